Background: an optimization exercise with open tools, aiming at small area, a short achievable clock period and few clock cycles per item. Do not read the settings as production practice.
Only simulation tests tie the RTL to the original design; equivalence was not proved.
The runs stand in the order in which they began. Some may have run side by side, so a run need not build on the results above it, and the first need not be the original design.
The series may have gaps, and a smaller design here may also do less where the tests do not look.

===== config.mk =====
export PLATFORM = sky130hd
export DESIGN_NAME = spread_hash
export DESIGN_NICKNAME = spread_hash
export VERILOG_FILES = /design/flow/design.v
export SDC_FILE = /design/flow/constraint.sdc
export NUM_CORES = 4
export LEC_CHECK = 0
export ABC_CLOCK_PERIOD_IN_PS = 4000
export CAP_MARGIN = 30
export CORE_MARGIN = 2
export CORE_UTILIZATION = 35
export PLACE_DENSITY = 0.5
export SETUP_SLACK_MARGIN = 5
export SLEW_MARGIN = 30

===== design.v =====
module spread_hash (
    input  wire         clk,
    input  wire         rst,           
    input  wire         start,
    output wire         ready,
    input  wire         cfg_alg,       
    input  wire [8:0]   cfg_fields,    
    input  wire [31:0]  cfg_seed,      
    input  wire [415:0] cfg_key,       
    input  wire         tunnel,        
    input  wire         o_l3,          
    input  wire         o_v6,          
    input  wire [127:0] o_src,         
    input  wire [127:0] o_dst,
    input  wire [7:0]   o_proto,
    input  wire [19:0]  o_flow,        
    input  wire         o_l4,          
    input  wire [15:0]  o_sport,
    input  wire [15:0]  o_dport,
    input  wire         i_l3,
    input  wire         i_v6,
    input  wire [127:0] i_src,
    input  wire [127:0] i_dst,
    input  wire [7:0]   i_proto,
    input  wire [19:0]  i_flow,
    input  wire         i_l4,
    input  wire [15:0]  i_sport,
    input  wire [15:0]  i_dport,
    input  wire         tk_valid,
    input  wire [23:0]  tk,
    output reg          done,
    output reg  [31:0]  hash
);
    localparam KW = 375;                          
    localparam [255:0] CTL_ROM_T0 = 256'h777f7ffe88808001777f7ffe01171117777f7ffe01171117777f7fff777f7fff;
    localparam [255:0] CTL_ROM_T1 = 256'h777f7fff0000000188808000011711178880800001171117777f7fff777f7fff;
    localparam [255:0] CTL_ROM_T2 = 256'h888080000000000100000000011711170000000001171117777f7fff777f7fff;
    localparam [255:0] CTL_ROM_T3 = 256'h88808001777f7ffe88808001fee8eee888808001fee8eee88880800088808000;
    localparam [255:0] CTL_ROM_T4 = 256'h188808000fffffffe00000000fffffffe000000000000000000000000;
    localparam [255:0] CTL_ROM_T5 = 256'hfffffffe00000000000000000000000000000000000000000000000000000000;
    localparam [255:0] CTL_ROM_T6 = 256'h9999666699996666999966669999666699996666999966669999666699996666;
    localparam [255:0] CTL_ROM_T7 = 256'h1ee187781ee187781ee187781ee187781ee187781ee187781ee187781ee18778;
    localparam [255:0] CTL_ROM_T8 = 256'h89979116899791168997911676686ee98997911676686ee98997911689979116;
    localparam [255:0] CTL_ROM_T9 = 256'h111000601110006;
    localparam [255:0] CTL_ROM_T10 = 256'h110011601100116;
    localparam [255:0] CTL_ROM_T11 = 256'h100000001;
    function [11:0] ctl_rom(input [7:0] f);
        ctl_rom = {CTL_ROM_T11[f], CTL_ROM_T10[f], CTL_ROM_T9[f], CTL_ROM_T8[f], CTL_ROM_T7[f], CTL_ROM_T6[f], CTL_ROM_T5[f], CTL_ROM_T4[f], CTL_ROM_T3[f], CTL_ROM_T2[f], CTL_ROM_T1[f], CTL_ROM_T0[f]};
    endfunction
    localparam [15:0] TAIL_ROM_T0 = 16'h55aa;
    localparam [15:0] TAIL_ROM_T1 = 16'h3c96;
    localparam [15:0] TAIL_ROM_T2 = 16'h6ae8;
    localparam [15:0] TAIL_ROM_T3 = 16'h8000;
    localparam [15:0] TAIL_ROM_T4 = 16'hff00;
    localparam [15:0] TAIL_ROM_T5 = 16'h3c3c;
    localparam [15:0] TAIL_ROM_T6 = 16'hc0c0;
    function [6:0] tail_rom(input [3:0] f);
        tail_rom = {TAIL_ROM_T6[f], TAIL_ROM_T5[f], TAIL_ROM_T4[f], TAIL_ROM_T3[f], TAIL_ROM_T2[f], TAIL_ROM_T1[f], TAIL_ROM_T0[f]};
    endfunction
    localparam [7:0] AT_ROM_T0 = 8'h14;
    localparam [7:0] AT_ROM_T1 = 8'hbf;
    localparam [7:0] AT_ROM_T2 = 8'h68;
    localparam [7:0] AT_ROM_T3 = 8'h80;
    localparam [7:0] AT_ROM_T4 = 8'h40;
    localparam [7:0] AT_ROM_T5 = 8'h28;
    localparam [7:0] AT_ROM_T6 = 8'h80;
    function [6:0] at_rom(input [2:0] f);
        at_rom = {AT_ROM_T6[f], AT_ROM_T5[f], AT_ROM_T4[f], AT_ROM_T3[f], AT_ROM_T2[f], AT_ROM_T1[f], AT_ROM_T0[f]};
    endfunction
    wire use_inner = cfg_fields[7] & tunnel;
    wire         in_l3 = use_inner ? i_l3 : o_l3;
    wire         in_v6 = use_inner ? i_v6 : o_v6;
    wire         in_l4 = (use_inner ? i_l4 : o_l4) & in_l3;
    wire in_ps = cfg_fields[0] & in_l3;
    wire in_pd = cfg_fields[1] & in_l3;
    wire in_pp = cfg_fields[2] & in_l3;
    wire in_p1 = cfg_fields[3] & in_l4;
    wire in_p2 = cfg_fields[4] & in_l4;
    wire in_pf = cfg_fields[5] & in_l3 & in_v6;
    wire in_pt = cfg_fields[6] & tk_valid;
    function [1:0] cmp16(input [15:0] a, input [15:0] b);
        reg [15:0] g, e;
        integer lv, n;
        begin
            g = a & ~b;
            e = ~(a ^ b);
            for (lv = 8; lv >= 1; lv = lv / 2)
                for (n = 0; n < lv; n = n + 1) begin
                    g[n] = g[2*n+1] | (e[2*n+1] & g[2*n]);
                    e[n] = e[2*n+1] & e[2*n];
                end
            cmp16 = {g[0], e[0]};
        end
    endfunction
    function [17:0] grp(input [127:0] s, input [127:0] d, input [15:0] sp, input [15:0] dp);
        integer m;
        begin
            for (m = 0; m < 8; m = m + 1)
                grp[2*(m+1) +: 2] = cmp16(s[16*m +: 16], d[16*m +: 16]);
            grp[1:0] = cmp16(sp, dp);
        end
    endfunction
    wire [17:0] in_cg = use_inner ? grp(i_src, i_dst, i_sport, i_dport)
                                  : grp(o_src, o_dst, o_sport, o_dport);
    function [7:0] flags_of(input [6:0] f, input l3, input v6, input l4, input tkv);
        flags_of = {f[0] & l3, f[1] & l3, v6, f[2] & l3, f[3] & l3 & l4,
                    f[4] & l3 & l4, f[5] & l3 & v6, f[6] & tkv};
    endfunction
    wire [11:0] cv_o = ctl_rom(flags_of(cfg_fields[6:0], o_l3, o_v6, o_l4, tk_valid));
    wire [11:0] cv_i = ctl_rom(flags_of(cfg_fields[6:0], i_l3, i_v6, i_l4, tk_valid));
    wire in_one = use_inner ? (cv_i[5:3] == 3'd0) : (cv_o[5:3] == 3'd0);
    reg [415:0] key_stream;
    integer j;
    always @(*) begin
        for (j = 0; j < 52; j = j + 1)
            key_stream[415 - 8*j -: 8] = cfg_key[8*j +: 8];
    end
    reg         alg, v6, l4, sym;
    reg [17:0]  cg;                
    reg         ps, pd, pp, p1, p2, pf, pt;
    reg [127:0] src, dst;
    reg [15:0]  sport, dport;
    reg [7:0]   proto;
    reg [19:0]  flow;
    reg [23:0]  tkey;
    reg [31:0]  seed;
    reg [KW-1:0] ks;               
    reg        busy;
    reg [2:0]  cnt;                
    reg        ready_r;
    assign ready = ready_r;
    wire accept  = start & ready_r & ~rst;
    wire [11:0] cv = ctl_rom({ps, pd, v6, pp, p1, p2, pf, pt});
    wire       empty  = cv[11];
    wire [1:0] short  = cv[10:9];
    wire [2:0] zpad   = cv[8:6];
    wire [2:0] last   = cv[5:3];
    wire [2:0] lastm1 = cv[2:0];
    wire fin     = busy & (cnt == last);
    wire first   = (cnt == 3'd0);
    function [1:0] merge2(input [1:0] hi, input [1:0] lo);
        merge2 = {hi[1] | (hi[0] & lo[1]), hi[0] & lo[0]};
    endfunction
    wire [1:0] a76 = merge2(cg[17:16], cg[15:14]);
    wire [1:0] a54 = merge2(cg[13:12], cg[11:10]);
    wire [1:0] a32 = merge2(cg[9:8], cg[7:6]);
    wire [1:0] a10 = merge2(cg[5:4], cg[3:2]);
    wire [1:0] a72 = merge2(a76, merge2(a54, a32));
    wire lo_gt = a10[1] | (a10[0] & l4 & cg[1]);
    wire swap = sym & (v6 ? (a72[1] | (a72[0] & lo_gt)) : lo_gt);
    wire [1:0] o_p1 = {1'b0, pp};
    wire [1:0] o_p2 = {p1, pp};
    wire [6:0] tr   = tail_rom({pp, p1, p2, pf});
    wire [2:0] o_fl = tr[6:4];
    wire [3:0] o_tk = tr[3:0];
    wire [23:0] flow_b = {4'd0, flow};
    reg [7:0] tb [0:10];
    reg s1h, s1l, s2h, s2l;
    integer t;
    always @(*) begin
        for (t = 0; t < 11; t = t + 1) begin
            s1h = p1 && t < 4 && o_p1 == t;
            s1l = p1 && t >= 1 && t < 5 && o_p1 == t - 1;
            s2h = p2 && t < 4 && o_p2 == t;
            s2l = p2 && t >= 1 && t < 5 && o_p2 == t - 1;
            tb[t] = 8'd0;
            if (pp && t == 0)                          tb[t] = tb[t] | proto;
            if ((s1h && !swap) || (s2h && swap))       tb[t] = tb[t] | sport[15:8];
            if ((s1l && !swap) || (s2l && swap))       tb[t] = tb[t] | sport[7:0];
            if ((s1h && swap) || (s2h && !swap))       tb[t] = tb[t] | dport[15:8];
            if ((s1l && swap) || (s2l && !swap))       tb[t] = tb[t] | dport[7:0];
            if (pf && t < 8 && o_fl == t)                 tb[t] = tb[t] | flow_b[23:16];
            if (pf && t >= 1 && t < 9 && o_fl == t - 1)   tb[t] = tb[t] | flow_b[15:8];
            if (pf && t >= 2 && t < 10 && o_fl == t - 2)  tb[t] = tb[t] | flow_b[7:0];
            if (pt && o_tk == t)                          tb[t] = tb[t] | tkey[23:16];
            if (pt && t >= 1 && o_tk == t - 1)            tb[t] = tb[t] | tkey[15:8];
            if (pt && t >= 2 && o_tk == t - 2)            tb[t] = tb[t] | tkey[7:0];
        end
    end
    wire [6:0] ar  = at_rom({ps, pd, v6});
    wire [2:0] tc  = ar[6:4];
    wire [2:0] tc1 = ar[3:1];
    wire       th  = ar[0];
    wire rs0 = v6 & ps & (cnt == 3'd0);
    wire rs1 = v6 & ps & (cnt == 3'd1);
    wire rd0 = v6 & pd & (cnt == (ps ? 3'd2 : 3'd0));
    wire rd1 = v6 & pd & (cnt == (ps ? 3'd3 : 3'd1));
    wire a4  = ~v6 & first;
    reg [63:0] cur;                
    reg [7:0]  by;
    reg        rs4, rd4;
    integer l;
    always @(*) begin
        for (l = 0; l < 8; l = l + 1) begin
            rs4 = a4 & ps & (l < 4);
            rd4 = a4 & pd & (ps ? (l >= 4) : (l < 4));
            by = 8'd0;
            if ((rs0 & ~swap) | (rd0 & swap)) by = by | src[127 - 8*l -: 8];
            if ((rs1 & ~swap) | (rd1 & swap)) by = by | src[63 - 8*l -: 8];
            if ((rd0 & ~swap) | (rs0 & swap)) by = by | dst[127 - 8*l -: 8];
            if ((rd1 & ~swap) | (rs1 & swap)) by = by | dst[63 - 8*l -: 8];
            if ((rs4 & ~swap) | (rd4 & swap)) by = by | src[31 - 8*(l%4) -: 8];
            if ((rd4 & ~swap) | (rs4 & swap)) by = by | dst[31 - 8*(l%4) -: 8];
            if (!th) begin
                if (cnt == tc) by = by | tb[l];
                if (l < 3 && cnt == tc1) by = by | tb[l+8];
            end else begin
                if (l >= 4 && cnt == tc) by = by | tb[l-4];
                if (l < 7 && cnt == tc1) by = by | tb[l+4];
            end
            cur[63 - 8*l -: 8] = by;
        end
    end
    wire [63:0] curc = cur ^ ((alg & first) ?
                       {seed[7:0], seed[15:8], seed[23:16], seed[31:24], 32'd0} : 64'd0);
    reg [63:0] d1;                 
    reg [63:0] d2;                 
    reg [94:0] w1;                 
    reg        e_fin, e_first, e_alg, e_empty;
    reg [2:0]  e_z;                
    reg [1:0]  e_short;            
    reg [31:0] tacc;               
    function [7:0] hk8(input [14:0] v, input [7:0] x);
        integer a, c;
        begin
            for (a = 0; a < 8; a = a + 1) begin
                hk8[a] = 1'b0;
                for (c = 0; c < 8; c = c + 1)
                    hk8[a] = hk8[a] ^ (x[c] & v[a + c]);
            end
        end
    endfunction
    function [15:0] hk16(input [30:0] v, input [15:0] x);
        reg [7:0] p, q0, q1;
        begin
            p  = hk8(v[22:8], x[7:0] ^ x[15:8]);
            q0 = hk8(v[14:0] ^ v[22:8], x[7:0]);
            q1 = hk8(v[30:16] ^ v[22:8], x[15:8]);
            hk16 = {p ^ q1, p ^ q0};
        end
    endfunction
    function [31:0] hk32(input [62:0] v, input [31:0] x);
        reg [15:0] p, q0, q1;
        begin
            p  = hk16(v[46:16], x[15:0] ^ x[31:16]);
            q0 = hk16(v[30:0] ^ v[46:16], x[15:0]);
            q1 = hk16(v[62:32] ^ v[46:16], x[31:16]);
            hk32 = {p ^ q1, p ^ q0};
        end
    endfunction
    wire [31:0] t_sum  = hk32(w1[62:0], d1[31:0]) ^ hk32(w1[94:32], d1[63:32]);
    wire [31:0] t_next = (e_first ? 32'd0 : tacc) ^ t_sum;
    wire [127:0] pair = {(e_first ? 64'd0 : d2), d1};
    wire [127:0] sh1 = e_z[0] ? {8'd0,  pair[127:8]}  : pair;
    wire [127:0] sh2 = e_z[1] ? {16'd0, sh1[127:16]}  : sh1;
    wire [127:0] sh4 = e_z[2] ? {32'd0, sh2[127:32]}  : sh2;
    wire [63:0] cchunk = sh4[63:0];
    wire [31:0] y_d;
    reg [31:0] y;
    reg        f_fin, f_first, f_alg, f_empty;
    reg [1:0]  f_short;
    reg [31:0] cacc;               
    wire [63:0] sv = f_first ? 64'd0 :
                     {cacc[7:0], cacc[15:8], cacc[23:16], cacc[31:24], 32'd0};
    wire [31:0] y_s;
    wire xd_0 = cchunk[42] ^ cchunk[54];
    wire xd_1 = cchunk[23] ^ cchunk[30];
    wire xd_2 = cchunk[15] ^ cchunk[24];
    wire xd_3 = cchunk[52] ^ cchunk[57];
    wire xd_4 = cchunk[51] ^ cchunk[56];
    wire xd_5 = cchunk[1] ^ cchunk[26];
    wire xd_6 = cchunk[12] ^ cchunk[25];
    wire xd_7 = cchunk[55] ^ cchunk[6];
    wire xd_8 = cchunk[4] ^ cchunk[53];
    wire xd_9 = cchunk[38] ^ cchunk[9];
    wire xd_10 = cchunk[37] ^ cchunk[8];
    wire xd_11 = cchunk[33] ^ cchunk[39];
    wire xd_12 = cchunk[21] ^ cchunk[28];
    wire xd_13 = cchunk[18] ^ cchunk[2];
    wire xd_14 = cchunk[13] ^ cchunk[14];
    wire xd_15 = cchunk[5] ^ xd_0;
    wire xd_16 = cchunk[36] ^ xd_1;
    wire xd_17 = cchunk[34] ^ xd_2;
    wire xd_18 = cchunk[22] ^ cchunk[35];
    wire xd_19 = cchunk[19] ^ cchunk[32];
    wire xd_20 = cchunk[60] ^ cchunk[7];
    wire xd_21 = cchunk[3] ^ cchunk[46];
    wire xd_22 = cchunk[29] ^ cchunk[45];
    wire xd_23 = cchunk[17] ^ cchunk[40];
    wire xd_24 = cchunk[31] ^ xd_10;
    wire xd_25 = cchunk[27] ^ xd_9;
    wire xd_26 = cchunk[20] ^ xd_4;
    wire xd_27 = cchunk[16] ^ cchunk[63];
    wire xd_28 = cchunk[10] ^ cchunk[47];
    wire xd_29 = cchunk[59] ^ xd_13;
    wire xd_30 = cchunk[58] ^ xd_8;
    wire xd_31 = cchunk[50] ^ xd_18;
    wire xd_32 = cchunk[41] ^ xd_6;
    wire xd_33 = cchunk[11] ^ cchunk[62];
    wire xd_34 = cchunk[0] ^ xd_14;
    wire xd_35 = xd_5 ^ xd_7;
    wire xd_36 = cchunk[48] ^ xd_19;
    wire xd_37 = cchunk[44] ^ xd_12;
    wire xd_38 = xd_22 ^ xd_31;
    wire xd_39 = xd_17 ^ xd_3;
    wire xd_40 = xd_16 ^ xd_23;
    wire xd_41 = xd_11 ^ xd_26;
    wire xd_42 = cchunk[61] ^ xd_28;
    wire xd_43 = cchunk[49] ^ xd_20;
    wire xd_44 = cchunk[43] ^ xd_37;
    wire xd_45 = cchunk[27] ^ cchunk[55];
    wire xd_46 = cchunk[1] ^ cchunk[3];
    wire xd_47 = cchunk[15] ^ xd_21;
    wire xd_48 = xd_32 ^ xd_40;
    wire xd_49 = xd_27 ^ xd_34;
    wire xd_50 = xd_17 ^ xd_35;
    wire xd_51 = xd_15 ^ xd_29;
    wire xd_52 = cchunk[5] ^ xd_30;
    wire xd_53 = cchunk[58] ^ xd_15;
    wire xd_54 = cchunk[53] ^ xd_42;
    wire xd_55 = cchunk[40] ^ xd_43;
    wire xd_56 = cchunk[31] ^ cchunk[32];
    wire xd_57 = cchunk[30] ^ xd_25;
    wire xd_58 = cchunk[11] ^ xd_38;
    wire xd_59 = xd_47 ^ xd_5;
    wire xd_60 = xd_33 ^ xd_56;
    wire xd_61 = xd_3 ^ xd_46;
    wire xd_62 = xd_24 ^ xd_33;
    wire xd_63 = xd_21 ^ xd_36;
    wire xd_64 = xd_12 ^ xd_6;
    wire xd_65 = xd_1 ^ xd_22;
    wire xd_66 = cchunk[57] ^ cchunk[7];
    wire xd_67 = cchunk[52] ^ xd_54;
    wire xd_68 = cchunk[51] ^ xd_11;
    wire xd_69 = cchunk[50] ^ xd_41;
    wire xd_70 = cchunk[49] ^ xd_3;
    wire xd_71 = cchunk[48] ^ cchunk[54];
    wire xd_72 = cchunk[45] ^ xd_19;
    wire xd_73 = cchunk[43] ^ xd_11;
    wire xd_74 = cchunk[42] ^ xd_39;
    wire xd_75 = cchunk[41] ^ xd_16;
    wire xd_76 = cchunk[39] ^ xd_24;
    wire xd_77 = cchunk[34] ^ xd_65;
    wire xd_78 = cchunk[33] ^ cchunk[38];
    wire xd_79 = cchunk[2] ^ xd_44;
    wire xd_80 = cchunk[29] ^ xd_34;
    wire xd_81 = cchunk[26] ^ xd_0;
    wire xd_82 = cchunk[22] ^ xd_66;
    wire xd_83 = cchunk[20] ^ xd_73;
    wire xd_84 = cchunk[19] ^ xd_59;
    wire xd_85 = cchunk[18] ^ xd_32;
    wire xd_86 = cchunk[17] ^ xd_7;
    wire xd_87 = cchunk[13] ^ cchunk[37];
    wire xd_88 = cchunk[10] ^ xd_71;
    wire xd_89 = cchunk[0] ^ xd_24;
    wire xd_90 = xd_83 ^ xd_88;
    wire xd_91 = xd_80 ^ xd_81;
    wire xd_92 = xd_64 ^ xd_8;
    wire xd_93 = xd_63 ^ xd_67;
    wire xd_94 = xd_62 ^ xd_68;
    wire xd_95 = xd_61 ^ xd_86;
    wire xd_96 = xd_60 ^ xd_69;
    wire xd_97 = xd_52 ^ xd_95;
    wire xd_98 = xd_50 ^ xd_57;
    wire xd_99 = xd_49 ^ xd_53;
    wire xd_100 = xd_45 ^ xd_85;
    wire xd_101 = xd_45 ^ xd_75;
    wire xd_102 = xd_42 ^ xd_87;
    wire xd_103 = xd_41 ^ xd_79;
    wire xd_104 = xd_4 ^ xd_48;
    wire xd_105 = xd_39 ^ xd_78;
    wire xd_106 = xd_38 ^ xd_89;
    wire xd_107 = xd_37 ^ xd_74;
    wire xd_108 = xd_36 ^ xd_99;
    wire xd_109 = xd_30 ^ xd_72;
    wire xd_110 = xd_29 ^ xd_90;
    wire xd_111 = xd_28 ^ xd_97;
    wire xd_112 = xd_27 ^ xd_84;
    wire xd_113 = xd_26 ^ xd_5;
    wire xd_114 = xd_2 ^ xd_9;
    wire xd_115 = xd_14 ^ xd_58;
    wire xd_116 = xd_113 ^ xd_25;
    wire xd_117 = xd_10 ^ xd_112;
    wire xd_118 = cchunk[9] ^ xd_77;
    wire xd_119 = cchunk[7] ^ xd_15;
    wire xd_120 = cchunk[61] ^ xd_114;
    wire xd_121 = cchunk[60] ^ xd_27;
    wire xd_122 = cchunk[59] ^ xd_18;
    wire xd_123 = cchunk[56] ^ xd_20;
    wire xd_124 = cchunk[53] ^ xd_108;
    wire xd_125 = cchunk[52] ^ cchunk[8];
    wire xd_126 = cchunk[51] ^ xd_6;
    wire xd_127 = cchunk[50] ^ xd_13;
    wire xd_128 = cchunk[4] ^ xd_53;
    wire xd_129 = cchunk[4] ^ xd_51;
    wire xd_130 = cchunk[47] ^ xd_70;
    wire xd_131 = cchunk[47] ^ xd_49;
    wire xd_132 = cchunk[47] ^ xd_129;
    wire xd_133 = cchunk[46] ^ xd_23;
    wire xd_134 = cchunk[44] ^ xd_21;
    wire xd_135 = cchunk[43] ^ cchunk[62];
    wire xd_136 = cchunk[41] ^ xd_127;
    wire xd_137 = cchunk[3] ^ cchunk[45];
    wire xd_138 = cchunk[35] ^ xd_55;
    wire xd_139 = cchunk[28] ^ xd_30;
    wire xd_140 = cchunk[27] ^ xd_96;
    wire xd_141 = cchunk[25] ^ xd_35;
    wire xd_142 = cchunk[21] ^ xd_105;
    wire xd_143 = cchunk[17] ^ xd_43;
    wire xd_144 = cchunk[17] ^ cchunk[6];
    wire xd_145 = cchunk[16] ^ xd_55;
    wire xd_146 = cchunk[16] ^ xd_134;
    wire xd_147 = cchunk[12] ^ xd_136;
    wire xd_148 = cchunk[11] ^ cchunk[6];
    wire xd_149 = cchunk[10] ^ xd_76;
    wire xd_150 = cchunk[0] ^ xd_92;
    assign y_d[0] = ^{cchunk[2], cchunk[42], cchunk[43], cchunk[61], xd_104, xd_106, xd_139, xd_84};
    assign y_d[1] = ^{cchunk[13], cchunk[29], xd_116, xd_132, xd_135, xd_146, xd_3, xd_75, xd_89};
    assign y_d[2] = ^{cchunk[14], cchunk[42], cchunk[56], xd_111, xd_121, xd_57, xd_72, xd_76, xd_79};
    assign y_d[3] = ^{cchunk[28], xd_110, xd_120, xd_146, xd_148, xd_22, xd_23, xd_52, xd_56, xd_82};
    assign y_d[4] = ^{cchunk[36], xd_145, xd_31, xd_44, xd_50, xd_51, xd_54, xd_94};
    assign y_d[5] = ^{cchunk[44], cchunk[46], xd_0, xd_123, xd_125, xd_139, xd_27, xd_60, xd_98};
    assign y_d[6] = ^{cchunk[48], cchunk[50], cchunk[59], cchunk[9], xd_101, xd_117, xd_128, xd_28, xd_68, xd_82};
    assign y_d[7] = ^{cchunk[20], cchunk[36], cchunk[49], cchunk[59], cchunk[5], cchunk[60], xd_32, xd_58, xd_93, xd_98};
    assign y_d[8] = ^{cchunk[2], cchunk[46], cchunk[6], xd_102, xd_138, xd_140, xd_150, xd_16, xd_81};
    assign y_d[9] = ^{cchunk[25], cchunk[2], cchunk[35], xd_1, xd_109, xd_119, xd_131, xd_133, xd_142, xd_33, xd_45};
    assign y_d[10] = ^{cchunk[14], cchunk[37], cchunk[61], cchunk[63], xd_132, xd_36, xd_69, xd_7, xd_77};
    assign y_d[11] = ^{cchunk[30], cchunk[31], cchunk[5], cchunk[8], xd_135, xd_138, xd_142, xd_26, xd_63, xd_7};
    assign y_d[12] = ^{cchunk[12], cchunk[42], cchunk[7], xd_103, xd_117, xd_118, xd_130, xd_144};
    assign y_d[13] = ^{cchunk[23], cchunk[36], cchunk[40], cchunk[7], xd_102, xd_107, xd_116, xd_36, xd_85};
    assign y_d[14] = ^{cchunk[10], cchunk[12], cchunk[1], cchunk[21], cchunk[38], cchunk[4], cchunk[61], xd_14, xd_140, xd_40, xd_47, xd_70};
    assign y_d[15] = ^{cchunk[22], xd_12, xd_131, xd_147, xd_39, xd_52, xd_94};
    assign y_d[16] = ^{cchunk[23], cchunk[29], cchunk[52], xd_122, xd_124, xd_126, xd_144, xd_17, xd_46, xd_9};
    assign y_d[17] = ^{cchunk[15], cchunk[35], xd_110, xd_125, xd_141, xd_143, xd_16, xd_34, xd_8};
    assign y_d[18] = ^{cchunk[11], cchunk[14], cchunk[24], cchunk[46], xd_100, xd_118, xd_128, xd_143, xd_18, xd_4, xd_44};
    assign y_d[19] = ^{cchunk[0], cchunk[41], cchunk[44], xd_111, xd_29, xd_4, xd_87};
    assign y_d[20] = ^{cchunk[14], cchunk[38], cchunk[40], xd_109, xd_123, xd_148, xd_51, xd_61};
    assign y_d[21] = ^{cchunk[28], cchunk[57], cchunk[59], xd_106, xd_141, xd_15, xd_20, xd_40, xd_41};
    assign y_d[22] = ^{cchunk[16], cchunk[18], cchunk[19], xd_137, xd_150, xd_20, xd_25, xd_31, xd_74, xd_86};
    assign y_d[23] = ^{cchunk[13], cchunk[15], cchunk[20], cchunk[30], xd_119, xd_137, xd_147, xd_149};
    assign y_d[24] = ^{cchunk[16], cchunk[2], cchunk[53], cchunk[56], cchunk[58], xd_10, xd_115, xd_12, xd_120, xd_35, xd_48};
    assign y_d[25] = ^{cchunk[51], cchunk[62], xd_149, xd_25, xd_29, xd_47, xd_48, xd_82, xd_91};
    assign y_d[26] = ^{cchunk[24], cchunk[36], cchunk[39], cchunk[55], xd_115, xd_121, xd_126, xd_13, xd_133, xd_25, xd_67};
    assign y_d[27] = ^{cchunk[18], cchunk[26], cchunk[28], cchunk[37], cchunk[39], cchunk[54], xd_104, xd_14, xd_2, xd_33, xd_93};
    assign y_d[28] = ^{cchunk[20], cchunk[63], xd_100, xd_130, xd_19, xd_2, xd_62, xd_78, xd_8, xd_91};
    assign y_d[29] = ^{cchunk[15], cchunk[34], cchunk[40], cchunk[50], cchunk[55], xd_124, xd_5, xd_57, xd_64, xd_83};
    assign y_d[30] = ^{cchunk[27], cchunk[31], cchunk[41], cchunk[49], xd_103, xd_122, xd_23, xd_50, xd_80, xd_88};
    assign y_d[31] = ^{cchunk[0], cchunk[14], cchunk[25], xd_101, xd_107, xd_13, xd_145, xd_46, xd_58};
    wire xs_0 = sv[42] ^ sv[54];
    wire xs_1 = sv[52] ^ sv[57];
    wire xs_2 = sv[51] ^ sv[56];
    wire xs_3 = sv[53] ^ sv[55];
    wire xs_4 = sv[37] ^ sv[47];
    wire xs_5 = sv[33] ^ sv[39];
    wire xs_6 = sv[32] ^ sv[38];
    wire xs_7 = sv[36] ^ sv[40];
    wire xs_8 = sv[35] ^ sv[60];
    wire xs_9 = sv[45] ^ sv[50];
    wire xs_10 = sv[61] ^ xs_7;
    wire xs_11 = sv[59] ^ xs_0;
    wire xs_12 = sv[46] ^ xs_2;
    wire xs_13 = xs_1 ^ xs_6;
    wire xs_14 = sv[58] ^ sv[63];
    wire xs_15 = sv[49] ^ xs_8;
    wire xs_16 = sv[43] ^ sv[44];
    wire xs_17 = sv[41] ^ xs_4;
    wire xs_18 = sv[34] ^ sv[48];
    wire xs_19 = sv[50] ^ xs_5;
    wire xs_20 = sv[62] ^ xs_12;
    wire xs_21 = sv[41] ^ xs_9;
    wire xs_22 = xs_14 ^ xs_3;
    wire xs_23 = sv[51] ^ xs_11;
    wire xs_24 = sv[45] ^ xs_16;
    wire xs_25 = sv[34] ^ xs_1;
    wire xs_26 = xs_8 ^ xs_9;
    wire xs_27 = xs_2 ^ xs_5;
    wire xs_28 = xs_18 ^ xs_6;
    wire xs_29 = xs_15 ^ xs_3;
    wire xs_30 = xs_10 ^ xs_20;
    wire xs_31 = xs_0 ^ xs_22;
    wire xs_32 = sv[56] ^ sv[60];
    wire xs_33 = sv[55] ^ xs_27;
    wire xs_34 = sv[55] ^ xs_15;
    wire xs_35 = sv[54] ^ sv[59];
    wire xs_36 = sv[53] ^ sv[58];
    wire xs_37 = sv[46] ^ sv[62];
    wire xs_38 = sv[42] ^ xs_25;
    wire xs_39 = sv[40] ^ xs_13;
    wire xs_40 = sv[38] ^ xs_3;
    wire xs_41 = sv[37] ^ xs_21;
    wire xs_42 = xs_35 ^ xs_5;
    wire xs_43 = xs_31 ^ xs_37;
    wire xs_44 = xs_26 ^ xs_40;
    wire xs_45 = xs_24 ^ xs_4;
    wire xs_46 = xs_19 ^ xs_4;
    wire xs_47 = xs_18 ^ xs_33;
    wire xs_48 = xs_17 ^ xs_3;
    wire xs_49 = xs_17 ^ xs_19;
    wire xs_50 = xs_14 ^ xs_49;
    wire xs_51 = xs_10 ^ xs_41;
    wire xs_52 = sv[57] ^ xs_7;
    wire xs_53 = sv[53] ^ xs_30;
    wire xs_54 = sv[52] ^ xs_29;
    wire xs_55 = sv[49] ^ xs_13;
    wire xs_56 = sv[48] ^ xs_42;
    wire xs_57 = sv[46] ^ sv[61];
    wire xs_58 = sv[45] ^ xs_39;
    wire xs_59 = sv[44] ^ xs_2;
    wire xs_60 = sv[42] ^ xs_13;
    wire xs_61 = sv[39] ^ sv[52];
    wire xs_62 = sv[37] ^ xs_52;
    wire xs_63 = sv[36] ^ xs_54;
    wire xs_64 = sv[35] ^ xs_51;
    wire xs_65 = sv[34] ^ xs_43;
    wire xs_66 = sv[32] ^ xs_53;
    assign y_s[0] = ^{sv[42], sv[43], xs_12, xs_36, xs_64};
    assign y_s[1] = ^{sv[36], sv[38], xs_1, xs_11, xs_16, xs_17, xs_20};
    assign y_s[2] = ^{sv[39], xs_22, xs_32, xs_45, xs_60};
    assign y_s[3] = ^{sv[40], sv[57], xs_24, xs_36, xs_56, xs_57, xs_6};
    assign y_s[4] = ^{sv[34], sv[62], xs_10, xs_16, xs_23, xs_29, xs_46};
    assign y_s[5] = ^{sv[44], sv[52], xs_32, xs_6, xs_65};
    assign y_s[6] = ^{sv[36], sv[46], sv[48], sv[55], sv[57], xs_23, xs_50};
    assign y_s[7] = ^{sv[47], sv[59], xs_21, xs_28, xs_57, xs_63};
    assign y_s[8] = ^{xs_0, xs_15, xs_46, xs_66};
    assign y_s[9] = ^{sv[33], sv[35], sv[47], xs_58, xs_65};
    assign y_s[10] = ^{sv[32], sv[61], sv[63], xs_11, xs_4, xs_47, xs_9};
    assign y_s[11] = ^{sv[33], sv[43], xs_18, xs_20, xs_34, xs_39};
    assign y_s[12] = ^{sv[49], sv[63], xs_12, xs_38, xs_45, xs_5};
    assign y_s[13] = ^{xs_10, xs_17, xs_18, xs_59, xs_60};
    assign y_s[14] = ^{xs_19, xs_30, xs_55};
    assign y_s[15] = ^{sv[51], sv[53], sv[62], xs_25, xs_50};
    assign y_s[16] = ^{sv[35], sv[52], sv[53], xs_14, xs_23, xs_28};
    assign y_s[17] = ^{sv[43], xs_56, xs_63};
    assign y_s[18] = ^{sv[34], sv[41], sv[58], xs_0, xs_12, xs_24, xs_34};
    assign y_s[19] = ^{sv[58], sv[59], xs_1, xs_48, xs_59};
    assign y_s[20] = ^{xs_11, xs_32, xs_36, xs_58};
    assign y_s[21] = ^{xs_11, xs_26, xs_33, xs_62};
    assign y_s[22] = ^{xs_38, xs_44};
    assign y_s[23] = ^{sv[39], xs_0, xs_41};
    assign y_s[24] = ^{sv[56], sv[58], xs_40, xs_64};
    assign y_s[25] = ^{sv[38], sv[39], sv[41], xs_23, xs_37, xs_62};
    assign y_s[26] = ^{sv[46], sv[47], sv[51], sv[63], xs_10, xs_44, xs_61};
    assign y_s[27] = ^{sv[48], sv[54], xs_17, xs_61, xs_66};
    assign y_s[28] = ^{sv[33], sv[62], sv[63], xs_0, xs_48, xs_55};
    assign y_s[29] = ^{sv[40], sv[43], xs_19, xs_28, xs_31};
    assign y_s[30] = ^{sv[35], sv[40], sv[41], sv[49], xs_16, xs_35, xs_47};
    assign y_s[31] = ^{sv[44], xs_21, xs_34, xs_38, xs_7};
    wire [31:0] c_next = y ^ y_s;
    wire [31:0] c_short = (f_short == 2'd1) ? {8'd0,  d2[39:32], d2[47:40], d2[55:48]} :
                          (f_short == 2'd2) ? {16'd0, d2[39:32], d2[47:40]} :
                          (f_short == 2'd3) ? {24'd0, d2[39:32]} : 32'd0;
    wire [31:0] c_fin = ~(c_next ^ c_short);
    always @(posedge clk) begin
        if (rst) begin
            busy    <= 1'b0;
            ready_r <= 1'b1;
            e_fin   <= 1'b0;
            f_fin   <= 1'b0;
            done    <= 1'b0;
        end else begin
            e_fin <= fin;
            f_fin <= e_fin;
            done  <= f_fin;
            if (accept) begin
                busy    <= 1'b1;
                ready_r <= in_one;
            end else if (fin) begin
                busy    <= 1'b0;
                ready_r <= 1'b1;
            end else if (busy) begin
                ready_r <= (cnt == lastm1);
            end
        end
    end
    always @(posedge clk) begin
        hash    <= f_empty ? 32'd0 : (f_alg ? c_fin : tacc);
        tacc    <= t_next;
        y       <= y_d;
        cacc    <= c_next;
        f_first <= e_first;
        f_alg   <= e_alg;
        f_empty <= e_empty;
        f_short <= e_short;
        d1      <= curc;
        d2      <= d1;
        w1      <= ks[KW-1 -: 95];
        e_first <= first;
        e_alg   <= alg;
        e_empty <= empty;
        e_z     <= zpad;
        e_short <= short;
        if (ready_r) begin
            cnt <= 3'd0;
            ks  <= key_stream[415 -: KW];
        end else begin
            cnt <= cnt + 3'd1;
            ks  <= {ks[KW-65:0], 64'd0};
        end
    end
    always @(posedge clk) begin
        if (ready_r) begin
            alg   <= cfg_alg;
            v6    <= in_v6;
            l4    <= in_l4;
            sym   <= cfg_fields[8] & in_l3;
            cg    <= in_cg;
            ps    <= in_ps;
            pd    <= in_pd;
            pp    <= in_pp;
            p1    <= in_p1;
            p2    <= in_p2;
            pf    <= in_pf;
            pt    <= in_pt;
            src   <= use_inner ? i_src   : o_src;
            dst   <= use_inner ? i_dst   : o_dst;
            sport <= use_inner ? i_sport : o_sport;
            dport <= use_inner ? i_dport : o_dport;
            proto <= use_inner ? i_proto : o_proto;
            flow  <= use_inner ? i_flow  : o_flow;
            tkey  <= tk;
            seed  <= cfg_seed;
        end
    end
endmodule

===== constraint.sdc =====
create_clock -name core_clock -period 16.0 [get_ports {clk}]
set_input_delay 3.2000 -clock core_clock [delete_from_list [all_inputs] [get_ports {clk}]]
set_output_delay 3.2000 -clock core_clock [all_outputs]
set_load 0.01 [all_outputs]

===== run.sh =====
#!/bin/bash
# synth_recipe.tcl (not shown) runs the flow's synth.tcl, then flattens the netlist and writes it again
# the make line also repeats each setting of config.mk as NAME=value (left out here)
make -C /OpenROAD-flow-scripts/flow DESIGN_CONFIG=/design/flow/config.mk WORK_HOME=/design/flow/orfs CLKGATE_MAP_FILE= SYNTH_SCRIPT=/design/flow/synth_recipe.tcl finish

==> results of run 1 <==
## critical path, cell delays in order
cell and delay (ns):
clkdlybuf4s50_1 1.01, and2_4 0.65, buf_4 0.72, buf_12 0.48, buf_4 0.81, o21ai_0 0.41
## layout make-up
type | count | area, µm² | share of cell area, %
Multi-Input combinational cell | 6773 | 49600 | 49.8
Sequential cell | 1139 | 26800 | 27.0
Timing Repair Buffer | 1355 | 13000 | 13.1
Clock buffer | 180 | 3810 | 3.83
Tap cell | 2992 | 3740 | 3.76
Inverter | 329 | 1230 | 1.24
Clock inverter | 71 | 1110 | 1.12
Antenna cell | 71 | 178 | 0.178
## state kept, by name, indices dropped and copies added (netlist names), 8 cells and up
name,flops
d2,56
sport,16
dst,128
tkey,24
dport,16
w1,95
ks,375
hash,32
tacc,32
cg,17
d1,64
flow,20
proto,8
y,32
src,128
cacc,32
seed,32
## metrics by stage
stage,std cells,util (%)
6_report,12910,44.4
2_1_floorplan,8688,-
4_1_cts,12838,44.3
3_5_place_dp,12587,42.1
5_1_grt,12875,44.3
3_3_place_gp,12583,41.8
## per-layer routing
metal	track usage, %	vias up	part of all wire, %
li1	-	31240	-
met1	46.9	34655	41
met2	57.5	3919	45
met3	9.65	865	9.5
met4	14.5	64	4.4
met5	0	-	0.14
## cells by family after synthesis
kind of cell,Yosys count
AO/OA/AOI/OAI,1108
XOR/XNOR,2214
adder cells (fa/ha/maj),307
buffers and inverters,776
flip-flops,1139
multiplexers,517
AND/OR/NAND/NOR,2627
## worst paths after layout
kind,startpoint,endpoint,slack (ns),cells after the start
worst max register to register,ready_r,ks[204],10.49,6
worst max-delay path,tunnel,dport[3],8.92,6
worst min-delay path,ks[354],w1[74],0.31,0
worst min register to register,ks[354],w1[74],0.31,0
## cell usage after synthesis, drive strengths merged (28+ instances only)
library cell / number / area [µm²]
a211oi: 28 / 210
a21o: 99 / 743
a21oi: 186 / 961
a221o: 30 / 300
a221oi: 39 / 359
a222oi: 106 / 1060
a22o: 40 / 350
a22oi: 147 / 1100
and2: 94 / 588
buf: 109 / 636
clkbuf: 338 / 1270
dfxtp: 739 / 14800
edfxtp: 400 / 12000
ha: 307 / 3840
inv: 329 / 1230
mux2: 332 / 3740
mux2i: 146 / 1570
mux4: 39 / 878
nand2: 1509 / 5660
nand2b: 95 / 594
nand3: 33 / 165
nand4: 66 / 413
nor2: 668 / 2510
nor2b: 80 / 500
nor3: 29 / 145
o211ai: 35 / 263
o21ai: 273 / 1400
xnor2: 1727 / 15400
xor2: 483 / 4410
==> flow_metrics.tcl, run 1 <==
set metrics [dict create \
    outcome "complete, no violations" \
    timing.final.ws_setup_ns 8.92 \
    final_area_mm2 0.0995 \
    synth_compound_area_share_pct 9.99 \
    synth-edff-count 400 \
    critPathLaunchType "input pin" \
    wire_per_inst_um 33.4 \
    place_congestion 1.01 \
    clock_path_buffers 3 \
    dpl_cell_area_mm2 0.0943 \
    pin_count 1159 \
    cts_inserted_buffers 137 \
    relSlewSlack_pct 21.0 \
    drt-initial-drc-count 9432 \
    postCtsHoldBufs 0 \
    cts_tree "done" \
    synth_comb_area_leader "XOR/XNOR gates" \
    yosys_warnings 2 \
    yosys.area_share.adder_pct 4.88 \
    critPathKind "in -> reg" \
    synthCells 8688 \
    grt_max_degree 211 \
    clock_sinks 1139 \
    synthArstFlopShare_pct 0 \
    ys_seq_area_share_pct 34.1 \
    grt_use_total_pct 36.3 \
    drc 0 \
    die_w_um 478 \
    antenna_found_initial 179 \
    avgSynthCellArea_um2 9.06 \
    fin_crit_ns 7.08 \
    cap_violations 0 \
    ys_types 94 \
    clock_latency_ns 0.85 \
    synth_mux_area_share_pct 7.86 \
    post-cts-setup-buffers 0 \
    dp_hpwl_mm 349 \
    via_per_inst 5.48 \
    place_ws_ns 8.27 \
    fmax_ghz 0.141 \
    end_kind "register" \
    area_growth_pct 26.5 \
    synthXorXnorAreaFrac_pct 25.3 \
    die_y_um 478 \
    timing.setup.tns_ns 0 \
    htree_num_levels 4 \
    mappedNetlistArea_mm2 0.0787 \
    rsz0062_at_grt "no" \
    finalSetupViolations 0 \
    fin_worst_skew_ns 0.0620 \
    rows 174 \
    cts_resized 0 \
    min_path_type "reg -> reg" \
    final_cell_mix "xnor2_1 (1620), nand2_1 (1507), clkdlybuf4s50_1 (1117)" \
    dr.pass1.iters 10 \
    grt_pass1_wl_mm 576 \
    synthSimpleGateAreaFrac_pct 13.9 \
    die_area_mm2 0.229 \
    fin_nets 11167 \
    mostFrequentLayoutCell "xnor2_1" \
    dr_total_vias 70743 \
    grt_pass1_vias 67631 \
    path_clk_slew_ns 0.06 \
    synth_ff_type "dfxtp_1" \
    root_buffer "clkbuf_16" \
    antenna_left 0 \
    fin_hold_ws_ns 0.315 \
    drt_wl_total_mm 431 \
    initial_core_util_pct 35.1 \
    core_mm2 0.224 \
    drive_gt1_share_pct 10.7 \
    synthesis.nets 10120 \
    final-max-slew-violation-count 0 \
    worst_pin_slew_ns 1.16 \
    arrival_ns 7.56 \
    period_share_pct 44.3 \
    overflow 0 \
    cp_max_fo 174 \
    fillCellCount 22005 \
    portBuffers 1117 \
    synth_seq_cells 1139 \
    worstPathRequired_ns 16.48 \
    hold_viol_final 0 \
]
Testbench counts, summed over its fixed seeds: cycles 9,350, items 3,200.
Power of run 1 is left out: the tool's default activity adds up to more than one toggle a clock period on the data nets, which glitch-free logic cannot reach.
==> run 2, diff against run 1 <==
==> design.v (replaced) <==
module spread_hash (
    input  wire         clk,
    input  wire         rst,           
    input  wire         start,
    output wire         ready,
    input  wire         cfg_alg,       
    input  wire [8:0]   cfg_fields,    
    input  wire [31:0]  cfg_seed,      
    input  wire [415:0] cfg_key,       
    input  wire         tunnel,        
    input  wire         o_l3,          
    input  wire         o_v6,          
    input  wire [127:0] o_src,         
    input  wire [127:0] o_dst,
    input  wire [7:0]   o_proto,
    input  wire [19:0]  o_flow,        
    input  wire         o_l4,          
    input  wire [15:0]  o_sport,
    input  wire [15:0]  o_dport,
    input  wire         i_l3,
    input  wire         i_v6,
    input  wire [127:0] i_src,
    input  wire [127:0] i_dst,
    input  wire [7:0]   i_proto,
    input  wire [19:0]  i_flow,
    input  wire         i_l4,
    input  wire [15:0]  i_sport,
    input  wire [15:0]  i_dport,
    input  wire         tk_valid,
    input  wire [23:0]  tk,
    output reg          done,
    output reg  [31:0]  hash
);
    localparam KW = 375;                          
    localparam [255:0] CTL_ROM_T0 = 256'hfffffffe777f7fff00000001ffffffff00000001ffffffffffffffffffffffff;
    localparam [255:0] CTL_ROM_T1 = 256'h777f7fff00000001ffffffff00000001ffffffffffffffffffffffff;
    localparam [255:0] CTL_ROM_T2 = 256'h188808000fffffffe00000000fffffffe000000000000000000000000;
    localparam [255:0] CTL_ROM_T3 = 256'hfffffffe00000000000000000000000000000000000000000000000000000000;
    localparam [255:0] CTL_ROM_T4 = 256'h9999666699996666999966669999666699996666999966669999666699996666;
    localparam [255:0] CTL_ROM_T5 = 256'h1ee187781ee187781ee187781ee187781ee187781ee187781ee187781ee18778;
    localparam [255:0] CTL_ROM_T6 = 256'h89979116899791168997911676686ee98997911676686ee98997911689979116;
    localparam [255:0] CTL_ROM_T7 = 256'h777f7ffe88808001777f7ffe01171117777f7ffe01171117777f7ffe777f7ffe;
    localparam [255:0] CTL_ROM_T8 = 256'h111000601110006;
    localparam [255:0] CTL_ROM_T9 = 256'h110011601100116;
    localparam [255:0] CTL_ROM_T10 = 256'h100000001;
    function [10:0] ctl_rom(input [7:0] f);
        ctl_rom = {CTL_ROM_T10[f], CTL_ROM_T9[f], CTL_ROM_T8[f], CTL_ROM_T7[f], CTL_ROM_T6[f], CTL_ROM_T5[f], CTL_ROM_T4[f], CTL_ROM_T3[f], CTL_ROM_T2[f], CTL_ROM_T1[f], CTL_ROM_T0[f]};
    endfunction
    localparam [15:0] TAIL_ROM_T0 = 16'h55aa;
    localparam [15:0] TAIL_ROM_T1 = 16'h3c96;
    localparam [15:0] TAIL_ROM_T2 = 16'h6ae8;
    localparam [15:0] TAIL_ROM_T3 = 16'h8000;
    localparam [15:0] TAIL_ROM_T4 = 16'hff00;
    localparam [15:0] TAIL_ROM_T5 = 16'h3c3c;
    localparam [15:0] TAIL_ROM_T6 = 16'hc0c0;
    function [6:0] tail_rom(input [3:0] f);
        tail_rom = {TAIL_ROM_T6[f], TAIL_ROM_T5[f], TAIL_ROM_T4[f], TAIL_ROM_T3[f], TAIL_ROM_T2[f], TAIL_ROM_T1[f], TAIL_ROM_T0[f]};
    endfunction
    localparam [7:0] AT_ROM_T0 = 8'hab;
    localparam [7:0] AT_ROM_T1 = 8'h14;
    localparam [7:0] AT_ROM_T2 = 8'h40;
    localparam [7:0] AT_ROM_T3 = 8'hd7;
    localparam [7:0] AT_ROM_T4 = 8'ha8;
    localparam [7:0] AT_ROM_T5 = 8'h28;
    localparam [7:0] AT_ROM_T6 = 8'h80;
    function [6:0] at_rom(input [2:0] f);
        at_rom = {AT_ROM_T6[f], AT_ROM_T5[f], AT_ROM_T4[f], AT_ROM_T3[f], AT_ROM_T2[f], AT_ROM_T1[f], AT_ROM_T0[f]};
    endfunction
    wire use_inner = cfg_fields[7] & tunnel;
    wire         in_l3 = use_inner ? i_l3 : o_l3;
    wire         in_v6 = use_inner ? i_v6 : o_v6;
    wire         in_l4 = (use_inner ? i_l4 : o_l4) & in_l3;
    wire in_ps = cfg_fields[0] & in_l3;
    wire in_pd = cfg_fields[1] & in_l3;
    wire in_pp = cfg_fields[2] & in_l3;
    wire in_p1 = cfg_fields[3] & in_l4;
    wire in_p2 = cfg_fields[4] & in_l4;
    wire in_pf = cfg_fields[5] & in_l3 & in_v6;
    wire in_pt = cfg_fields[6] & tk_valid;
    function [1:0] cmp16(input [15:0] a, input [15:0] b);
        reg [15:0] g, e;
        integer lv, n;
        begin
            g = a & ~b;
            e = ~(a ^ b);
            for (lv = 8; lv >= 1; lv = lv / 2)
                for (n = 0; n < lv; n = n + 1) begin
                    g[n] = g[2*n+1] | (e[2*n+1] & g[2*n]);
                    e[n] = e[2*n+1] & e[2*n];
                end
            cmp16 = {g[0], e[0]};
        end
    endfunction
    function [17:0] grp(input [127:0] s, input [127:0] d, input [15:0] sp, input [15:0] dp);
        integer m;
        begin
            for (m = 0; m < 8; m = m + 1)
                grp[2*(m+1) +: 2] = cmp16(s[16*m +: 16], d[16*m +: 16]);
            grp[1:0] = cmp16(sp, dp);
        end
    endfunction
    wire [17:0] in_cg = use_inner ? grp(i_src, i_dst, i_sport, i_dport)
                                  : grp(o_src, o_dst, o_sport, o_dport);
    function [7:0] flags_of(input [6:0] f, input l3, input v6, input l4, input tkv);
        flags_of = {f[0] & l3, f[1] & l3, v6, f[2] & l3, f[3] & l3 & l4,
                    f[4] & l3 & l4, f[5] & l3 & v6, f[6] & tkv};
    endfunction
    wire [10:0] cv_o = ctl_rom(flags_of(cfg_fields[6:0], o_l3, o_v6, o_l4, tk_valid));
    wire [10:0] cv_i = ctl_rom(flags_of(cfg_fields[6:0], i_l3, i_v6, i_l4, tk_valid));
    wire in_one = use_inner ? (cv_i[3:2] == 2'd0) : (cv_o[3:2] == 2'd0);
    reg [415:0] key_stream;
    integer j;
    always @(*) begin
        for (j = 0; j < 52; j = j + 1)
            key_stream[415 - 8*j -: 8] = cfg_key[8*j +: 8];
    end
    reg         alg, v6, l4, sym;
    reg [17:0]  cg;                
    reg         ps, pd, pp, p1, p2, pf, pt;
    reg [127:0] src, dst;
    reg [15:0]  sport, dport;
    reg [7:0]   proto;
    reg [19:0]  flow;
    reg [23:0]  tkey;
    reg [31:0]  seed;
    reg [KW-1:0] ks;               
    reg        busy;
    reg [1:0]  cnt;                
    reg        ready_r;
    assign ready = ready_r;
    wire accept  = start & ready_r & ~rst;
    wire [10:0] cv = ctl_rom({ps, pd, v6, pp, p1, p2, pf, pt});
    wire       empty  = cv[10];
    wire [1:0] short  = cv[9:8];
    wire [3:0] zpad   = cv[7:4];
    wire [1:0] last   = cv[3:2];
    wire [1:0] lastm1 = cv[1:0];
    wire fin     = busy & (cnt == last);
    wire first   = (cnt == 2'd0);
    function [1:0] merge2(input [1:0] hi, input [1:0] lo);
        merge2 = {hi[1] | (hi[0] & lo[1]), hi[0] & lo[0]};
    endfunction
    wire [1:0] a76 = merge2(cg[17:16], cg[15:14]);
    wire [1:0] a54 = merge2(cg[13:12], cg[11:10]);
    wire [1:0] a32 = merge2(cg[9:8], cg[7:6]);
    wire [1:0] a10 = merge2(cg[5:4], cg[3:2]);
    wire [1:0] a72 = merge2(a76, merge2(a54, a32));
    wire lo_gt = a10[1] | (a10[0] & l4 & cg[1]);
    wire swap = sym & (v6 ? (a72[1] | (a72[0] & lo_gt)) : lo_gt);
    wire [1:0] o_p1 = {1'b0, pp};
    wire [1:0] o_p2 = {p1, pp};
    wire [6:0] tr   = tail_rom({pp, p1, p2, pf});
    wire [2:0] o_fl = tr[6:4];
    wire [3:0] o_tk = tr[3:0];
    wire [23:0] flow_b = {4'd0, flow};
    reg [7:0] tb [0:10];
    reg s1h, s1l, s2h, s2l;
    integer t;
    always @(*) begin
        for (t = 0; t < 11; t = t + 1) begin
            s1h = p1 && t < 4 && o_p1 == t;
            s1l = p1 && t >= 1 && t < 5 && o_p1 == t - 1;
            s2h = p2 && t < 4 && o_p2 == t;
            s2l = p2 && t >= 1 && t < 5 && o_p2 == t - 1;
            tb[t] = 8'd0;
            if (pp && t == 0)                          tb[t] = tb[t] | proto;
            if ((s1h && !swap) || (s2h && swap))       tb[t] = tb[t] | sport[15:8];
            if ((s1l && !swap) || (s2l && swap))       tb[t] = tb[t] | sport[7:0];
            if ((s1h && swap) || (s2h && !swap))       tb[t] = tb[t] | dport[15:8];
            if ((s1l && swap) || (s2l && !swap))       tb[t] = tb[t] | dport[7:0];
            if (pf && t < 8 && o_fl == t)                 tb[t] = tb[t] | flow_b[23:16];
            if (pf && t >= 1 && t < 9 && o_fl == t - 1)   tb[t] = tb[t] | flow_b[15:8];
            if (pf && t >= 2 && t < 10 && o_fl == t - 2)  tb[t] = tb[t] | flow_b[7:0];
            if (pt && o_tk == t)                          tb[t] = tb[t] | tkey[23:16];
            if (pt && t >= 1 && o_tk == t - 1)            tb[t] = tb[t] | tkey[15:8];
            if (pt && t >= 2 && o_tk == t - 2)            tb[t] = tb[t] | tkey[7:0];
        end
    end
    wire [6:0] ar  = at_rom({ps, pd, v6});
    wire [1:0] tc  = ar[6:5];
    wire [1:0] tc1 = ar[4:3];
    wire [2:0] th  = ar[2:0];       
    wire rs0 = v6 & ps & (cnt == 2'd0);
    wire rd0 = v6 & pd & (cnt == (ps ? 2'd1 : 2'd0));
    wire a4  = ~v6 & first;
    reg [127:0] cur;               
    reg [7:0]  by;
    reg        rs4, rd4;
    integer l;
    always @(*) begin
        for (l = 0; l < 16; l = l + 1) begin
            rs4 = a4 & ps & (l < 4);
            rd4 = a4 & pd & (ps ? (l >= 4 && l < 8) : (l < 4));
            by = 8'd0;
            if ((rs0 & ~swap) | (rd0 & swap)) by = by | src[127 - 8*l -: 8];
            if ((rd0 & ~swap) | (rs0 & swap)) by = by | dst[127 - 8*l -: 8];
            if ((rs4 & ~swap) | (rd4 & swap)) by = by | src[31 - 8*(l%4) -: 8];
            if ((rd4 & ~swap) | (rs4 & swap)) by = by | dst[31 - 8*(l%4) -: 8];
            if (cnt == tc) begin
                if (th[0] && l < 11)            by = by | tb[l];
                if (th[1] && l >= 4 && l < 15)  by = by | tb[l-4];
                if (th[2] && l >= 8)            by = by | tb[l-8];
            end
            if (th[2] && l < 3 && cnt == tc1)   by = by | tb[l+8];
            cur[127 - 8*l -: 8] = by;
        end
    end
    wire [127:0] curc = cur ^ ((alg & first) ?
                        {seed[7:0], seed[15:8], seed[23:16], seed[31:24], 96'd0} : 128'd0);
    reg [127:0] d1;                
    reg [127:0] d2;                
    reg [158:0] w1;                
    reg        e_fin, e_first, e_alg, e_empty;
    reg [3:0]  e_z;                
    reg [1:0]  e_short;            
    reg [31:0] tacc;               
    function [7:0] hk8(input [14:0] v, input [7:0] x);
        integer a, c;
        begin
            for (a = 0; a < 8; a = a + 1) begin
                hk8[a] = 1'b0;
                for (c = 0; c < 8; c = c + 1)
                    hk8[a] = hk8[a] ^ (x[c] & v[a + c]);
            end
        end
    endfunction
    function [15:0] hk16(input [30:0] v, input [15:0] x);
        reg [7:0] p, q0, q1;
        begin
            p  = hk8(v[22:8], x[7:0] ^ x[15:8]);
            q0 = hk8(v[14:0] ^ v[22:8], x[7:0]);
            q1 = hk8(v[30:16] ^ v[22:8], x[15:8]);
            hk16 = {p ^ q1, p ^ q0};
        end
    endfunction
    function [31:0] hk32(input [62:0] v, input [31:0] x);
        reg [15:0] p, q0, q1;
        begin
            p  = hk16(v[46:16], x[15:0] ^ x[31:16]);
            q0 = hk16(v[30:0] ^ v[46:16], x[15:0]);
            q1 = hk16(v[62:32] ^ v[46:16], x[31:16]);
            hk32 = {p ^ q1, p ^ q0};
        end
    endfunction
    wire [31:0] t_sum  = hk32(w1[62:0], d1[31:0]) ^ hk32(w1[94:32], d1[63:32])
                       ^ hk32(w1[126:64], d1[95:64]) ^ hk32(w1[158:96], d1[127:96]);
    wire [31:0] t_next = (e_first ? 32'd0 : tacc) ^ t_sum;
    wire [255:0] pair = {(e_first ? 128'd0 : d2), d1};
    wire [255:0] sh1 = e_z[0] ? {8'd0,  pair[255:8]}  : pair;
    wire [255:0] sh2 = e_z[1] ? {16'd0, sh1[255:16]}  : sh1;
    wire [255:0] sh4 = e_z[2] ? {32'd0, sh2[255:32]}  : sh2;
    wire [255:0] sh8 = e_z[3] ? {64'd0, sh4[255:64]}  : sh4;
    reg [127:0] cchunk;
    reg        g_fin, g_first, g_alg, g_empty;
    reg [1:0]  g_short;
    wire [31:0] y_d;
    reg [31:0] y;
    reg        f_fin, f_first, f_alg, f_empty;
    reg [1:0]  f_short;
    reg [23:0] f_seed;             
    reg [31:0] t_hold;             
    reg [31:0] cacc;               
    wire [127:0] sv = f_first ? 128'd0 :
                      {cacc[7:0], cacc[15:8], cacc[23:16], cacc[31:24], 96'd0};
    wire [31:0] y_s;
    assign y_d[0] = ^(cchunk & 128'h1ECD5419185327DE252C6F38F6CA911F);
    assign y_d[1] = ^(cchunk & 128'h3D9AA93230A64EBC4B58DE70EC95233F);
    assign y_d[2] = ^(cchunk & 128'h7B345365604C9D7897B0BCE1D82B477E);
    assign y_d[3] = ^(cchunk & 128'hF768A6CAC0983AF12E6179C3B1578EFC);
    assign y_d[4] = ^(cchunk & 128'hF11C188C9962523C78EE9DBE95658DE6);
    assign y_d[5] = ^(cchunk & 128'hFDF464012B9683A6D5F05445DD018BD2);
    assign y_d[6] = ^(cchunk & 128'hE5249D1B4E7F20938ECDC6B24CC987BA);
    assign y_d[7] = ^(cchunk & 128'hD5846E2E84AD67F838B7E25D6F589E6A);
    assign y_d[8] = ^(cchunk & 128'hAB09DD5C085BCFF0716EC5BBDEB03CD5);
    assign y_d[9] = ^(cchunk & 128'h48DEEEA008E5B93FC6F0E54F4BABE8B5);
    assign y_d[10] = ^(cchunk & 128'h8F718958099954A1A9CDA4A7609C4074);
    assign y_d[11] = ^(cchunk & 128'h1FE312B11232A942539B494FC13881E8);
    assign y_d[12] = ^(cchunk & 128'h200B717B3D37755B831AFCA674BB93CE);
    assign y_d[13] = ^(cchunk & 128'h5EDBB6EF623DCD68231997751FBCB682);
    assign y_d[14] = ^(cchunk & 128'hA27B39C6DD29BD0F631E41D3C8B2FC1A);
    assign y_d[15] = ^(cchunk & 128'h44F7728CBB537A1FC63C82A69165F935);
    assign y_d[16] = ^(cchunk & 128'h88EEE51877A7F43E8C79044D23CBF26B);
    assign y_d[17] = ^(cchunk & 128'h10DDCB31EE4EE97D18F3089A4696E5D7);
    assign y_d[18] = ^(cchunk & 128'h3F77C37AC4CEF52515CA7E0C7BE65AB0);
    assign y_d[19] = ^(cchunk & 128'h6123D2EC90CECC950FB892200006247F);
    assign y_d[20] = ^(cchunk & 128'hC246A4D9219D992B1F702541000C48FE);
    assign y_d[21] = ^(cchunk & 128'h9A401CAA5B6914891BCC25BAF6D201E3);
    assign y_d[22] = ^(cchunk & 128'h2A4C6C4DAF810FCC12B4244C1B6F92D9);
    assign y_d[23] = ^(cchunk & 128'h4A558C8346503846004426A0C014B5AC);
    assign y_d[24] = ^(cchunk & 128'h8A674C1E95F3575225A4237877E3FB46);
    assign y_d[25] = ^(cchunk & 128'h15CF983C2AE7AFA44A4847F0EEC6F78D);
    assign y_d[26] = ^(cchunk & 128'h345365604C9D7897B0BCE1D82B477E04);
    assign y_d[27] = ^(cchunk & 128'h68A6CAC0983AF12E6179C3B1578EFC08);
    assign y_d[28] = ^(cchunk & 128'hD14C95813175E25DC2F28663AF1CF911);
    assign y_d[29] = ^(cchunk & 128'hA3992A0363EAC4BB84E50DC75E39F223);
    assign y_d[30] = ^(cchunk & 128'h47335506C6D4897709CB1B8EBD72E447);
    assign y_d[31] = ^(cchunk & 128'h8F66AA0C8CA913EF1296371C7BE5C88F);
    assign y_s[0] = ^(sv & 128'h1ECD5419000000000000000000000000);
    assign y_s[1] = ^(sv & 128'h3D9AA932000000000000000000000000);
    assign y_s[2] = ^(sv & 128'h7B345365000000000000000000000000);
    assign y_s[3] = ^(sv & 128'hF768A6CA000000000000000000000000);
    assign y_s[4] = ^(sv & 128'hF11C188C000000000000000000000000);
    assign y_s[5] = ^(sv & 128'hFDF46401000000000000000000000000);
    assign y_s[6] = ^(sv & 128'hE5249D1B000000000000000000000000);
    assign y_s[7] = ^(sv & 128'hD5846E2E000000000000000000000000);
    assign y_s[8] = ^(sv & 128'hAB09DD5C000000000000000000000000);
    assign y_s[9] = ^(sv & 128'h48DEEEA0000000000000000000000000);
    assign y_s[10] = ^(sv & 128'h8F718958000000000000000000000000);
    assign y_s[11] = ^(sv & 128'h1FE312B1000000000000000000000000);
    assign y_s[12] = ^(sv & 128'h200B717B000000000000000000000000);
    assign y_s[13] = ^(sv & 128'h5EDBB6EF000000000000000000000000);
    assign y_s[14] = ^(sv & 128'hA27B39C6000000000000000000000000);
    assign y_s[15] = ^(sv & 128'h44F7728C000000000000000000000000);
    assign y_s[16] = ^(sv & 128'h88EEE518000000000000000000000000);
    assign y_s[17] = ^(sv & 128'h10DDCB31000000000000000000000000);
    assign y_s[18] = ^(sv & 128'h3F77C37A000000000000000000000000);
    assign y_s[19] = ^(sv & 128'h6123D2EC000000000000000000000000);
    assign y_s[20] = ^(sv & 128'hC246A4D9000000000000000000000000);
    assign y_s[21] = ^(sv & 128'h9A401CAA000000000000000000000000);
    assign y_s[22] = ^(sv & 128'h2A4C6C4D000000000000000000000000);
    assign y_s[23] = ^(sv & 128'h4A558C83000000000000000000000000);
    assign y_s[24] = ^(sv & 128'h8A674C1E000000000000000000000000);
    assign y_s[25] = ^(sv & 128'h15CF983C000000000000000000000000);
    assign y_s[26] = ^(sv & 128'h34536560000000000000000000000000);
    assign y_s[27] = ^(sv & 128'h68A6CAC0000000000000000000000000);
    assign y_s[28] = ^(sv & 128'hD14C9581000000000000000000000000);
    assign y_s[29] = ^(sv & 128'hA3992A03000000000000000000000000);
    assign y_s[30] = ^(sv & 128'h47335506000000000000000000000000);
    assign y_s[31] = ^(sv & 128'h8F66AA0C000000000000000000000000);
    wire [31:0] c_next = y ^ y_s;
    wire [31:0] c_short = (f_short == 2'd1) ? {8'd0,  f_seed[7:0], f_seed[15:8], f_seed[23:16]} :
                          (f_short == 2'd2) ? {16'd0, f_seed[7:0], f_seed[15:8]} :
                          (f_short == 2'd3) ? {24'd0, f_seed[7:0]} : 32'd0;
    wire [31:0] c_fin = ~(c_next ^ c_short);
    always @(posedge clk) begin
        if (rst) begin
            busy    <= 1'b0;
            ready_r <= 1'b1;
            e_fin   <= 1'b0;
            g_fin   <= 1'b0;
            f_fin   <= 1'b0;
            done    <= 1'b0;
        end else begin
            e_fin <= fin;
            g_fin <= e_fin;
            f_fin <= g_fin;
            done  <= f_fin;
            if (accept) begin
                busy    <= 1'b1;
                ready_r <= in_one;
            end else if (fin) begin
                busy    <= 1'b0;
                ready_r <= 1'b1;
            end else if (busy) begin
                ready_r <= (cnt == lastm1);
            end
        end
    end
    always @(posedge clk) begin
        hash    <= f_empty ? 32'd0 : (f_alg ? c_fin : t_hold);
        tacc    <= t_next;
        t_hold  <= tacc;
        cchunk  <= sh8[127:0];
        y       <= y_d;
        cacc    <= c_next;
        g_first <= e_first;
        g_alg   <= e_alg;
        g_empty <= e_empty;
        g_short <= e_short;
        f_first <= g_first;
        f_alg   <= g_alg;
        f_empty <= g_empty;
        f_short <= g_short;
        f_seed  <= d2[119:96];
        d1      <= curc;
        d2      <= d1;
        w1      <= ks[KW-1 -: 159];
        e_first <= first;
        e_alg   <= alg;
        e_empty <= empty;
        e_z     <= zpad;
        e_short <= short;
        if (ready_r) begin
            cnt <= 2'd0;
            ks  <= key_stream[415 -: KW];
        end else begin
            cnt <= cnt + 2'd1;
            ks  <= {ks[KW-129:0], 128'd0};
        end
    end
    always @(posedge clk) begin
        if (ready_r) begin
            alg   <= cfg_alg;
            v6    <= in_v6;
            l4    <= in_l4;
            sym   <= cfg_fields[8] & in_l3;
            cg    <= in_cg;
            ps    <= in_ps;
            pd    <= in_pd;
            pp    <= in_pp;
            p1    <= in_p1;
            p2    <= in_p2;
            pf    <= in_pf;
            pt    <= in_pt;
            src   <= use_inner ? i_src   : o_src;
            dst   <= use_inner ? i_dst   : o_dst;
            sport <= use_inner ? i_sport : o_sport;
            dport <= use_inner ? i_dport : o_dport;
            proto <= use_inner ? i_proto : o_proto;
            flow  <= use_inner ? i_flow  : o_flow;
            tkey  <= tk;
            seed  <= cfg_seed;
        end
    end
endmodule
--- a/config.mk
+++ b/config.mk
@@ -9,6 +9,6 @@
 export CAP_MARGIN = 30
 export CORE_MARGIN = 2
-export CORE_UTILIZATION = 35
-export PLACE_DENSITY = 0.5
+export CORE_UTILIZATION = 32
+export PLACE_DENSITY = 0.48
 export SETUP_SLACK_MARGIN = 5
 export SLEW_MARGIN = 30
==> flow_metrics.tcl, run 2 <==
set metrics [dict create \
    die_y_um 602 \
    critPathLaunchType "input pin" \
    root_buffer "clkbuf_16" \
    yosys-top-cells-count "xnor2_1 (3258), nand2_1 (2350), nor2_1 (1275)" \
    place_congestion 1.05 \
    clock_path_buffers 4 \
    dr.pass1.iters 11 \
    crit_family "buffers and inverters" \
    area_growth_pct 22.6 \
    yosysMostFrequentCell "xnor2_1" \
    antenna_found_initial 146 \
    clock_latency_ns 0.93 \
    ys_seq_area_share_pct 30.1 \
    r2r-start "cg[12]" \
    ys_top_cells_by_area "xnor2_1 (25%), dfxtp_1 (20%), edfxtp_1 (10%)" \
    drt-initial-drc-count 15568 \
    rr_endpoint "d1[101]" \
    worstPathRequired_ns 16.57 \
    largestRegisters "ks (375), w1 (159)" \
    yosys.area.top_type_share_pct 24.9 \
    cts_tree "done" \
    grt_use_total_pct 37.2 \
    fin_nets 15898 \
    reg2reg_slack_ns 10.58 \
    worst_pin_slew_ns 1.23 \
    drt_wl_total_mm 702 \
    outcome "complete, no violations" \
    rsz0062_at_grt "no" \
    relSlewSlack_pct 17.6 \
    drive_gt1_share_pct 10.2 \
    die_area_mm2 0.363 \
    die_w_um 602 \
    drc 0 \
    reg2regPathDepth 12 \
    period_share_pct 35.5 \
    synthCells 13377 \
    dr_total_vias 105933 \
    wire_per_inst_um 36.1 \
    post-cts-setup-buffers 0 \
    regMostFlops "ks" \
    ys_types 72 \
    min_path_type "reg -> reg" \
    core_mm2 0.356 \
    avgSynthCellArea_um2 8.57 \
    synthesis.nets 14800 \
    pin_count 1159 \
    dp_hpwl_mm 550 \
    postCtsHoldBufs 0 \
    critical-path-max-stage-delay_ns 0.67 \
    synth-edff-count 400 \
    rows 219 \
    fin_worst_skew_ns 0.0744 \
    synth_top_area_cell "xnor2_1" \
    initial_core_util_pct 32.2 \
    grt_max_degree 123 \
    min-delay-start "ks[313]" \
    grt_pass1_wl_mm 916 \
    synth_ff_type "dfxtp_1" \
    whs_path_depth 0 \
    min_to "w1[97]" \
    final-max-slew-violation-count 0 \
    path_clk_slew_ns 0.06 \
    critPathKind "in -> reg" \
    cts_inserted_buffers 179 \
    yosys_warnings 2 \
    fmax_ghz 0.176 \
    htree_num_levels 4 \
    synthArstFlopShare_pct 0 \
    overflow 0 \
    hold_viol_final 0 \
    cap_violations 0 \
    cp_max_fo 72 \
    largest_reg_flops 375 \
    grt_pass1_vias 99648 \
    end_kind "register" \
    cts_resized 0 \
    timing.setup.tns_ns 0 \
    cp_num_buf_inv 4 \
    portBuffers 1117 \
    fin_crit_ns 5.69 \
    clock_sinks 1521 \
    finalSetupViolations 0 \
    critPathSlowestCell "buf_4" \
    synth_seq_cells 1521 \
    mappedNetlistArea_mm2 0.115 \
    fillCellCount 36789 \
    cp_cell_sequence "clkdlybuf4s50_1, and2_4, buf_4, buf_4, buf_4, o21ai_0" \
    arrival_ns 6.26 \
    final_cell_mix "xnor2_1 (3178), nand2_1 (2349), nor2_1 (1267)" \
    via_per_inst 5.44 \
    mostFrequentLayoutCell "xnor2_1" \
    antenna_left 0 \
    path_common_cell "buf_4" \
]
run 2: area by class of cell:
class / instances / area (µm²) / share of cell area [%]
clock buffers: 231 / 4900 / 3.49
flip-flops and latches: 1521 / 34500 / 24.6
multi-input cells: 10754 / 77000 / 54.8
clock inverters: 84 / 1170 / 0.833
diodes: 96 / 240 / 0.171
repair buffers: 1687 / 15500 / 11.0
inverters: 332 / 1250 / 0.891
well taps: 4751 / 5940 / 4.23
run 2: through the flow:
| stage | hold slack, ns | setup slack [ns] | util, % | instances | cell area, µm² |
|---|---|---|---|---|---|
| 2_1_floorplan | 0.310 | 7.82 | - | 13377 | 115000 |
| 3_3_place_gp | 0.311 | 9.53 | 37.4 | 19031 | 133000 |
| 3_5_place_dp | 0.312 | 9.50 | 37.6 | 19039 | 134000 |
| 4_1_cts | 0.283 | 10.43 | 39.3 | 19354 | 140000 |
| 5_1_grt | 0.306 | 10.32 | 39.4 | 19423 | 140000 |
| 6_report | 0.299 | 10.31 | 39.4 | 19456 | 140000 |
run 2: kinds of logic after synthesis:
kind of cell,after synthesis,synth area share [%]
DFF,1521,30.1
muxes,631,6.12
buffers and inverters,1102,3.68
adders and majority gates,299,3.26
and+or+nand+nor,4116,14.6
AOI/OAI and AO/OA,1481,8.81
xor gates and xnor gates,4227,33.5
run 2: metal layers:
layer | vias to the layer above | part of all wire [%] | GRT usage [%]
met5 | - | 0.056 | 0.396
met4 | 32 | 7.7 | 24.8
met3 | 1680 | 11 | 11.4
met2 | 6997 | 42 | 55.0
met1 | 51322 | 39 | 46.5
li1 | 45902 | - | -
run 2: how the worst max path moves through the flow:
stage / start / to / slack (ns) / cells after the start
final: cfg_fields[7] / dport[5] / 10.31 / 6
after global placement: cfg_fields[7] / dport[5] / 9.53 / 6
after global routing: cfg_fields[7] / dport[12] / 10.32 / 6
after CTS: cfg_fields[7] / dport[5] / 10.43 / 6
after detailed placement: cfg_fields[7] / dst[29] / 9.50 / 6
after floorplan: ready_r / ready / 7.82 / 0
Testbench counts for the RTL of run 2, summed over its fixed seeds: cycles 5,537, items 3,200.
Power of run 2 is left out for the same reason.
==> run 3, diff against run 2 <==
--- a/design.v
+++ b/design.v
@@ -264,68 +264,465 @@
                       {cacc[7:0], cacc[15:8], cacc[23:16], cacc[31:24], 96'd0};
     wire [31:0] y_s;
-    assign y_d[0] = ^(cchunk & 128'h1ECD5419185327DE252C6F38F6CA911F);
-    assign y_d[1] = ^(cchunk & 128'h3D9AA93230A64EBC4B58DE70EC95233F);
-    assign y_d[2] = ^(cchunk & 128'h7B345365604C9D7897B0BCE1D82B477E);
-    assign y_d[3] = ^(cchunk & 128'hF768A6CAC0983AF12E6179C3B1578EFC);
-    assign y_d[4] = ^(cchunk & 128'hF11C188C9962523C78EE9DBE95658DE6);
-    assign y_d[5] = ^(cchunk & 128'hFDF464012B9683A6D5F05445DD018BD2);
-    assign y_d[6] = ^(cchunk & 128'hE5249D1B4E7F20938ECDC6B24CC987BA);
-    assign y_d[7] = ^(cchunk & 128'hD5846E2E84AD67F838B7E25D6F589E6A);
-    assign y_d[8] = ^(cchunk & 128'hAB09DD5C085BCFF0716EC5BBDEB03CD5);
-    assign y_d[9] = ^(cchunk & 128'h48DEEEA008E5B93FC6F0E54F4BABE8B5);
-    assign y_d[10] = ^(cchunk & 128'h8F718958099954A1A9CDA4A7609C4074);
-    assign y_d[11] = ^(cchunk & 128'h1FE312B11232A942539B494FC13881E8);
-    assign y_d[12] = ^(cchunk & 128'h200B717B3D37755B831AFCA674BB93CE);
-    assign y_d[13] = ^(cchunk & 128'h5EDBB6EF623DCD68231997751FBCB682);
-    assign y_d[14] = ^(cchunk & 128'hA27B39C6DD29BD0F631E41D3C8B2FC1A);
-    assign y_d[15] = ^(cchunk & 128'h44F7728CBB537A1FC63C82A69165F935);
-    assign y_d[16] = ^(cchunk & 128'h88EEE51877A7F43E8C79044D23CBF26B);
-    assign y_d[17] = ^(cchunk & 128'h10DDCB31EE4EE97D18F3089A4696E5D7);
-    assign y_d[18] = ^(cchunk & 128'h3F77C37AC4CEF52515CA7E0C7BE65AB0);
-    assign y_d[19] = ^(cchunk & 128'h6123D2EC90CECC950FB892200006247F);
-    assign y_d[20] = ^(cchunk & 128'hC246A4D9219D992B1F702541000C48FE);
-    assign y_d[21] = ^(cchunk & 128'h9A401CAA5B6914891BCC25BAF6D201E3);
-    assign y_d[22] = ^(cchunk & 128'h2A4C6C4DAF810FCC12B4244C1B6F92D9);
-    assign y_d[23] = ^(cchunk & 128'h4A558C8346503846004426A0C014B5AC);
-    assign y_d[24] = ^(cchunk & 128'h8A674C1E95F3575225A4237877E3FB46);
-    assign y_d[25] = ^(cchunk & 128'h15CF983C2AE7AFA44A4847F0EEC6F78D);
-    assign y_d[26] = ^(cchunk & 128'h345365604C9D7897B0BCE1D82B477E04);
-    assign y_d[27] = ^(cchunk & 128'h68A6CAC0983AF12E6179C3B1578EFC08);
-    assign y_d[28] = ^(cchunk & 128'hD14C95813175E25DC2F28663AF1CF911);
-    assign y_d[29] = ^(cchunk & 128'hA3992A0363EAC4BB84E50DC75E39F223);
-    assign y_d[30] = ^(cchunk & 128'h47335506C6D4897709CB1B8EBD72E447);
-    assign y_d[31] = ^(cchunk & 128'h8F66AA0C8CA913EF1296371C7BE5C88F);
-    assign y_s[0] = ^(sv & 128'h1ECD5419000000000000000000000000);
-    assign y_s[1] = ^(sv & 128'h3D9AA932000000000000000000000000);
-    assign y_s[2] = ^(sv & 128'h7B345365000000000000000000000000);
-    assign y_s[3] = ^(sv & 128'hF768A6CA000000000000000000000000);
-    assign y_s[4] = ^(sv & 128'hF11C188C000000000000000000000000);
-    assign y_s[5] = ^(sv & 128'hFDF46401000000000000000000000000);
-    assign y_s[6] = ^(sv & 128'hE5249D1B000000000000000000000000);
-    assign y_s[7] = ^(sv & 128'hD5846E2E000000000000000000000000);
-    assign y_s[8] = ^(sv & 128'hAB09DD5C000000000000000000000000);
-    assign y_s[9] = ^(sv & 128'h48DEEEA0000000000000000000000000);
-    assign y_s[10] = ^(sv & 128'h8F718958000000000000000000000000);
-    assign y_s[11] = ^(sv & 128'h1FE312B1000000000000000000000000);
-    assign y_s[12] = ^(sv & 128'h200B717B000000000000000000000000);
-    assign y_s[13] = ^(sv & 128'h5EDBB6EF000000000000000000000000);
-    assign y_s[14] = ^(sv & 128'hA27B39C6000000000000000000000000);
-    assign y_s[15] = ^(sv & 128'h44F7728C000000000000000000000000);
-    assign y_s[16] = ^(sv & 128'h88EEE518000000000000000000000000);
-    assign y_s[17] = ^(sv & 128'h10DDCB31000000000000000000000000);
-    assign y_s[18] = ^(sv & 128'h3F77C37A000000000000000000000000);
-    assign y_s[19] = ^(sv & 128'h6123D2EC000000000000000000000000);
-    assign y_s[20] = ^(sv & 128'hC246A4D9000000000000000000000000);
-    assign y_s[21] = ^(sv & 128'h9A401CAA000000000000000000000000);
-    assign y_s[22] = ^(sv & 128'h2A4C6C4D000000000000000000000000);
-    assign y_s[23] = ^(sv & 128'h4A558C83000000000000000000000000);
-    assign y_s[24] = ^(sv & 128'h8A674C1E000000000000000000000000);
-    assign y_s[25] = ^(sv & 128'h15CF983C000000000000000000000000);
-    assign y_s[26] = ^(sv & 128'h34536560000000000000000000000000);
-    assign y_s[27] = ^(sv & 128'h68A6CAC0000000000000000000000000);
-    assign y_s[28] = ^(sv & 128'hD14C9581000000000000000000000000);
-    assign y_s[29] = ^(sv & 128'hA3992A03000000000000000000000000);
-    assign y_s[30] = ^(sv & 128'h47335506000000000000000000000000);
-    assign y_s[31] = ^(sv & 128'h8F66AA0C000000000000000000000000);
+    wire xd_0 = cchunk[15] ^ cchunk[114];
+    wire xd_1 = cchunk[23] ^ cchunk[30];
+    wire xd_2 = cchunk[42] ^ cchunk[54];
+    wire xd_3 = cchunk[52] ^ cchunk[67];
+    wire xd_4 = cchunk[53] ^ cchunk[68];
+    wire xd_5 = cchunk[80] ^ cchunk[99];
+    wire xd_6 = cchunk[66] ^ cchunk[118];
+    wire xd_7 = cchunk[1] ^ cchunk[26];
+    wire xd_8 = cchunk[2] ^ cchunk[75];
+    wire xd_9 = cchunk[12] ^ cchunk[25];
+    wire xd_10 = cchunk[17] ^ cchunk[110];
+    wire xd_11 = cchunk[18] ^ cchunk[111];
+    wire xd_12 = cchunk[37] ^ cchunk[51];
+    wire xd_13 = cchunk[55] ^ cchunk[120];
+    wire xd_14 = cchunk[56] ^ cchunk[72];
+    wire xd_15 = cchunk[69] ^ cchunk[79];
+    wire xd_16 = cchunk[3] ^ cchunk[57];
+    wire xd_17 = cchunk[9] ^ cchunk[38];
+    wire xd_18 = cchunk[10] ^ cchunk[39];
+    wire xd_19 = cchunk[11] ^ cchunk[24];
+    wire xd_20 = cchunk[13] ^ cchunk[14];
+    wire xd_21 = cchunk[21] ^ cchunk[28];
+    wire xd_22 = cchunk[27] ^ cchunk[82];
+    wire xd_23 = cchunk[33] ^ cchunk[64];
+    wire xd_24 = cchunk[36] ^ cchunk[107];
+    wire xd_25 = cchunk[40] ^ cchunk[121];
+    wire xd_26 = cchunk[45] ^ cchunk[76];
+    wire xd_27 = cchunk[46] ^ cchunk[77];
+    wire xd_28 = cchunk[47] ^ cchunk[78];
+    wire xd_29 = cchunk[65] ^ cchunk[84];
+    wire xd_30 = cchunk[91] ^ xd_1;
+    wire xd_31 = cchunk[0] ^ cchunk[86];
+    wire xd_32 = cchunk[5] ^ xd_2;
+    wire xd_33 = cchunk[8] ^ cchunk[31];
+    wire xd_34 = cchunk[16] ^ cchunk[109];
+    wire xd_35 = cchunk[19] ^ cchunk[32];
+    wire xd_36 = cchunk[22] ^ cchunk[29];
+    wire xd_37 = cchunk[71] ^ cchunk[87];
+    wire xd_38 = cchunk[74] ^ cchunk[112];
+    wire xd_39 = cchunk[81] ^ cchunk[100];
+    wire xd_40 = cchunk[83] ^ cchunk[102];
+    wire xd_41 = cchunk[85] ^ cchunk[113];
+    wire xd_42 = xd_0 ^ xd_6;
+    wire xd_43 = cchunk[4] ^ cchunk[58];
+    wire xd_44 = cchunk[6] ^ cchunk[7];
+    wire xd_45 = cchunk[20] ^ cchunk[70];
+    wire xd_46 = cchunk[35] ^ cchunk[60];
+    wire xd_47 = cchunk[41] ^ cchunk[122];
+    wire xd_48 = cchunk[50] ^ cchunk[127];
+    wire xd_49 = cchunk[93] ^ xd_3;
+    wire xd_50 = cchunk[101] ^ cchunk[124];
+    wire xd_51 = cchunk[103] ^ cchunk[126];
+    wire xd_52 = cchunk[106] ^ cchunk[123];
+    wire xd_53 = cchunk[108] ^ xd_12;
+    wire xd_54 = cchunk[34] ^ cchunk[116];
+    wire xd_55 = cchunk[94] ^ cchunk[97];
+    wire xd_56 = cchunk[95] ^ cchunk[98];
+    wire xd_57 = cchunk[115] ^ xd_4;
+    wire xd_58 = cchunk[117] ^ xd_13;
+    wire xd_59 = cchunk[44] ^ cchunk[125];
+    wire xd_60 = cchunk[73] ^ xd_5;
+    wire xd_61 = cchunk[88] ^ cchunk[92];
+    wire xd_62 = cchunk[89] ^ cchunk[96];
+    wire xd_63 = cchunk[90] ^ cchunk[104];
+    wire xd_64 = cchunk[105] ^ cchunk[119];
+    wire xd_65 = xd_8 ^ xd_18;
+    wire xd_66 = xd_9 ^ xd_17;
+    wire xd_67 = xd_14 ^ xd_15;
+    wire xd_68 = xd_24 ^ xd_30;
+    wire xd_69 = cchunk[43] ^ xd_7;
+    wire xd_70 = cchunk[48] ^ cchunk[59];
+    wire xd_71 = cchunk[49] ^ xd_45;
+    wire xd_72 = cchunk[61] ^ xd_28;
+    wire xd_73 = cchunk[62] ^ xd_33;
+    wire xd_74 = cchunk[63] ^ xd_23;
+    wire xd_75 = xd_10 ^ xd_20;
+    wire xd_76 = xd_11 ^ xd_40;
+    wire xd_77 = xd_22 ^ xd_47;
+    wire xd_78 = xd_34 ^ xd_37;
+    wire xd_79 = cchunk[15] ^ xd_25;
+    wire xd_80 = xd_16 ^ xd_27;
+    wire xd_81 = xd_19 ^ xd_26;
+    wire xd_82 = xd_21 ^ xd_38;
+    wire xd_83 = xd_31 ^ xd_42;
+    wire xd_84 = xd_35 ^ xd_64;
+    wire xd_85 = xd_39 ^ xd_41;
+    wire xd_86 = xd_44 ^ xd_46;
+    wire xd_87 = cchunk[51] ^ xd_63;
+    wire xd_88 = cchunk[83] ^ xd_48;
+    wire xd_89 = cchunk[112] ^ xd_29;
+    wire xd_90 = cchunk[123] ^ xd_58;
+    wire xd_91 = xd_5 ^ xd_32;
+    wire xd_92 = xd_21 ^ xd_56;
+    wire xd_93 = xd_36 ^ xd_50;
+    wire xd_94 = xd_43 ^ xd_51;
+    wire xd_95 = xd_55 ^ xd_79;
+    wire xd_96 = cchunk[1] ^ xd_16;
+    wire xd_97 = cchunk[4] ^ cchunk[104];
+    wire xd_98 = cchunk[5] ^ xd_4;
+    wire xd_99 = cchunk[6] ^ xd_70;
+    wire xd_100 = cchunk[7] ^ xd_77;
+    wire xd_101 = cchunk[14] ^ xd_90;
+    wire xd_102 = cchunk[16] ^ cchunk[86];
+    wire xd_103 = cchunk[18] ^ cchunk[91];
+    wire xd_104 = cchunk[27] ^ cchunk[125];
+    wire xd_105 = cchunk[30] ^ xd_62;
+    wire xd_106 = cchunk[35] ^ cchunk[87];
+    wire xd_107 = cchunk[39] ^ xd_74;
+    wire xd_108 = cchunk[42] ^ cchunk[70];
+    wire xd_109 = cchunk[48] ^ xd_84;
+    wire xd_110 = cchunk[55] ^ xd_52;
+    wire xd_111 = cchunk[59] ^ xd_53;
+    wire xd_112 = cchunk[64] ^ cchunk[113];
+    wire xd_113 = cchunk[72] ^ xd_60;
+    wire xd_114 = cchunk[73] ^ cchunk[124];
+    wire xd_115 = cchunk[74] ^ xd_49;
+    wire xd_116 = cchunk[76] ^ cchunk[117];
+    wire xd_117 = cchunk[81] ^ xd_19;
+    wire xd_118 = cchunk[85] ^ xd_13;
+    wire xd_119 = cchunk[99] ^ xd_59;
+    wire xd_120 = cchunk[116] ^ xd_65;
+    wire xd_121 = cchunk[118] ^ xd_76;
+    wire xd_122 = xd_3 ^ xd_41;
+    wire xd_123 = xd_8 ^ xd_94;
+    wire xd_124 = xd_15 ^ xd_57;
+    wire xd_125 = xd_32 ^ xd_54;
+    wire xd_126 = xd_75 ^ xd_106;
+    wire xd_127 = cchunk[0] ^ cchunk[34];
+    wire xd_128 = cchunk[2] ^ cchunk[69];
+    wire xd_129 = cchunk[2] ^ xd_14;
+    wire xd_130 = cchunk[3] ^ xd_27;
+    wire xd_131 = cchunk[8] ^ xd_29;
+    wire xd_132 = cchunk[12] ^ xd_61;
+    wire xd_133 = cchunk[13] ^ xd_52;
+    wire xd_134 = cchunk[17] ^ xd_23;
+    wire xd_135 = cchunk[19] ^ xd_10;
+    wire xd_136 = cchunk[20] ^ cchunk[56];
+    wire xd_137 = cchunk[21] ^ cchunk[38];
+    wire xd_138 = cchunk[22] ^ xd_92;
+    wire xd_139 = cchunk[24] ^ cchunk[75];
+    wire xd_140 = cchunk[25] ^ xd_68;
+    wire xd_141 = cchunk[26] ^ xd_2;
+    wire xd_142 = cchunk[28] ^ xd_29;
+    wire xd_143 = cchunk[29] ^ xd_28;
+    wire xd_144 = cchunk[31] ^ cchunk[32];
+    wire xd_145 = cchunk[33] ^ xd_86;
+    wire xd_146 = cchunk[34] ^ xd_71;
+    wire xd_147 = cchunk[37] ^ cchunk[41];
+    wire xd_148 = cchunk[40] ^ xd_72;
+    wire xd_149 = cchunk[43] ^ cchunk[105];
+    wire xd_150 = cchunk[50] ^ xd_89;
+    wire xd_151 = cchunk[52] ^ cchunk[122];
+    wire xd_152 = cchunk[53] ^ cchunk[88];
+    wire xd_153 = cchunk[54] ^ cchunk[95];
+    wire xd_154 = cchunk[57] ^ xd_49;
+    wire xd_155 = cchunk[58] ^ cchunk[78];
+    wire xd_156 = cchunk[60] ^ xd_67;
+    wire xd_157 = cchunk[61] ^ xd_36;
+    wire xd_158 = cchunk[62] ^ xd_68;
+    wire xd_159 = cchunk[63] ^ cchunk[94];
+    wire xd_160 = cchunk[65] ^ xd_122;
+    wire xd_161 = cchunk[66] ^ cchunk[92];
+    wire xd_162 = cchunk[67] ^ xd_69;
+    wire xd_163 = cchunk[68] ^ xd_69;
+    wire xd_164 = cchunk[71] ^ xd_25;
+    wire xd_165 = cchunk[77] ^ xd_11;
+    wire xd_166 = cchunk[79] ^ cchunk[108];
+    wire xd_167 = cchunk[80] ^ xd_22;
+    wire xd_168 = cchunk[82] ^ xd_49;
+    wire xd_169 = cchunk[84] ^ xd_57;
+    wire xd_170 = cchunk[90] ^ xd_42;
+    wire xd_171 = cchunk[96] ^ xd_26;
+    wire xd_172 = cchunk[97] ^ xd_24;
+    wire xd_173 = cchunk[106] ^ cchunk[126];
+    wire xd_174 = cchunk[106] ^ cchunk[127];
+    wire xd_175 = cchunk[107] ^ cchunk[121];
+    wire xd_176 = cchunk[115] ^ xd_66;
+    wire xd_177 = cchunk[119] ^ xd_52;
+    wire xd_178 = cchunk[120] ^ xd_65;
+    wire xd_179 = xd_0 ^ xd_7;
+    wire xd_180 = xd_6 ^ xd_87;
+    wire xd_181 = xd_9 ^ xd_39;
+    wire xd_182 = xd_17 ^ xd_59;
+    wire xd_183 = xd_20 ^ xd_73;
+    wire xd_184 = xd_27 ^ xd_81;
+    wire xd_185 = xd_35 ^ xd_91;
+    wire xd_186 = xd_37 ^ xd_38;
+    wire xd_187 = xd_46 ^ xd_93;
+    wire xd_188 = xd_53 ^ xd_60;
+    wire xd_189 = xd_66 ^ xd_155;
+    wire xd_190 = xd_67 ^ xd_82;
+    wire xd_191 = xd_80 ^ xd_85;
+    wire xd_192 = xd_83 ^ xd_183;
+    wire xd_193 = xd_103 ^ xd_138;
+    wire xd_194 = cchunk[1] ^ xd_116;
+    wire xd_195 = cchunk[4] ^ xd_62;
+    wire xd_196 = cchunk[6] ^ xd_10;
+    wire xd_197 = cchunk[7] ^ xd_160;
+    wire xd_198 = cchunk[9] ^ xd_43;
+    wire xd_199 = cchunk[10] ^ cchunk[109];
+    wire xd_200 = cchunk[11] ^ cchunk[109];
+    wire xd_201 = cchunk[13] ^ xd_161;
+    wire xd_202 = cchunk[20] ^ xd_20;
+    wire xd_203 = cchunk[24] ^ cchunk[89];
+    wire xd_204 = cchunk[28] ^ xd_134;
+    wire xd_205 = cchunk[30] ^ xd_98;
+    wire xd_206 = cchunk[38] ^ xd_174;
+    wire xd_207 = cchunk[41] ^ xd_76;
+    wire xd_208 = cchunk[42] ^ xd_5;
+    wire xd_209 = cchunk[44] ^ xd_36;
+    wire xd_210 = cchunk[45] ^ cchunk[50];
+    wire xd_211 = cchunk[46] ^ cchunk[110];
+    wire xd_212 = cchunk[47] ^ cchunk[111];
+    wire xd_213 = cchunk[49] ^ xd_18;
+    wire xd_214 = cchunk[49] ^ xd_101;
+    wire xd_215 = cchunk[55] ^ xd_75;
+    wire xd_216 = cchunk[57] ^ xd_110;
+    wire xd_217 = cchunk[65] ^ xd_124;
+    wire xd_218 = cchunk[69] ^ xd_77;
+    wire xd_219 = cchunk[72] ^ xd_83;
+    wire xd_220 = cchunk[74] ^ xd_88;
+    wire xd_221 = cchunk[77] ^ xd_34;
+    wire xd_222 = cchunk[81] ^ xd_31;
+    wire xd_223 = cchunk[84] ^ xd_54;
+    wire xd_224 = cchunk[85] ^ xd_55;
+    wire xd_225 = cchunk[86] ^ xd_55;
+    wire xd_226 = cchunk[87] ^ cchunk[114];
+    wire xd_227 = cchunk[88] ^ xd_107;
+    wire xd_228 = cchunk[89] ^ xd_93;
+    wire xd_229 = cchunk[90] ^ xd_56;
+    wire xd_230 = cchunk[93] ^ xd_78;
+    wire xd_231 = cchunk[98] ^ xd_40;
+    wire xd_232 = cchunk[98] ^ xd_100;
+    wire xd_233 = cchunk[100] ^ xd_121;
+    wire xd_234 = cchunk[101] ^ xd_30;
+    wire xd_235 = cchunk[102] ^ xd_135;
+    wire xd_236 = cchunk[103] ^ cchunk[118];
+    wire xd_237 = cchunk[105] ^ xd_96;
+    wire xd_238 = cchunk[107] ^ xd_125;
+    wire xd_239 = cchunk[113] ^ xd_54;
+    wire xd_240 = cchunk[115] ^ cchunk[116];
+    wire xd_241 = cchunk[117] ^ xd_81;
+    wire xd_242 = cchunk[119] ^ xd_11;
+    wire xd_243 = cchunk[121] ^ xd_149;
+    wire xd_244 = cchunk[123] ^ xd_12;
+    wire xd_245 = cchunk[125] ^ xd_18;
+    wire xd_246 = cchunk[126] ^ xd_22;
+    wire xd_247 = cchunk[127] ^ xd_42;
+    wire xd_248 = xd_0 ^ xd_51;
+    wire xd_249 = xd_1 ^ xd_85;
+    wire xd_250 = xd_14 ^ xd_137;
+    wire xd_251 = xd_16 ^ xd_78;
+    wire xd_252 = xd_19 ^ xd_118;
+    wire xd_253 = xd_23 ^ xd_71;
+    wire xd_254 = xd_26 ^ xd_33;
+    wire xd_255 = xd_28 ^ xd_98;
+    wire xd_256 = xd_31 ^ xd_164;
+    wire xd_257 = xd_33 ^ xd_43;
+    wire xd_258 = xd_34 ^ xd_234;
+    wire xd_259 = xd_39 ^ xd_63;
+    wire xd_260 = xd_40 ^ xd_180;
+    wire xd_261 = xd_44 ^ xd_114;
+    wire xd_262 = xd_44 ^ xd_168;
+    wire xd_263 = xd_45 ^ xd_51;
+    wire xd_264 = xd_47 ^ xd_108;
+    wire xd_265 = xd_48 ^ xd_61;
+    wire xd_266 = xd_48 ^ xd_72;
+    wire xd_267 = xd_50 ^ xd_73;
+    wire xd_268 = xd_50 ^ xd_120;
+    wire xd_269 = xd_53 ^ xd_62;
+    wire xd_270 = xd_57 ^ xd_162;
+    wire xd_271 = xd_58 ^ xd_173;
+    wire xd_272 = xd_66 ^ xd_187;
+    wire xd_273 = xd_70 ^ xd_80;
+    wire xd_274 = xd_71 ^ xd_97;
+    wire xd_275 = xd_72 ^ xd_199;
+    wire xd_276 = xd_73 ^ xd_117;
+    wire xd_277 = xd_74 ^ xd_167;
+    wire xd_278 = xd_82 ^ xd_129;
+    wire xd_279 = xd_86 ^ xd_140;
+    wire xd_280 = xd_87 ^ xd_99;
+    wire xd_281 = xd_91 ^ xd_224;
+    wire xd_282 = xd_92 ^ xd_209;
+    wire xd_283 = xd_95 ^ xd_104;
+    wire xd_284 = xd_95 ^ xd_121;
+    wire xd_285 = xd_96 ^ xd_156;
+    wire xd_286 = xd_97 ^ xd_136;
+    wire xd_287 = xd_100 ^ xd_198;
+    wire xd_288 = xd_102 ^ xd_131;
+    wire xd_289 = xd_105 ^ xd_109;
+    wire xd_290 = xd_107 ^ xd_132;
+    wire xd_291 = xd_108 ^ xd_115;
+    wire xd_292 = xd_111 ^ xd_119;
+    wire xd_293 = xd_111 ^ xd_228;
+    wire xd_294 = xd_112 ^ xd_123;
+    wire xd_295 = xd_112 ^ xd_184;
+    wire xd_296 = xd_113 ^ xd_127;
+    wire xd_297 = xd_116 ^ xd_117;
+    wire xd_298 = xd_120 ^ xd_150;
+    wire xd_299 = xd_124 ^ xd_219;
+    wire xd_300 = xd_126 ^ xd_189;
+    wire xd_301 = xd_130 ^ xd_142;
+    wire xd_302 = xd_133 ^ xd_190;
+    wire xd_303 = xd_139 ^ xd_176;
+    wire xd_304 = xd_141 ^ xd_169;
+    wire xd_305 = xd_143 ^ xd_163;
+    wire xd_306 = xd_144 ^ xd_158;
+    wire xd_307 = xd_146 ^ xd_191;
+    wire xd_308 = xd_147 ^ xd_165;
+    wire xd_309 = xd_148 ^ xd_248;
+    wire xd_310 = xd_154 ^ xd_192;
+    wire xd_311 = xd_157 ^ xd_241;
+    wire xd_312 = xd_166 ^ xd_250;
+    wire xd_313 = xd_170 ^ xd_175;
+    wire xd_314 = xd_171 ^ xd_262;
+    wire xd_315 = xd_172 ^ xd_179;
+    wire xd_316 = xd_177 ^ xd_247;
+    wire xd_317 = xd_181 ^ xd_188;
+    wire xd_318 = xd_182 ^ xd_246;
+    wire xd_319 = xd_185 ^ xd_233;
+    wire xd_320 = xd_202 ^ xd_283;
+    wire xd_321 = xd_203 ^ xd_280;
+    wire xd_322 = xd_229 ^ xd_315;
+    wire xd_323 = xd_274 ^ xd_304;
+    assign y_d[0] = ^{cchunk[35], cchunk[36], cchunk[92], cchunk[96], cchunk[124], xd_30, xd_38, xd_83, xd_129, xd_135, xd_157, xd_164, xd_177, xd_210, xd_257, xd_264, xd_270, xd_301, xd_317};
+    assign y_d[1] = ^{cchunk[0], cchunk[46], cchunk[59], cchunk[73], cchunk[120], xd_8, xd_32, xd_115, xd_172, xd_182, xd_201, xd_218, xd_240, xd_242, xd_244, xd_249, xd_251, xd_267, xd_286, xd_305};
+    assign y_d[2] = ^{cchunk[37], cchunk[47], cchunk[104], cchunk[108], cchunk[114], xd_21, xd_35, xd_101, xd_102, xd_159, xd_171, xd_196, xd_205, xd_231, xd_243, xd_257, xd_268, xd_285, xd_291, xd_318};
+    assign y_d[3] = ^{cchunk[5], cchunk[69], cchunk[122], xd_17, xd_45, xd_78, xd_94, xd_119, xd_144, xd_149, xd_153, xd_169, xd_174, xd_178, xd_204, xd_261, xd_273, xd_284, xd_311};
+    assign y_d[4] = ^{cchunk[66], cchunk[76], xd_24, xd_102, xd_114, xd_118, xd_125, xd_128, xd_145, xd_193, xd_213, xd_265, xd_270, xd_276, xd_292, xd_309};
+    assign y_d[5] = ^{cchunk[32], cchunk[63], cchunk[91], xd_2, xd_7, xd_43, xd_54, xd_58, xd_105, xd_142, xd_151, xd_152, xd_156, xd_211, xd_230, xd_261, xd_276, xd_316, xd_318};
+    assign y_d[6] = ^{cchunk[19], cchunk[22], cchunk[68], cchunk[71], xd_68, xd_74, xd_88, xd_179, xd_212, xd_245, xd_259, xd_269, xd_271, xd_273, xd_281, xd_287, xd_288};
+    assign y_d[7] = ^{cchunk[45], cchunk[110], xd_3, xd_37, xd_84, xd_99, xd_113, xd_130, xd_146, xd_173, xd_205, xd_218, xd_220, xd_252, xd_272, xd_275, xd_322};
+    assign y_d[8] = ^{cchunk[11], cchunk[111], xd_104, xd_145, xd_178, xd_211, xd_231, xd_256, xd_266, xd_302, xd_306, xd_317, xd_323};
+    assign y_d[9] = ^{cchunk[25], cchunk[40], cchunk[62], xd_84, xd_123, xd_126, xd_137, xd_184, xd_197, xd_212, xd_216, xd_238, xd_258, xd_277, xd_299};
+    assign y_d[10] = ^{cchunk[29], cchunk[122], xd_12, xd_26, xd_30, xd_99, xd_101, xd_128, xd_175, xd_186, xd_223, xd_227, xd_266, xd_286, xd_319};
+    assign y_d[11] = ^{cchunk[5], cchunk[43], cchunk[51], cchunk[92], xd_79, xd_89, xd_90, xd_139, xd_145, xd_151, xd_236, xd_267, xd_289, xd_307, xd_312};
+    assign y_d[12] = ^{cchunk[9], cchunk[15], cchunk[97], cchunk[115], xd_53, xd_59, xd_63, xd_131, xd_208, xd_235, xd_258, xd_278, xd_290, xd_305, xd_307, xd_314};
+    assign y_d[13] = ^{cchunk[23], cchunk[36], cchunk[44], xd_7, xd_41, xd_50, xd_109, xd_154, xd_208, xd_223, xd_232, xd_263, xd_269, xd_275, xd_284, xd_302, xd_303};
+    assign y_d[14] = ^{cchunk[4], cchunk[61], cchunk[75], cchunk[80], cchunk[103], xd_38, xd_48, xd_56, xd_80, xd_132, xd_134, xd_160, xd_194, xd_200, xd_213, xd_240, xd_260, xd_306, xd_312, xd_320};
+    assign y_d[15] = ^{cchunk[89], cchunk[110], xd_47, xd_64, xd_123, xd_150, xd_188, xd_193, xd_221, xd_239, xd_255, xd_290, xd_297, xd_310};
+    assign y_d[16] = ^{cchunk[3], cchunk[23], cchunk[82], cchunk[111], xd_36, xd_61, xd_85, xd_115, xd_127, xd_159, xd_185, xd_194, xd_217, xd_221, xd_300, xd_316, xd_321};
+    assign y_d[17] = ^{cchunk[8], cchunk[78], cchunk[83], cchunk[94], cchunk[112], xd_64, xd_69, xd_70, xd_153, xd_165, xd_168, xd_195, xd_215, xd_253, xd_259, xd_268, xd_279, xd_299};
+    assign y_d[18] = ^{cchunk[78], cchunk[95], xd_1, xd_10, xd_76, xd_119, xd_125, xd_180, xd_181, xd_187, xd_190, xd_214, xd_225, xd_226, xd_243, xd_287, xd_295};
+    assign y_d[19] = ^{cchunk[10], cchunk[52], cchunk[56], cchunk[79], cchunk[82], cchunk[101], xd_56, xd_58, xd_186, xd_196, xd_201, xd_207, xd_222, xd_237, xd_255, xd_292, xd_294};
+    assign y_d[20] = ^{cchunk[14], cchunk[59], xd_25, xd_29, xd_152, xd_200, xd_206, xd_226, xd_285, xd_294, xd_314, xd_319};
+    assign y_d[21] = ^{cchunk[39], cchunk[67], xd_7, xd_61, xd_136, xd_204, xd_216, xd_220, xd_236, xd_254, xd_256, xd_279, xd_281, xd_293};
+    assign y_d[22] = ^{xd_86, xd_104, xd_110, xd_152, xd_193, xd_195, xd_210, xd_235, xd_251, xd_291, xd_296, xd_303, xd_313};
+    assign y_d[23] = ^{cchunk[3], cchunk[7], cchunk[12], xd_32, xd_105, xd_133, xd_225, xd_254, xd_263, xd_298, xd_308, xd_313};
+    assign y_d[24] = ^{cchunk[6], cchunk[70], cchunk[118], xd_4, xd_25, xd_60, xd_110, xd_147, xd_249, xd_265, xd_278, xd_288, xd_300, xd_311, xd_322};
+    assign y_d[25] = ^{cchunk[17], cchunk[40], cchunk[93], xd_15, xd_68, xd_113, xd_141, xd_176, xd_178, xd_186, xd_191, xd_192, xd_232, xd_242, xd_293};
+    assign y_d[26] = ^{cchunk[36], cchunk[106], cchunk[125], xd_4, xd_78, xd_103, xd_148, xd_151, xd_159, xd_167, xd_215, xd_260, xd_272, xd_295, xd_298};
+    assign y_d[27] = ^{cchunk[26], cchunk[53], xd_9, xd_67, xd_75, xd_109, xd_122, xd_153, xd_158, xd_161, xd_207, xd_244, xd_245, xd_297, xd_301, xd_309};
+    assign y_d[28] = ^{cchunk[96], xd_9, xd_35, xd_51, xd_61, xd_114, xd_143, xd_166, xd_206, xd_252, xd_277, xd_308, xd_310, xd_323};
+    assign y_d[29] = ^{xd_82, xd_88, xd_118, xd_162, xd_189, xd_217, xd_222, xd_227, xd_230, xd_238, xd_289, xd_320};
+    assign y_d[30] = ^{cchunk[31], cchunk[54], cchunk[66], cchunk[108], xd_31, xd_65, xd_67, xd_77, xd_89, xd_95, xd_126, xd_163, xd_239, xd_253, xd_271, xd_282, xd_321};
+    assign y_d[31] = ^{cchunk[27], cchunk[64], xd_11, xd_25, xd_46, xd_78, xd_81, xd_88, xd_128, xd_140, xd_170, xd_197, xd_214, xd_237, xd_264, xd_282, xd_296};
+    wire xs_0 = sv[114] ^ sv[118];
+    wire xs_1 = sv[121] ^ sv[123];
+    wire xs_2 = sv[99] ^ sv[106];
+    wire xs_3 = sv[112] ^ sv[113];
+    wire xs_4 = sv[120] ^ sv[122];
+    wire xs_5 = sv[101] ^ sv[124];
+    wire xs_6 = sv[102] ^ sv[125];
+    wire xs_7 = sv[103] ^ sv[126];
+    wire xs_8 = sv[107] ^ sv[111];
+    wire xs_9 = sv[98] ^ sv[108];
+    wire xs_10 = sv[109] ^ sv[115];
+    wire xs_11 = sv[110] ^ sv[117];
+    wire xs_12 = sv[100] ^ sv[104];
+    wire xs_13 = sv[105] ^ sv[119];
+    wire xs_14 = sv[127] ^ xs_2;
+    wire xs_15 = sv[96] ^ xs_0;
+    wire xs_16 = sv[97] ^ sv[116];
+    wire xs_17 = xs_3 ^ xs_9;
+    wire xs_18 = sv[97] ^ xs_14;
+    wire xs_19 = sv[111] ^ xs_7;
+    wire xs_20 = sv[117] ^ xs_4;
+    wire xs_21 = xs_1 ^ xs_5;
+    wire xs_22 = xs_8 ^ xs_12;
+    wire xs_23 = sv[99] ^ xs_0;
+    wire xs_24 = sv[105] ^ xs_6;
+    wire xs_25 = sv[110] ^ xs_6;
+    wire xs_26 = sv[112] ^ xs_1;
+    wire xs_27 = sv[113] ^ sv[123];
+    wire xs_28 = xs_10 ^ xs_16;
+    wire xs_29 = sv[96] ^ sv[108];
+    wire xs_30 = sv[98] ^ sv[107];
+    wire xs_31 = sv[103] ^ sv[118];
+    wire xs_32 = sv[104] ^ sv[106];
+    wire xs_33 = sv[107] ^ sv[127];
+    wire xs_34 = sv[109] ^ sv[116];
+    wire xs_35 = sv[110] ^ xs_13;
+    wire xs_36 = sv[114] ^ sv[126];
+    wire xs_37 = sv[115] ^ sv[120];
+    wire xs_38 = sv[119] ^ xs_4;
+    wire xs_39 = sv[124] ^ xs_15;
+    wire xs_40 = xs_7 ^ xs_8;
+    wire xs_41 = xs_11 ^ xs_17;
+    wire xs_42 = sv[96] ^ sv[120];
+    wire xs_43 = sv[99] ^ sv[101];
+    wire xs_44 = sv[99] ^ sv[116];
+    wire xs_45 = sv[100] ^ sv[115];
+    wire xs_46 = sv[100] ^ xs_3;
+    wire xs_47 = sv[102] ^ sv[118];
+    wire xs_48 = sv[106] ^ xs_40;
+    wire xs_49 = sv[108] ^ xs_39;
+    wire xs_50 = sv[109] ^ sv[113];
+    wire xs_51 = sv[111] ^ xs_11;
+    wire xs_52 = sv[116] ^ xs_35;
+    wire xs_53 = sv[121] ^ xs_19;
+    wire xs_54 = sv[121] ^ xs_28;
+    wire xs_55 = sv[122] ^ xs_2;
+    wire xs_56 = sv[122] ^ xs_34;
+    wire xs_57 = sv[125] ^ xs_22;
+    wire xs_58 = sv[125] ^ xs_33;
+    wire xs_59 = sv[127] ^ xs_20;
+    wire xs_60 = xs_0 ^ xs_10;
+    wire xs_61 = xs_1 ^ xs_30;
+    wire xs_62 = xs_3 ^ xs_12;
+    wire xs_63 = xs_4 ^ xs_16;
+    wire xs_64 = xs_5 ^ xs_38;
+    wire xs_65 = xs_8 ^ xs_23;
+    wire xs_66 = xs_9 ^ xs_37;
+    wire xs_67 = xs_10 ^ xs_25;
+    wire xs_68 = xs_13 ^ xs_21;
+    wire xs_69 = xs_18 ^ xs_20;
+    wire xs_70 = xs_21 ^ xs_24;
+    wire xs_71 = xs_22 ^ xs_26;
+    wire xs_72 = xs_27 ^ xs_60;
+    assign y_s[0] = ^{sv[110], sv[119], xs_26, xs_45, xs_49, xs_55};
+    assign y_s[1] = ^{xs_27, xs_28, xs_57, xs_64};
+    assign y_s[2] = ^{sv[104], sv[116], xs_9, xs_11, xs_36, xs_42, xs_70};
+    assign y_s[3] = ^{sv[118], sv[124], xs_10, xs_24, xs_53, xs_69};
+    assign y_s[4] = ^{sv[114], sv[124], xs_7, xs_44, xs_58, xs_66};
+    assign y_s[5] = ^{sv[106], sv[123], sv[125], sv[126], sv[127], xs_11, xs_34, xs_38, xs_39};
+    assign y_s[6] = ^{xs_29, xs_36, xs_57, xs_69};
+    assign y_s[7] = ^{sv[109], xs_4, xs_5, xs_18, xs_30, xs_35, xs_36};
+    assign y_s[8] = ^{xs_14, xs_25, xs_66, xs_71};
+    assign y_s[9] = ^{sv[101], xs_48, xs_52, xs_72};
+    assign y_s[10] = ^{xs_44, xs_47, xs_59, xs_71};
+    assign y_s[11] = ^{xs_20, xs_29, xs_31, xs_46, xs_68};
+    assign y_s[12] = ^{sv[97], xs_29, xs_43, xs_62, xs_67};
+    assign y_s[13] = ^{sv[96], xs_17, xs_19, xs_28, xs_47, xs_55, xs_68};
+    assign y_s[14] = ^{sv[104], sv[117], xs_6, xs_17, xs_31, xs_33, xs_54};
+    assign y_s[15] = ^{xs_7, xs_13, xs_23, xs_41, xs_56};
+    assign y_s[16] = ^{sv[119], xs_12, xs_14, xs_51, xs_72};
+    assign y_s[17] = ^{sv[112], sv[115], xs_5, xs_15, xs_22, xs_52};
+    assign y_s[18] = ^{xs_23, xs_51, xs_62, xs_63, xs_70};
+    assign y_s[19] = ^{sv[120], xs_19, xs_24, xs_41, xs_43};
+    assign y_s[20] = ^{sv[100], sv[102], xs_14, xs_15, xs_50, xs_53};
+    assign y_s[21] = ^{sv[107], sv[108], xs_18, xs_21, xs_31};
+    assign y_s[22] = ^{xs_2, xs_15, xs_61, xs_67};
+    assign y_s[23] = ^{xs_15, xs_16, xs_26, xs_48};
+    assign y_s[24] = ^{xs_0, xs_11, xs_18, xs_46, xs_61};
+    assign y_s[25] = ^{xs_17, xs_45, xs_64, xs_65};
+    assign y_s[26] = ^{sv[118], xs_3, xs_5, xs_25, xs_32, xs_56};
+    assign y_s[27] = ^{sv[114], xs_6, xs_11, xs_13, xs_27, xs_40};
+    assign y_s[28] = ^{sv[127], xs_19, xs_32, xs_37, xs_49};
+    assign y_s[29] = ^{sv[112], xs_13, xs_42, xs_54, xs_58};
+    assign y_s[30] = ^{sv[121], sv[126], xs_32, xs_41, xs_63};
+    assign y_s[31] = ^{sv[98], sv[105], xs_1, xs_50, xs_59, xs_65};
     wire [31:0] c_next = y ^ y_s;
     wire [31:0] c_short = (f_short == 2'd1) ? {8'd0,  f_seed[7:0], f_seed[15:8], f_seed[23:16]} :
==> flow_metrics.tcl, run 3 <==
set metrics [dict create \
    area_growth_pct 23.0 \
    synthesis.nets 14517 \
    synth-edff-count 400 \
    critPathSlowestCell "a221oi_1" \
    yosysMostFrequentCell "xnor2_1" \
    rows 217 \
    avgSynthCellArea_um2 8.61 \
    dpl_cell_area_mm2 0.132 \
    path_common_cell "buf_4" \
    worstPathRequired_ns 16.73 \
    timing.setup.tns_ns 0 \
    htree_num_levels 4 \
    end_kind "register" \
    antenna_found_initial 145 \
    hold_viol_final 0 \
    regMostFlops "ks" \
    cp_max_fo 66 \
    pin_count 1159 \
    dp_hpwl_mm 550 \
    postCtsHoldBufs 0 \
    period_share_pct 37.0 \
    grt_pass1_wl_mm 908 \
    min_path_type "reg -> reg" \
    rr_endpoint "d1[116]" \
    path_clk_slew_ns 0.06 \
    whs_path_depth 0 \
    crit_family "compound AO/OA/AOI/OAI gates" \
    fin_nets 15641 \
    fmax_ghz 0.169 \
    fin_crit_ns 5.92 \
    ys_seq_area_share_pct 30.6 \
    synth_ff_type "dfxtp_1" \
    drc 0 \
    grt_max_degree 180 \
    clock_sinks 1521 \
    die_area_mm2 0.357 \
    reg2regPathDepth 13 \
    root_buffer "clkbuf_16" \
    final-max-slew-violation-count 0 \
    post-cts-setup-buffers 0 \
    yosys-top-cells-count "xnor2_1 (3119), nand2_1 (2361), nor2_1 (1265)" \
    critical-path-max-stage-delay_ns 0.87 \
    core_mm2 0.350 \
    synthArstFlopShare_pct 0 \
    yosys_warnings 2 \
    place_congestion 1.04 \
    via_per_inst 5.46 \
    path_depth 13 \
    worst_pin_slew_ns 1.21 \
    endpoint "d1[116]" \
    cts_tree "done" \
    largestRegisters "ks (375), w1 (159)" \
    cp_cell_sequence "and3_1, a221oi_1, o21ai_1, a21oi_2, nor2b_4, buf_4, mux2i_4, buf_4, buf_4, a221o_1, a221oi_1, o21ai_0, xnor2_1" \
    dr_total_vias 104004 \
    dr.pass1.iters 10 \
    finalSetupViolations 0 \
    fillCellCount 35850 \
    yosys.area.top_type_share_pct 24.2 \
    cp-startpoint "cg[12]" \
    cap_violations 0 \
    rsz0062_at_grt "no" \
    drt_wl_total_mm 698 \
    overflow 0 \
    antenna_left 0 \
    regArea_mm2 0.0345 \
    cp_num_buf_inv 3 \
    fin_hold_ws_ns 0.316 \
    mostFrequentLayoutCell "xnor2_1" \
    outcome "complete, no violations" \
    synthCells 13096 \
    ys_top_cells_by_area "xnor2_1 (24%), dfxtp_1 (20%), edfxtp_1 (11%)" \
    arrival_ns 6.65 \
    cts_inserted_buffers 180 \
    synth_top_area_cell "xnor2_1" \
    relSlewSlack_pct 19.3 \
    die_w_um 597 \
    multiInputGateArea_mm2 0.0757 \
    clock_latency_ns 0.93 \
    final_area_mm2 0.139 \
    grt_use_total_pct 37.7 \
    grt_pass1_vias 97819 \
    fin_worst_skew_ns 0.0906 \
    ys_types 69 \
    die_y_um 597 \
    synth_seq_cells 1521 \
    portBuffers 1117 \
    cts_resized 0 \
    clock_path_buffers 4 \
    initial_core_util_pct 32.2 \
    critPathKind "reg -> reg" \
    mappedNetlistArea_mm2 0.113 \
    largest_reg_flops 375 \
    fin_util_pct 39.6 \
    reg2reg_slack_ns 10.08 \
    r2r-start "cg[12]" \
    drive_gt1_share_pct 10.6 \
    final_cell_mix "xnor2_1 (3027), nand2_1 (2360), nor2_1 (1259)" \
    wire_per_inst_um 36.6 \
    critPathLaunchType "register" \
    drt-initial-drc-count 15488 \
]
run 3: changes by cell type after synthesis, moves of 23 or more:
cell      delta
xor2_1      -63
clkbuf_1    -72
a22oi_1     -23
nor2b_1     +26
a221o_1     -30
xnor2_1    -139
a21o_1      -28
run 3: worst min-delay path by stage:
stage	start	endpoint	slack [ns]
after floorplan	g_alg	f_alg	0.31
after global placement	ks[348]	w1[132]	0.31
after global routing	ks[338]	w1[122]	0.32
after detailed placement	ks[317]	w1[101]	0.31
final	ks[324]	w1[108]	0.32
after CTS	ks[324]	w1[108]	0.32
run 3: kinds of logic (layout without fill, tap and decap cells):
| family | count (synthesis) | count (layout) | share of synthesized area [%] |
|---|---|---|---|
| buffers and inverters | 1020 | 2287 | 3.47 |
| other | 0 | 103 | 0 |
| adders and majority gates | 296 | 296 | 3.29 |
| AOI/OAI and AO/OA | 1404 | 1404 | 8.36 |
| xor gates and xnor gates | 4040 | 4040 | 32.8 |
| muxes | 667 | 667 | 6.56 |
| DFF | 1521 | 1521 | 30.6 |
| and+or+nand+nor | 4148 | 4148 | 15.0 |
run 3: metrics by stage:
stage               worst slack [ns]  std cells
floorplan                       7.83      13096
global placement                9.42      18616
detailed placement              9.38      18631
CTS                            10.14      18956
global route                   10.17      19042
finish                         10.08      19065
run 3: area by class of cell:
class	instances	share of cell area (%)
clock inverter	93	0.770
multi-input combinational	10555	54.6
tap	4599	4.15
clock buffer	232	3.57
timing repair buffer	1624	10.9
inverter	338	0.919
sequential	1521	24.9
antenna	103	0.186
run 3: layer usage:
metal | vias to the layer above | track usage, % | part of all wire, % | wire [µm]
met5 | - | 0 | 0.065 | 455
met4 | 40 | 25.0 | 7.5 | 52600
met3 | 1574 | 11.2 | 11 | 76400
met2 | 6865 | 54.7 | 42 | 290000
met1 | 50472 | 48.1 | 40 | 279000
li1 | 45053 | - | - | -
Testbench counts for the RTL of run 3, summed over its fixed seeds: cycles 5,537, items 3,200.
Power of run 3 is left out for the same reason.
==> run 4, diff against run 3 <==
--- a/config.mk
+++ b/config.mk
@@ -9,6 +9,6 @@
 export CAP_MARGIN = 30
 export CORE_MARGIN = 2
-export CORE_UTILIZATION = 32
-export PLACE_DENSITY = 0.48
+export CORE_UTILIZATION = 37
+export PLACE_DENSITY = 0.55
 export SETUP_SLACK_MARGIN = 5
 export SLEW_MARGIN = 30
==> flow_metrics.tcl, run 4 <==
set metrics [dict create \
    grt_max_degree 237 \
    drt_wl_total_mm 676 \
    end_kind "register" \
    fin_worst_skew_ns 0.0932 \
    dpl_cell_area_mm2 0.131 \
    critPathSlowestCell "mux2i_1" \
    cts_tree "done" \
    worstPathRequired_ns 16.69 \
    critPathKind "reg -> reg" \
    yosys-top-cells-count "xnor2_1 (3119), nand2_1 (2361), nor2_1 (1265)" \
    dr.pass1.iters 15 \
    fmax_ghz 0.165 \
    antenna_found_initial 147 \
    outcome "complete, no violations" \
    fin_hold_ws_ns 0.289 \
    period_share_pct 38.0 \
    ys_seq_area_share_pct 30.6 \
    synthArstFlopShare_pct 0 \
    final_cell_mix "xnor2_1 (3039), nand2_1 (2360), nor2_1 (1259)" \
    pin_count 1159 \
    min-delay-start "ks[295]" \
    critPathLaunchType "register" \
    synth_seq_cells 1521 \
    final_area_mm2 0.138 \
    cp-startpoint "cg[12]" \
    grt_pass1_wl_mm 883 \
    grt_use_total_pct 42.2 \
    relSlewSlack_pct 20.0 \
    arrival_ns 6.77 \
    mostFrequentLayoutCell "xnor2_1" \
    root_buffer "clkbuf_16" \
    whs_path_depth 0 \
    synth_top_area_cell "xnor2_1" \
    post-cts-setup-buffers 0 \
    wire_per_inst_um 36.7 \
    place_congestion 1.09 \
    portBuffers 1117 \
    overflow 0 \
    cp_max_fo 44 \
    timing.setup.tns_ns 0 \
    finalSetupViolations 0 \
    ys_types 69 \
    hold_viol_final 0 \
    clock_sinks 1521 \
    avgSynthCellArea_um2 8.61 \
    die_area_mm2 0.309 \
    crit_family "compound AO/OA/AOI/OAI gates" \
    cts_resized 0 \
    rows 202 \
    fin_crit_ns 6.07 \
    reg2regPathDepth 13 \
    die_w_um 556 \
    critical-path-max-stage-delay_ns 0.82 \
    dr_total_vias 105278 \
    antenna_left 0 \
    fillCellCount 30238 \
    clock_latency_ns 0.92 \
    min_path_type "reg -> reg" \
    path_depth 13 \
    dp_hpwl_mm 531 \
    drc 0 \
    drt-initial-drc-count 18063 \
    grt_pass1_vias 97680 \
    cap_violations 0 \
    core_mm2 0.303 \
    path_common_cell "buf_4" \
    largestRegisters "ks (375), w1 (159)" \
    yosysMostFrequentCell "xnor2_1" \
    cp_cell_sequence "and3_1, a221oi_1, o21ai_1, a21oi_1, nor2b_4, buf_4, buf_4, mux2i_1, nor2_1, a221oi_1, buf_4, o211ai_1, xnor2_1" \
    ys_top_cells_by_area "xnor2_1 (24%), dfxtp_1 (20%), edfxtp_1 (11%)" \
    worst_pin_slew_ns 1.19 \
    synthesis.nets 14517 \
    cp_num_buf_inv 3 \
    path_clk_slew_ns 0.06 \
    final-max-slew-violation-count 0 \
    synth-edff-count 400 \
    largest_reg_flops 375 \
    postCtsHoldBufs 0 \
    drive_gt1_share_pct 10.5 \
    initial_core_util_pct 37.2 \
    yosys_warnings 2 \
    fin_nets 15624 \
    cts_inserted_buffers 178 \
    area_growth_pct 22.2 \
    r2r-start "cg[12]" \
    clock_path_buffers 4 \
    rsz0062_at_grt "no" \
    mappedNetlistArea_mm2 0.113 \
    synth_ff_type "dfxtp_1" \
    via_per_inst 5.71 \
    synthCells 13096 \
    yosys.area.top_type_share_pct 24.2 \
    regMostFlops "ks" \
    die_y_um 556 \
    htree_num_levels 4 \
]
-- run 4: path summary, 6_finish.rpt --
kind                  end  slack (ns)
setup reg to reg  d1[108]        9.93
hold reg to reg    w1[79]        0.29
setup / recovery  d1[108]        9.93
hold / removal     w1[79]        0.29
-- run 4: kinds of logic after synthesis --
kind of cell	synth area share (%)
AO/OA/AOI/OAI	8.36
XOR/XNOR	32.8
adder cells (fa/ha/maj)	3.29
buffers and inverters	3.47
flip-flops	30.6
multiplexers	6.56
AND/OR/NAND/NOR	15.0
-- run 4: final cells by class --
cell class              count  area (µm²)  area share (%)
clock inverters           100        1330           0.968
well taps                3978        4980            3.61
multi-input cells       10555       75500            54.8
flip-flops and latches   1521       34500            25.0
repair buffers           1609       15000            10.9
clock buffers             227        4980            3.61
diodes                    114         285           0.207
inverters                 338        1270           0.924
-- run 4: metrics by stage --
step	cells	utilization, %	setup slack, ns
after floorplan	13096	-	7.83
after global routing	18402	45.4	10.05
after CTS	18324	45.3	10.29
final	18442	45.5	9.93
after global placement	17987	43.0	9.53
after detailed placement	17997	43.2	9.52
-- run 4: per-layer routing --
layer	GRT usage, %	up-vias	wire length [µm]
met5	0.453	-	588
met4	29.4	34	56400
met3	15.2	1826	88400
met2	59.6	7858	272000
met1	52.9	50502	258000
li1	-	45058	-
-- run 4: worst register-to-register path, cell delays in order (launching register included) --
cell and delay, ns:
edfxtp_1 0.44, and3_1 0.28, a221oi_1 0.67, o21ai_1 0.12
a21oi_1 0.64, nor2b_4 0.06, buf_4 0.26, buf_4 0.40
mux2i_1 0.83, nor2_1 0.43, a221oi_1 0.61, buf_4 0.27
o211ai_1 0.34, xnor2_1 0.49
Power of run 4 is left out for the same reason.

-- re-timing with driven ports --
In the flow no input, the clock included, has a driving cell. The finished layouts below were timed again as built, in two steps.
Step 1: set_driving_cell puts a clkbuf_16 on clk and a buf_2 on each other input, an assumption about the parent block.
Step 2 times the ports against the registers' clock, not the clock port: input delays grow and output delays shrink by t, the midpoint of the rising clock arrivals with the driver on.
a / b / c = no drivers / after step 1 / after step 2; a / b = the first two.
| run | t, ns | setup WS [ns] | cell pins on the clock port's net |
|---|---|---|---|
| run 1 | 0.917 | 8.919 / 8.972 / 8.055 | 1 |
| run 2 | 1.016 | 10.313 / 10.402 / 9.402 | 1 |
| run 3 | 1.004 | 10.082 / 10.082 / 9.475 | 1 |
| run 4 | 0.995 | 9.925 / 9.925 / 9.079 | 1 |
After both steps setup and hold are still met in every run listed. The setup slack of run 2, which loses most, moves by +0.089 ns with the drivers and by -0.911 ns with both steps.
